Source: an optimization exercise on an open RTL-to-GDS flow (aim: small area, a short achievable clock period and few clock cycles). Production flows keep margins and buffers that such runs may drop.
RTL that was checked went through simulation tests only; none was proved equivalent to the original.
The runs stand in the order in which they began. Some may have run side by side, so a run need not build on the results above it, and the first need not be the original design.
Some runs may be left out. An edit can pass the tests and still lose a function that they never use.
Only the layout flow was run in run 2; the RTL was not checked for function there.
Power figures rest on the tool's default switching activity, not on a simulated workload.

===== run.sh =====
#!/bin/bash
# synth_recipe.tcl (not shown) runs the flow's synth.tcl, then flattens the netlist and writes it again
# the make line also repeats each setting of config.mk as NAME=value (left out here)
make -C /OpenROAD-flow-scripts/flow DESIGN_CONFIG=/design/flow/config.mk WORK_HOME=/design/flow/orfs CLKGATE_MAP_FILE= SYNTH_SCRIPT=/design/flow/synth_recipe.tcl finish

===== config.mk =====
export PLATFORM = sky130hd
export DESIGN_NAME = hsh_engine
export DESIGN_NICKNAME = hsh_engine
export VERILOG_FILES = /design/flow/design.v
export SDC_FILE = /design/flow/constraint.sdc
export NUM_CORES = 4
export LEC_CHECK = 0
export CAP_MARGIN = 20
export CORE_MARGIN = 2
export CORE_UTILIZATION = 40
export SLEW_MARGIN = 20

===== constraint.sdc =====
create_clock -name core_clock -period 11.5 [get_ports {clk}]
set_input_delay 2.3000 -clock core_clock [delete_from_list [all_inputs] [get_ports {clk}]]
set_output_delay 2.3000 -clock core_clock [all_outputs]
set_load 0.01 [all_outputs]

===== design.v =====
module hsh_engine (
    input  wire        clk,
    input  wire        rst,         
    input  wire        req_valid,
    output wire        req_ready,
    input  wire        req_start,
    input  wire        req_final,
    input  wire [16:0] req_len,
    input  wire        in_valid,
    output wire        in_ready,
    input  wire [63:0] in_data,
    output wire        out_valid,
    input  wire        out_ready,
    output reg  [63:0] out_data
);
    localparam [2:0] S_IDLE = 3'd0,
                     S_LOAD = 3'd1,    
                     S_BLK  = 3'd2,    
                     S_RND  = 3'd3,    
                     S_ADD  = 3'd4,    
                     S_OUT  = 3'd5;    
    localparam [511:0] IV = {64'hcbbb9d5dc1059ed8, 64'h629a292a367cd507,
                             64'h9159015a3070dd17, 64'h152fecd8f70e5939,
                             64'h67332667ffc00b31, 64'h8eb44a8768581511,
                             64'hdb0c2e0d64f98fa7, 64'h47b5481dbefa4fa4};
    reg [2:0]    state;
    reg          final_r;
    reg [16:0]   len_r;
    reg [9:0]    nblk;       
    reg [9:0]    bidx;       
    reg [3:0]    widx;       
    reg [6:0]    rnd;
    reg [511:0]  hv;         
    reg [127:0]  cnt;        
    reg [1023:0] w;          
    reg [63:0]   a, b, c, d, e, f, g, h;
    wire [6:0] kidx = rnd;
    wire [63:0] kt =
        ({64{kidx == 7'd0}} & 64'h428a2f98d728ae22) |
        ({64{kidx == 7'd1}} & 64'h7137449123ef65cd) |
        ({64{kidx == 7'd2}} & 64'hb5c0fbcfec4d3b2f) |
        ({64{kidx == 7'd3}} & 64'he9b5dba58189dbbc) |
        ({64{kidx == 7'd4}} & 64'h3956c25bf348b538) |
        ({64{kidx == 7'd5}} & 64'h59f111f1b605d019) |
        ({64{kidx == 7'd6}} & 64'h923f82a4af194f9b) |
        ({64{kidx == 7'd7}} & 64'hab1c5ed5da6d8118) |
        ({64{kidx == 7'd8}} & 64'hd807aa98a3030242) |
        ({64{kidx == 7'd9}} & 64'h12835b0145706fbe) |
        ({64{kidx == 7'd10}} & 64'h243185be4ee4b28c) |
        ({64{kidx == 7'd11}} & 64'h550c7dc3d5ffb4e2) |
        ({64{kidx == 7'd12}} & 64'h72be5d74f27b896f) |
        ({64{kidx == 7'd13}} & 64'h80deb1fe3b1696b1) |
        ({64{kidx == 7'd14}} & 64'h9bdc06a725c71235) |
        ({64{kidx == 7'd15}} & 64'hc19bf174cf692694) |
        ({64{kidx == 7'd16}} & 64'he49b69c19ef14ad2) |
        ({64{kidx == 7'd17}} & 64'hefbe4786384f25e3) |
        ({64{kidx == 7'd18}} & 64'h0fc19dc68b8cd5b5) |
        ({64{kidx == 7'd19}} & 64'h240ca1cc77ac9c65) |
        ({64{kidx == 7'd20}} & 64'h2de92c6f592b0275) |
        ({64{kidx == 7'd21}} & 64'h4a7484aa6ea6e483) |
        ({64{kidx == 7'd22}} & 64'h5cb0a9dcbd41fbd4) |
        ({64{kidx == 7'd23}} & 64'h76f988da831153b5) |
        ({64{kidx == 7'd24}} & 64'h983e5152ee66dfab) |
        ({64{kidx == 7'd25}} & 64'ha831c66d2db43210) |
        ({64{kidx == 7'd26}} & 64'hb00327c898fb213f) |
        ({64{kidx == 7'd27}} & 64'hbf597fc7beef0ee4) |
        ({64{kidx == 7'd28}} & 64'hc6e00bf33da88fc2) |
        ({64{kidx == 7'd29}} & 64'hd5a79147930aa725) |
        ({64{kidx == 7'd30}} & 64'h06ca6351e003826f) |
        ({64{kidx == 7'd31}} & 64'h142929670a0e6e70) |
        ({64{kidx == 7'd32}} & 64'h27b70a8546d22ffc) |
        ({64{kidx == 7'd33}} & 64'h2e1b21385c26c926) |
        ({64{kidx == 7'd34}} & 64'h4d2c6dfc5ac42aed) |
        ({64{kidx == 7'd35}} & 64'h53380d139d95b3df) |
        ({64{kidx == 7'd36}} & 64'h650a73548baf63de) |
        ({64{kidx == 7'd37}} & 64'h766a0abb3c77b2a8) |
        ({64{kidx == 7'd38}} & 64'h81c2c92e47edaee6) |
        ({64{kidx == 7'd39}} & 64'h92722c851482353b) |
        ({64{kidx == 7'd40}} & 64'ha2bfe8a14cf10364) |
        ({64{kidx == 7'd41}} & 64'ha81a664bbc423001) |
        ({64{kidx == 7'd42}} & 64'hc24b8b70d0f89791) |
        ({64{kidx == 7'd43}} & 64'hc76c51a30654be30) |
        ({64{kidx == 7'd44}} & 64'hd192e819d6ef5218) |
        ({64{kidx == 7'd45}} & 64'hd69906245565a910) |
        ({64{kidx == 7'd46}} & 64'hf40e35855771202a) |
        ({64{kidx == 7'd47}} & 64'h106aa07032bbd1b8) |
        ({64{kidx == 7'd48}} & 64'h19a4c116b8d2d0c8) |
        ({64{kidx == 7'd49}} & 64'h1e376c085141ab53) |
        ({64{kidx == 7'd50}} & 64'h2748774cdf8eeb99) |
        ({64{kidx == 7'd51}} & 64'h34b0bcb5e19b48a8) |
        ({64{kidx == 7'd52}} & 64'h391c0cb3c5c95a63) |
        ({64{kidx == 7'd53}} & 64'h4ed8aa4ae3418acb) |
        ({64{kidx == 7'd54}} & 64'h5b9cca4f7763e373) |
        ({64{kidx == 7'd55}} & 64'h682e6ff3d6b2b8a3) |
        ({64{kidx == 7'd56}} & 64'h748f82ee5defb2fc) |
        ({64{kidx == 7'd57}} & 64'h78a5636f43172f60) |
        ({64{kidx == 7'd58}} & 64'h84c87814a1f0ab72) |
        ({64{kidx == 7'd59}} & 64'h8cc702081a6439ec) |
        ({64{kidx == 7'd60}} & 64'h90befffa23631e28) |
        ({64{kidx == 7'd61}} & 64'ha4506cebde82bde9) |
        ({64{kidx == 7'd62}} & 64'hbef9a3f7b2c67915) |
        ({64{kidx == 7'd63}} & 64'hc67178f2e372532b) |
        ({64{kidx == 7'd64}} & 64'hca273eceea26619c) |
        ({64{kidx == 7'd65}} & 64'hd186b8c721c0c207) |
        ({64{kidx == 7'd66}} & 64'heada7dd6cde0eb1e) |
        ({64{kidx == 7'd67}} & 64'hf57d4f7fee6ed178) |
        ({64{kidx == 7'd68}} & 64'h06f067aa72176fba) |
        ({64{kidx == 7'd69}} & 64'h0a637dc5a2c898a6) |
        ({64{kidx == 7'd70}} & 64'h113f9804bef90dae) |
        ({64{kidx == 7'd71}} & 64'h1b710b35131c471b) |
        ({64{kidx == 7'd72}} & 64'h28db77f523047d84) |
        ({64{kidx == 7'd73}} & 64'h32caab7b40c72493) |
        ({64{kidx == 7'd74}} & 64'h3c9ebe0a15c9bebc) |
        ({64{kidx == 7'd75}} & 64'h431d67c49c100d4c) |
        ({64{kidx == 7'd76}} & 64'h4cc5d4becb3e42b6) |
        ({64{kidx == 7'd77}} & 64'h597f299cfc657e2a) |
        ({64{kidx == 7'd78}} & 64'h5fcb6fab3ad6faec) |
        ({64{kidx == 7'd79}} & 64'h6c44198c4a475817);
    wire [127:0] total  = cnt + {111'd0, len_r};
    wire [127:0] bitlen = {total[124:0], 3'b000};
    wire [17:0] boff     = {1'b0, bidx, widx, 3'b000};
    wire        word_in  = boff < {1'b0, len_r};
    wire        pad_here = final_r && (boff[17:3] == {1'b0, len_r[16:3]});
    wire        lenword  = final_r && (bidx == nblk - 10'd1) && (widx[3:1] == 3'b111);
    wire [63:0] keep_mask = ~(64'hffffffffffffffff >> {len_r[2:0], 3'b000});
    wire [63:0] pad_bit   = 64'h8000000000000000 >> {len_r[2:0], 3'b000};
    reg  [63:0] gword;
    always @(*) begin
        if (word_in) begin
            if (pad_here)
                gword = (in_data & keep_mask) | pad_bit;
            else
                gword = in_data;
        end else if (pad_here) begin
            gword = 64'h8000000000000000;
        end else if (lenword) begin
            gword = widx[0] ? bitlen[63:0] : bitlen[127:64];
        end else begin
            gword = 64'h0;
        end
    end
    wire gather_go = (state == S_BLK) && (!word_in || in_valid);
    wire [63:0] w0  = w[63:0];
    wire [63:0] w1  = w[127:64];
    wire [63:0] w9  = w[639:576];
    wire [63:0] w14 = w[959:896];
    wire [63:0] ss0 = {w1[0:0], w1[63:1]} ^ {w1[7:0], w1[63:8]} ^ (w1 >> 7);
    wire [63:0] ss1 = {w14[18:0], w14[63:19]} ^ {w14[60:0], w14[63:61]} ^ (w14 >> 6);
    wire [63:0] wnext = w0 + ss0 + w9 + ss1;
    wire [63:0] bs1 = {e[13:0], e[63:14]} ^ {e[17:0], e[63:18]} ^ {e[40:0], e[63:41]};
    wire [63:0] bs0 = {a[27:0], a[63:28]} ^ {a[33:0], a[63:34]} ^ {a[38:0], a[63:39]};
    wire [63:0] ch  = (e & f) ^ (~e & g);
    wire [63:0] maj = (a & b) ^ (a & c) ^ (b & c);
    wire [63:0] t1  = h + bs1 + ch + kt + w0;
    wire [63:0] t2  = bs0 + maj;
    assign req_ready = (state == S_IDLE);
    assign in_ready  = (state == S_LOAD) || ((state == S_BLK) && word_in);
    assign out_valid = (state == S_OUT);
    always @(*) begin
        case (widx)
            4'd0: out_data = hv[511:448];
            4'd1: out_data = hv[447:384];
            4'd2: out_data = hv[383:320];
            4'd3: out_data = hv[319:256];
            4'd4: out_data = hv[255:192];
            4'd5: out_data = hv[191:128];
            4'd6: out_data = hv[127:64];
            4'd7: out_data = hv[63:0];
            4'd8: out_data = total[63:0];
            default: out_data = total[127:64];
        endcase
    end
    wire [17:0] nblk_calc = req_final ? (({1'b0, req_len} + 18'd144) >> 7)
                                      : ({1'b0, req_len} >> 7);
    always @(posedge clk) begin
        if (rst) begin
            state <= S_IDLE;
            widx  <= 4'd0;
        end else begin
            case (state)
                S_IDLE: begin
                    if (req_valid) begin
                        final_r <= req_final;
                        len_r   <= req_len;
                        nblk    <= nblk_calc[9:0];
                        bidx    <= 10'd0;
                        widx    <= 4'd0;
                        if (req_start) begin
                            hv    <= IV;
                            cnt   <= 128'd0;
                            state <= (nblk_calc == 18'd0) ? S_OUT : S_BLK;
                        end else begin
                            state <= S_LOAD;
                        end
                    end
                end
                S_LOAD: begin
                    if (in_valid) begin
                        if (widx < 4'd8)
                            hv <= {hv[447:0], in_data};
                        else
                            cnt <= {in_data, cnt[127:64]};
                        if (widx == 4'd9) begin
                            widx  <= 4'd0;
                            state <= (nblk == 10'd0) ? S_OUT : S_BLK;
                        end else begin
                            widx <= widx + 4'd1;
                        end
                    end
                end
                S_BLK: begin
                    if (gather_go) begin
                        w    <= {gword, w[1023:64]};
                        widx <= widx + 4'd1;
                        if (widx == 4'd15) begin
                            {a, b, c, d, e, f, g, h} <= hv;
                            rnd   <= 7'd0;
                            state <= S_RND;
                        end
                    end
                end
                S_RND: begin
                    a <= t1 + t2;
                    b <= a;
                    c <= b;
                    d <= c;
                    e <= d + t1;
                    f <= e;
                    g <= f;
                    h <= g;
                    w <= {wnext, w[1023:64]};
                    rnd <= rnd + 7'd1;
                    if (rnd == 7'd79)
                        state <= S_ADD;
                end
                S_ADD: begin
                    hv <= {hv[511:448] + a, hv[447:384] + b, hv[383:320] + c, hv[319:256] + d,
                           hv[255:192] + e, hv[191:128] + f, hv[127:64]  + g, hv[63:0]    + h};
                    if (bidx == nblk - 10'd1) begin
                        state <= S_OUT;
                    end else begin
                        bidx  <= bidx + 10'd1;
                        state <= S_BLK;
                    end
                end
                S_OUT: begin
                    if (out_ready) begin
                        if (widx == 4'd9) begin
                            widx  <= 4'd0;
                            state <= S_IDLE;
                        end else begin
                            widx <= widx + 4'd1;
                        end
                    end
                end
                default: state <= S_IDLE;
            endcase
        end
    end
endmodule

==> summary.md, run 1 <==
| Metric | Value |
|---|---|
| Status | `finished clean` |
| Most common cell in the netlist | `nand2_1` |
| Worst-case clock skew | `124 ps` |
| Placed cells | `21,100` |
| Multi-input gate area | `78,600 sq um` |
| Gr busiest metal | `met2` |
| WL/cell | `34.9 microns` |
| Layout fillers | `35,500` |
| Max-Cap Viols | `0` |
| Syn nets | `16,500` |
| FF+latch count, synth | `2,228` |
| Drt via density | `6.12` |
| Setup tns final | `0 ps` |
| Drc violations | `0` |
| Synth cell count leaders | `2,249 x nand2_1, 2,221 x edfxtp_1, 1,167 x a21oi_1` |
| Root buffer cell | `clkbuf_16` |
| Tcrit/Tclk final | `97.5%` |
| Vias in the first global route | `123,000` |
| CTS tree | `done` |
| Share of cells above drive strength 1 | `12.6%` |
| Die Ht | `619 microns` |
| Crit end category | `register` |
| Clock sinks | `2,228` |
| Hold Fails Final Rpt | `0` |
| Sequential-to-total area share from yosys stat | `44.2%` |
| H-tree Lvls | `5` |
| Clk Latency, worst-skew pair | `980 ps` |
| RD Place Congestion | `1.11` |
| Total GRT Usage | `38.4%` |
| Layout Cells excl Fill | `21,600` |
| Slowest cell on crit path | `a2111oi_2` |
| Final Slew Violations | `0` |
| Critical Path Source Type | `register` |
| Layout net count | `17,600` |
| CTS buffer count | `270` |
| Crit Path Class | `register to register` |
| Die area | `383,000 sq um` |
| Crit path largest cell delay | `910 ps` |
| Top FF cell, synth | `edfxtp_1` |
| F_max | `89.2 MHz` |
| Min-delay worst type | `register to register` |
| Ys async rst share | `0%` |
| Post-route minimum period | `11,220 ps` |
| Starting DRT DRC Count | `18,400` |
| Reg area | `66,800 sq um` |
| Initial antenna violation count | `61` |
| Req. time, crit path | `12,140 ps` |
| # setup viols final | `0` |
| IO Port Bufs | `154` |
| Netlist cell types | `114` |
| Die Width | `619 microns` |
| Syn Area/Cell | `9.90 sq um` |
| Pre-Repair DR Iteration Count | `7` |
| CP arrival | `11,850 ps` |
| Syn Inst Count | `15,300` |
| Cell Rows | `225` |
| Dominant cells by area after synthesis | `edfxtp_1 44%, ha_1 6.6%, nand2_1 5.6%` |
| Most used cell, CP | `buf_4` |
| Post-synth top area share | `44.1%` |
| First-pass GRT wire length | `1020 mm` |
| Worst Max-Slew Pin Slew | `1310 ps` |
| Dpl hpwl | `607 mm` |
| Largest net degree at the start of global routing | `211` |
| Post-DRT Antenna Nets | `0` |
| Yosys Warn Count | `1` |
| Met2 usage | `55.3%` |
| Mapped cell area | `151,000 sq um` |
| Area growth syn-to-layout | `16.9%` |
| Yosys top cell by area | `edfxtp_1` |
| I/O pins | `155` |
| Register clock-pin slew on the reported worst setup and hold paths | `60 ps` |
| Met1 Track Usage GR | `50.7%` |
| Worst-path fanout max | `5` |
| Maximum clock path buffer count | `4` |
| Met3 Track Usage GR | `8.60%` |
| Floorplan Core Area | `376,000 sq um` |
| Post-synth EDFFs | `2,221` |
| Vias after detailed routing | `132,000` |
| Final wirelength | `754 mm` |
| Max_slew headroom | `12.6%` |
| GRT overflow | `0` |
| Initial core utilization | `40.2%` |
[final timing paths]
| check | startpoint | cells after the start | slack (ps) | endpoint |
|---|---|---|---|---|
| setup / recovery | rnd[1]$_SDFFCE_PN0P_ | 46 | 280 | e[63]$_DFFE_PP_ |
| hold / removal | w[348]$_DFFE_PP_ | 0 | 330 | w[284]$_DFFE_PP_ |
| setup reg to reg | rnd[1]$_SDFFCE_PN0P_ | 46 | 280 | e[63]$_DFFE_PP_ |
| hold reg to reg | w[348]$_DFFE_PP_ | 0 | 330 | w[284]$_DFFE_PP_ |
[kinds of logic after synthesis]
group	count (synthesis)	share of synthesized area (%)
compound gates	4191	17.5
xor+xnor	1360	7.88
fa+ha+maj	1214	11.9
buf+inv	1612	4.04
flops	2228	44.2
mux	82	0.593
simple gates	4577	13.8
[critical path, delay by kind of cell, from the launching register on]
family | cells | cell delay, ps
AO/OA/AOI/OAI | 17 | 4400
adder cells (fa/ha/maj) | 6 | 2390
buffers and inverters | 11 | 1790
AND/OR/NAND/NOR | 9 | 1450
XOR/XNOR | 3 | 470
flip-flops | 1 | 450
[metrics by stage]
step                      utilization [%]  hold slack (ps)  setup slack [ps]  cell area, sq um
final                                47.0              330               284            177000
after global routing                 47.0              347             -33.9            177000
after CTS                            46.9              333              14.7            176000
after detailed placement             44.7              405             -71.5            168000
after global placement               44.6              400              -221            168000
after floorplan                         -              400            -55180            151000
[state kept, by name, indices dropped and copies added (netlist names), 10 cells and up]
| name | count |
|---|---|
| bidx | 10 |
| d | 64 |
| len_r | 17 |
| b | 64 |
| g | 64 |
| cnt | 128 |
| h | 64 |
| e | 64 |
| f | 64 |
| nblk | 10 |
| a | 64 |
| w | 1024 |
| c | 64 |
| hv | 512 |
[metal layers]
metal / share of wire (%) / routed length (microns) / vias up
li1: - / - / 57600
met1: 39 / 297000 / 65100
met2: 41 / 311000 / 8108
met3: 11 / 80400 / 1604
met4: 8.8 / 66600 / 18
met5: 0.015 / 111 / -
[cells in the final DEF, fill, tap and decap left out, drive strengths merged, types with 99 or more instances in the layout]
cell type	instances
a211oi	101
edfxtp	2221
and2	173
ha	798
nand2b	120
a21oi	1172
o21ai	1122
inv	830
o21a	99
buf	1478
nand3	316
xor2	584
nand4	236
o21bai	123
fa	388
clkdlybuf4s50	154
a22oi	176
nand2	2251
nor3	204
and3	125
a31oi	135
nor2	735
xnor2	776
a21o	532
clkbuf	341
[final cells by class]
cell class                 count  share of cell area, %
multi-input combinational  11400                   44.5
clock buffer                 341                   4.01
tap                         4994                   3.54
timing repair buffer        1632                   7.53
clock inverter               130                  0.751
sequential                  2228                   37.8
antenna                       63                 0.0892
inverter                     817                   1.74
[timing repair]
action / in CTS / in global routing
endpoints found under the setup margin: 5 / 37
gates cloned: 0 / 0
setup buffers: 0 / 8
gates resized for setup: 1 / 43
pin swaps: 0 / 7
hold buffers: 0 / 0
Testbench counts, summed over its fixed seeds: cycles 49,251.
Power of run 1 is left out: the tool's default activity adds up to more than one toggle a clock period on the data nets, which glitch-free logic cannot reach.
==> run 2: changes to the inputs <==
==> design.v (replaced) <==
module hsh_engine (
    input  wire        clk,
    input  wire        rst,         
    input  wire        req_valid,
    output wire        req_ready,
    input  wire        req_start,
    input  wire        req_final,
    input  wire [16:0] req_len,
    input  wire        in_valid,
    output wire        in_ready,
    input  wire [63:0] in_data,
    output wire        out_valid,
    input  wire        out_ready,
    output wire [63:0] out_data
);
    localparam [1:0] P_IDLE = 2'd0,
                     P_LOAD = 2'd1,    
                     P_RUN  = 2'd2,    
                     P_OUT  = 2'd3;    
    localparam [511:0] IV = {64'hcbbb9d5dc1059ed8, 64'h629a292a367cd507,
                             64'h9159015a3070dd17, 64'h152fecd8f70e5939,
                             64'h67332667ffc00b31, 64'h8eb44a8768581511,
                             64'hdb0c2e0d64f98fa7, 64'h47b5481dbefa4fa4};
    reg [1:0]    phase;
    reg          final_r;
    reg [16:0]   len_r;
    reg [9:0]    nb;         
    reg [13:0]   mw;         
    reg          padded;     
    reg [6:0]    cyc;        
    reg          wact;       
    reg          pact;       
    reg [3:0]    ocnt;       
    reg [511:0]  hv;
    reg [127:0]  cnt;
    reg [1023:0] w;          
    reg [63:0]   a, b, c, d, e, f, g, h;
    reg [63:0]   q;          
    wire [63:0] kc =
        ({64{cyc == 7'd1}} & 64'h428a2f98d728ae22) |
        ({64{cyc == 7'd2}} & 64'h7137449123ef65cd) |
        ({64{cyc == 7'd3}} & 64'hb5c0fbcfec4d3b2f) |
        ({64{cyc == 7'd4}} & 64'he9b5dba58189dbbc) |
        ({64{cyc == 7'd5}} & 64'h3956c25bf348b538) |
        ({64{cyc == 7'd6}} & 64'h59f111f1b605d019) |
        ({64{cyc == 7'd7}} & 64'h923f82a4af194f9b) |
        ({64{cyc == 7'd8}} & 64'hab1c5ed5da6d8118) |
        ({64{cyc == 7'd9}} & 64'hd807aa98a3030242) |
        ({64{cyc == 7'd10}} & 64'h12835b0145706fbe) |
        ({64{cyc == 7'd11}} & 64'h243185be4ee4b28c) |
        ({64{cyc == 7'd12}} & 64'h550c7dc3d5ffb4e2) |
        ({64{cyc == 7'd13}} & 64'h72be5d74f27b896f) |
        ({64{cyc == 7'd14}} & 64'h80deb1fe3b1696b1) |
        ({64{cyc == 7'd15}} & 64'h9bdc06a725c71235) |
        ({64{cyc == 7'd16}} & 64'hc19bf174cf692694) |
        ({64{cyc == 7'd17}} & 64'he49b69c19ef14ad2) |
        ({64{cyc == 7'd18}} & 64'hefbe4786384f25e3) |
        ({64{cyc == 7'd19}} & 64'h0fc19dc68b8cd5b5) |
        ({64{cyc == 7'd20}} & 64'h240ca1cc77ac9c65) |
        ({64{cyc == 7'd21}} & 64'h2de92c6f592b0275) |
        ({64{cyc == 7'd22}} & 64'h4a7484aa6ea6e483) |
        ({64{cyc == 7'd23}} & 64'h5cb0a9dcbd41fbd4) |
        ({64{cyc == 7'd24}} & 64'h76f988da831153b5) |
        ({64{cyc == 7'd25}} & 64'h983e5152ee66dfab) |
        ({64{cyc == 7'd26}} & 64'ha831c66d2db43210) |
        ({64{cyc == 7'd27}} & 64'hb00327c898fb213f) |
        ({64{cyc == 7'd28}} & 64'hbf597fc7beef0ee4) |
        ({64{cyc == 7'd29}} & 64'hc6e00bf33da88fc2) |
        ({64{cyc == 7'd30}} & 64'hd5a79147930aa725) |
        ({64{cyc == 7'd31}} & 64'h06ca6351e003826f) |
        ({64{cyc == 7'd32}} & 64'h142929670a0e6e70) |
        ({64{cyc == 7'd33}} & 64'h27b70a8546d22ffc) |
        ({64{cyc == 7'd34}} & 64'h2e1b21385c26c926) |
        ({64{cyc == 7'd35}} & 64'h4d2c6dfc5ac42aed) |
        ({64{cyc == 7'd36}} & 64'h53380d139d95b3df) |
        ({64{cyc == 7'd37}} & 64'h650a73548baf63de) |
        ({64{cyc == 7'd38}} & 64'h766a0abb3c77b2a8) |
        ({64{cyc == 7'd39}} & 64'h81c2c92e47edaee6) |
        ({64{cyc == 7'd40}} & 64'h92722c851482353b) |
        ({64{cyc == 7'd41}} & 64'ha2bfe8a14cf10364) |
        ({64{cyc == 7'd42}} & 64'ha81a664bbc423001) |
        ({64{cyc == 7'd43}} & 64'hc24b8b70d0f89791) |
        ({64{cyc == 7'd44}} & 64'hc76c51a30654be30) |
        ({64{cyc == 7'd45}} & 64'hd192e819d6ef5218) |
        ({64{cyc == 7'd46}} & 64'hd69906245565a910) |
        ({64{cyc == 7'd47}} & 64'hf40e35855771202a) |
        ({64{cyc == 7'd48}} & 64'h106aa07032bbd1b8) |
        ({64{cyc == 7'd49}} & 64'h19a4c116b8d2d0c8) |
        ({64{cyc == 7'd50}} & 64'h1e376c085141ab53) |
        ({64{cyc == 7'd51}} & 64'h2748774cdf8eeb99) |
        ({64{cyc == 7'd52}} & 64'h34b0bcb5e19b48a8) |
        ({64{cyc == 7'd53}} & 64'h391c0cb3c5c95a63) |
        ({64{cyc == 7'd54}} & 64'h4ed8aa4ae3418acb) |
        ({64{cyc == 7'd55}} & 64'h5b9cca4f7763e373) |
        ({64{cyc == 7'd56}} & 64'h682e6ff3d6b2b8a3) |
        ({64{cyc == 7'd57}} & 64'h748f82ee5defb2fc) |
        ({64{cyc == 7'd58}} & 64'h78a5636f43172f60) |
        ({64{cyc == 7'd59}} & 64'h84c87814a1f0ab72) |
        ({64{cyc == 7'd60}} & 64'h8cc702081a6439ec) |
        ({64{cyc == 7'd61}} & 64'h90befffa23631e28) |
        ({64{cyc == 7'd62}} & 64'ha4506cebde82bde9) |
        ({64{cyc == 7'd63}} & 64'hbef9a3f7b2c67915) |
        ({64{cyc == 7'd64}} & 64'hc67178f2e372532b) |
        ({64{cyc == 7'd65}} & 64'hca273eceea26619c) |
        ({64{cyc == 7'd66}} & 64'hd186b8c721c0c207) |
        ({64{cyc == 7'd67}} & 64'heada7dd6cde0eb1e) |
        ({64{cyc == 7'd68}} & 64'hf57d4f7fee6ed178) |
        ({64{cyc == 7'd69}} & 64'h06f067aa72176fba) |
        ({64{cyc == 7'd70}} & 64'h0a637dc5a2c898a6) |
        ({64{cyc == 7'd71}} & 64'h113f9804bef90dae) |
        ({64{cyc == 7'd72}} & 64'h1b710b35131c471b) |
        ({64{cyc == 7'd73}} & 64'h28db77f523047d84) |
        ({64{cyc == 7'd74}} & 64'h32caab7b40c72493) |
        ({64{cyc == 7'd75}} & 64'h3c9ebe0a15c9bebc) |
        ({64{cyc == 7'd76}} & 64'h431d67c49c100d4c) |
        ({64{cyc == 7'd77}} & 64'h4cc5d4becb3e42b6) |
        ({64{cyc == 7'd78}} & 64'h597f299cfc657e2a) |
        ({64{cyc == 7'd79}} & 64'h5fcb6fab3ad6faec) |
        ({64{cyc == 7'd80}} & 64'h6c44198c4a475817);
    wire [127:0] total  = cnt + {111'd0, len_r};
    wire [127:0] bitlen = {total[124:0], 3'b000};
    wire        word_in  = (mw != 14'd0);
    wire        msg_slot = wact && (cyc[6:4] == 3'd0);           
    wire        lenword  = final_r && (nb == 10'd1) && (cyc[3:1] == 3'b111);
    wire        pad_part = final_r && (mw == 14'd1) && (len_r[2:0] != 3'd0);
    wire [63:0] keep_mask = ~(64'hffffffffffffffff >> {len_r[2:0], 3'b000});
    wire [63:0] pad_bit   = 64'h8000000000000000 >> {len_r[2:0], 3'b000};
    reg  [63:0] gword;
    always @(*) begin
        if (word_in) begin
            if (pad_part)
                gword = (in_data & keep_mask) | pad_bit;
            else
                gword = in_data;
        end else if (final_r && !padded) begin
            gword = 64'h8000000000000000;
        end else if (lenword) begin
            gword = cyc[0] ? bitlen[63:0] : bitlen[127:64];
        end else begin
            gword = 64'h0;
        end
    end
    wire [63:0] w0  = w[63:0];
    wire [63:0] w1  = w[127:64];
    wire [63:0] w9  = w[639:576];
    wire [63:0] w14 = w[959:896];
    wire [63:0] w15 = w[1023:960];
    wire [63:0] ss0 = {w1[0:0], w1[63:1]} ^ {w1[7:0], w1[63:8]} ^ (w1 >> 7);
    wire [63:0] ss1 = {w14[18:0], w14[63:19]} ^ {w14[60:0], w14[63:61]} ^ (w14 >> 6);
    wire [63:0] wnext = w0 + ss0 + w9 + ss1;
    wire [63:0] bs1 = {e[13:0], e[63:14]} ^ {e[17:0], e[63:18]} ^ {e[40:0], e[63:41]};
    wire [63:0] bs0 = {a[27:0], a[63:28]} ^ {a[33:0], a[63:34]} ^ {a[38:0], a[63:39]};
    wire [63:0] ch  = (e & f) ^ (~e & g);
    wire [63:0] maj = (a & b) ^ (a & c) ^ (b & c);
    wire [63:0] t1  = q + bs1 + ch;
    wire [63:0] a_n = t1 + bs0 + maj;
    wire [63:0] e_n = t1 + d;
    wire        first = (cyc == 7'd1);
    wire [63:0] qx  = first ? hv[63:0] : g;
    wire [63:0] qy  = (first && pact) ? h : 64'd0;
    wire [63:0] q_n = qx + qy + kc + w15;
    wire [511:0] hsum = {hv[511:448] + a, hv[447:384] + b, hv[383:320] + c, hv[319:256] + d,
                         hv[255:192] + e, hv[191:128] + f, hv[127:64]  + g, hv[63:0]    + h};
    wire in_take = msg_slot && word_in;
    assign req_ready = (phase == P_IDLE);
    assign in_ready  = (phase == P_LOAD) || ((phase == P_RUN) && in_take);
    assign out_valid = (phase == P_OUT);
    assign out_data  = hv[511:448];
    wire go     = !(in_take && !in_valid);
    wire rnd_en = (cyc == 7'd0) ? pact : (cyc != 7'd1);
    wire wstep  = wact && (cyc != 7'd80);
    wire [17:0] nblk_calc = req_final ? (({1'b0, req_len} + 18'd144) >> 7)
                                      : ({1'b0, req_len} >> 7);
    always @(posedge clk) begin
        if (rst) begin
            phase <= P_IDLE;
            wact  <= 1'b0;
            pact  <= 1'b0;
        end else begin
            case (phase)
                P_IDLE: begin
                    if (req_valid) begin
                        final_r <= req_final;
                        len_r   <= req_len;
                        nb      <= nblk_calc[9:0];
                        mw      <= ({1'b0, req_len} + 18'd7) >> 3;
                        padded  <= 1'b0;
                        ocnt    <= 4'd0;
                        cyc     <= 7'd0;
                        wact    <= (nblk_calc != 18'd0);
                        pact    <= 1'b0;
                        if (req_start) begin
                            hv    <= IV;
                            cnt   <= 128'd0;
                            phase <= (nblk_calc == 18'd0) ? P_OUT : P_RUN;
                        end else begin
                            phase <= P_LOAD;
                        end
                    end
                end
                P_LOAD: begin
                    if (in_valid) begin
                        hv  <= {hv[447:0], cnt[63:0]};
                        cnt <= {in_data, cnt[127:64]};
                        ocnt <= ocnt + 4'd1;
                        if (ocnt == 4'd9) begin
                            ocnt  <= 4'd0;
                            phase <= wact ? P_RUN : P_OUT;
                        end
                    end
                end
                P_RUN: begin
                    if (go) begin
                        if (wstep) begin
                            if (msg_slot) begin
                                w <= {gword, w[1023:64]};
                                if (word_in)
                                    mw <= mw - 14'd1;
                                if (pad_part || (!word_in && final_r))
                                    padded <= 1'b1;
                            end else begin
                                w <= {wnext, w[1023:64]};
                            end
                        end
                        q <= q_n;
                        if (rnd_en) begin
                            a <= a_n;
                            b <= a;
                            c <= b;
                            d <= c;
                            e <= e_n;
                            f <= e;
                            g <= f;
                            h <= g;
                        end else if (pact) begin
                            {a, b, c, d, e, f, g, h} <= hsum;
                            hv <= hsum;
                        end else begin
                            {a, b, c, d, e, f, g, h} <= hv;
                        end
                        if (cyc == 7'd80) begin
                            cyc  <= 7'd0;
                            nb   <= nb - 10'd1;
                            pact <= 1'b1;
                            wact <= (nb != 10'd1);
                        end else if (cyc == 7'd1 && !wact) begin
                            pact  <= 1'b0;
                            cnt   <= total;
                            phase <= P_OUT;
                        end else begin
                            cyc <= cyc + 7'd1;
                        end
                    end
                end
                P_OUT: begin
                    if (out_ready) begin
                        hv  <= {hv[447:0], cnt[63:0]};
                        cnt <= {64'd0, cnt[127:64]};
                        ocnt <= ocnt + 4'd1;
                        if (ocnt == 4'd9) begin
                            ocnt  <= 4'd0;
                            phase <= P_IDLE;
                        end
                    end
                end
            endcase
        end
    end
endmodule
==> summary.md, run 2 <==
| Metric | Value |
|---|---|
| Hold Path End | `w[718]$_DFFE_PP_` |
| Min-delay worst type | `register to register` |
| Worst Max-Slew Pin Slew | `1270 ps` |
| IO Port Bufs | `154` |
| Met3 Track Usage GR | `5.62%` |
| H-tree Lvls | `5` |
| Cell Rows | `232` |
| Reg area | `69,000 sq um` |
| Met2 usage | `48.0%` |
| Syn Area/Cell | `10.1 sq um` |
| CTS tree | `done` |
| Floorplan Core Area | `400,000 sq um` |
| RD Place Congestion | `1.04` |
| Commonest non-fill, non-tap cell in the layout | `edfxtp_1` |
| Hold depth | `0` |
| Dpl hpwl | `523 mm` |
| RR Endpoint | `q[63]$_DFFE_PP_` |
| Root buffer cell | `clkbuf_16` |
| Layout net count | `17,000` |
| CTS buffer count | `278` |
| Layout fillers | `38,000` |
| Final wirelength | `680 mm` |
| R2R Setup Slk | `2020 ps` |
| Largest register FFs | `1,024` |
| Crit path largest cell delay | `760 ps` |
| Area growth syn-to-layout | `9.88%` |
| Mapped cell area | `161,000 sq um` |
| Die Width | `638 microns` |
| Share of cells above drive strength 1 | `4.98%` |
| Worst path cell trace | `nor2b_1 -> nand2_1 -> nor2_1 -> nor2_1 -> nand2_1 -> nor3_1 -> nand2_1 -> nor3_1 -> fa_1 -> inv_1 -> fa_1 -> ha_1 -> and3_1 -> a221oi_1 -> a21boi_1 -> a31o_2 -> a31oi_1 -> o31ai_2 -> a2111oi_1 -> o41ai_1 -> a21oi_1 -> o21ai_1 -> a21oi_1 -> xnor2_1` |
| Tcrit/Tclk final | `82.4%` |
| Hold path startpoint | `w[782]$_DFFE_PP_` |
| Netlist cell types | `115` |
| F_max | `105 MHz` |
| CP arrival | `10,110 ps` |
| RSZ-0062 raised after global routing | `no` |
| Clock sinks | `2,298` |
| Vias after detailed routing | `130,000` |
| Most common cell in the netlist | `edfxtp_1` |
| CTS Hold Bufs | `0` |
| Pre-Repair DR Iteration Count | `9` |
| GRT overflow | `0` |
| Die Ht | `638 microns` |
| Drt via density | `6.14` |
| Post CTS Setup Buffer Count | `0` |
| First-pass GRT wire length | `944 mm` |
| # setup viols final | `0` |
| Ys async rst share | `0%` |
| Multi-input gate area | `84,600 sq um` |
| Top delay family on crit path | `simple AND/OR/NAND/NOR gates` |
| Layout Cells excl Fill | `21,100` |
| Post-DRT Antenna Nets | `0` |
| Most frequent cells in the layout | `2,294 x edfxtp_1, 1,281 x nand2_1, 1,147 x a21oi_1` |
| Worst-path fanout max | `20` |
| Clk Latency, worst-skew pair | `960 ps` |
| Reg with most FFs | `w` |
| Worst r2r path cells | `24` |
| Req. time, crit path | `12,130 ps` |
| Final Worst Setup Slack | `2020 ps` |
| Max-Cap Viols | `0` |
| Dominant cells by area after synthesis | `edfxtp_1 43%, ha_1 6.6%, fa_1 4.9%` |
| I/O pins | `155` |
| Gr busiest metal | `met2` |
| Drc violations | `0` |
| Maximum clock path buffer count | `4` |
| FF+latch count, synth | `2,298` |
| Met1 Track Usage GR | `44.3%` |
| Worst-case clock skew | `90.3 ps` |
| Top FF cell, synth | `edfxtp_1` |
| Yosys top cell by area | `edfxtp_1` |
| Initial core utilization | `40.2%` |
| Max_slew headroom | `14.9%` |
| Dpl ws | `2370 ps` |
| Final Slew Violations | `0` |
| Critical Path Source Type | `register` |
| Yosys Warn Count | `1` |
| Syn nets | `17,200` |
| Status | `finished clean` |
| Post-synth EDFFs | `2,294` |
| Synth cell count leaders | `2,294 x edfxtp_1, 1,286 x nand2_1, 1,150 x a21oi_1` |
| Post-route minimum period | `9480 ps` |
| Placed cells | `20,600` |
| Starting DRT DRC Count | `16,600` |
| Most used cell, CP | `nand2_1` |
| Sequential-to-total area share from yosys stat | `42.9%` |
| Register clock-pin slew on the reported worst setup and hold paths | `60 ps` |
| Die area | `407,000 sq um` |
| WL/cell | `32.2 microns` |
| Crit Path Class | `register to register` |
| Syn Inst Count | `15,900` |
| Crit end category | `register` |
| Initial antenna violation count | `53` |
| Reg2reg start | `cyc[2]$_SDFFCE_PN0P_` |
| Vias in the first global route | `123,000` |
| Post-synth top area share | `42.8%` |
| Buf/Inv on CP | `1` |
| Setup tns final | `0 ps` |
| Hold Fails Final Rpt | `0` |
| Largest net degree at the start of global routing | `193` |
| Slowest cell on crit path | `edfxtp_1` |
| Total GRT Usage | `32.4%` |
| Post-cts sizing count | `0` |
| Largest registers | `w: 1024 flops, hv: 512 flops, cnt: 128 flops` |
run 2: worst max path at each step:
stage | from | endpoint | slack (ps) | cells after the start
6_report | cyc[2]$_SDFFCE_PN0P_ | q[63]$_DFFE_PP_ | 2020 | 24
5_1_grt | cyc[2]$_SDFFCE_PN0P_ | q[63]$_DFFE_PP_ | 1610 | 25
4_1_cts | cyc[2]$_SDFFCE_PN0P_ | q[63]$_DFFE_PP_ | 2270 | 25
3_5_place_dp | cyc[2]$_SDFFCE_PN0P_ | q[63]$_DFFE_PP_ | 2370 | 25
3_3_place_gp | cyc[2]$_SDFFCE_PN0P_ | q[63]$_DFFE_PP_ | 2230 | 24
2_1_floorplan | rst | w[0]$_DFFE_PP_ | -16060 | 3
run 2: final cells by class:
| type | count | share of cell area, % |
|---|---|---|
| Tap cell | 5265 | 3.73 |
| Clock inverter | 173 | 1.08 |
| Multi-Input combinational cell | 11600 | 47.9 |
| Antenna cell | 25 | 0.0354 |
| Clock buffer | 323 | 4.05 |
| Timing Repair Buffer | 383 | 2.01 |
| Sequential cell | 2298 | 39.0 |
| Inverter | 1030 | 2.19 |
run 2: through the flow:
step	cell area [sq um]	hold WS, ps	util (%)
global route	177000	409	44.2
detailed placement	167000	405	41.9
global placement	167000	400	41.9
CTS	177000	379	44.2
finish	177000	404	44.2
floorplan	161000	400	-
run 2: cell families (layout without fill, tap and decap cells):
group | after synthesis | in the layout | synth area share, %
other | 0 | 25 | 0
buffers and inverters | 1941 | 1909 | 4.69
adder cells (fa/ha/maj) | 1242 | 1242 | 11.5
XOR/XNOR | 1460 | 1460 | 7.97
AND/OR/NAND/NOR | 4009 | 4009 | 11.6
AO/OA/AOI/OAI | 4380 | 4380 | 17.9
multiplexers | 552 | 552 | 3.44
flip-flops | 2298 | 2298 | 42.9
run 2: layer usage:
| metal | wire (microns) | up-vias |
|---|---|---|
| met2 | 288000 | 6577 |
| met5 | 147 | - |
| met3 | 59300 | 1390 |
| met1 | 284000 | 64200 |
| li1 | - | 57700 |
| met4 | 48700 | 20 |
Power of run 2 is left out for the same reason.
==> run 3: changes to the inputs <==
==> design.v (replaced) <==
module hsh_engine (
    input  wire        clk,
    input  wire        rst,         
    input  wire        req_valid,
    output wire        req_ready,
    input  wire        req_start,
    input  wire        req_final,
    input  wire [16:0] req_len,
    input  wire        in_valid,
    output wire        in_ready,
    input  wire [63:0] in_data,
    output wire        out_valid,
    input  wire        out_ready,
    output wire [63:0] out_data
);
    localparam [511:0] IV = {64'hcbbb9d5dc1059ed8, 64'h629a292a367cd507,
                             64'h9159015a3070dd17, 64'h152fecd8f70e5939,
                             64'h67332667ffc00b31, 64'h8eb44a8768581511,
                             64'hdb0c2e0d64f98fa7, 64'h47b5481dbefa4fa4};
    reg          nx_v, nx_start, nx_final;
    reg [16:0]   nx_len;
    reg          cur_v;       
    reg          start_r, final_r;
    reg [16:0]   len_r;
    reg [9:0]    nb;          
    reg [13:0]   mw;          
    reg          padded;      
    reg          first_blk;   
    reg          cnt_ok;      
    reg          wl;          
    reg [6:0]    cyc;         
    reg          wact;        
    reg          pact;        
    reg          plast;       
    reg          ld_pend, ld_iv, ld_rot;
    reg [3:0]    lc;
    reg          out_pend;
    reg [3:0]    oc;
    reg [9:0]    osel;        
    reg [63:0]   hA, hB, hC, hD, hE, hF, hG, hH;
    reg [127:0]  cnt;
    reg [1023:0] w;           
    reg [63:0]   a, b, c, d, e, f, g, h;
    reg [63:0]   q;           
    reg [63:0]   kr;          
    reg          s0, s1, s79, s80;    
    reg  [63:0] kc;
    always @(*) begin
        case (cyc)
            7'd0: kc[63:48] = 16'h428a;
            7'd1: kc[63:48] = 16'h7137;
            7'd2: kc[63:48] = 16'hb5c0;
            7'd3: kc[63:48] = 16'he9b5;
            7'd4: kc[63:48] = 16'h3956;
            7'd5: kc[63:48] = 16'h59f1;
            7'd6: kc[63:48] = 16'h923f;
            7'd7: kc[63:48] = 16'hab1c;
            7'd8: kc[63:48] = 16'hd807;
            7'd9: kc[63:48] = 16'h1283;
            7'd10: kc[63:48] = 16'h2431;
            7'd11: kc[63:48] = 16'h550c;
            7'd12: kc[63:48] = 16'h72be;
            7'd13: kc[63:48] = 16'h80de;
            7'd14: kc[63:48] = 16'h9bdc;
            7'd15: kc[63:48] = 16'hc19b;
            7'd16: kc[63:48] = 16'he49b;
            7'd17: kc[63:48] = 16'hefbe;
            7'd18: kc[63:48] = 16'h0fc1;
            7'd19: kc[63:48] = 16'h240c;
            7'd20: kc[63:48] = 16'h2de9;
            7'd21: kc[63:48] = 16'h4a74;
            7'd22: kc[63:48] = 16'h5cb0;
            7'd23: kc[63:48] = 16'h76f9;
            7'd24: kc[63:48] = 16'h983e;
            7'd25: kc[63:48] = 16'ha831;
            7'd26: kc[63:48] = 16'hb003;
            7'd27: kc[63:48] = 16'hbf59;
            7'd28: kc[63:48] = 16'hc6e0;
            7'd29: kc[63:48] = 16'hd5a7;
            7'd30: kc[63:48] = 16'h06ca;
            7'd31: kc[63:48] = 16'h1429;
            7'd32: kc[63:48] = 16'h27b7;
            7'd33: kc[63:48] = 16'h2e1b;
            7'd34: kc[63:48] = 16'h4d2c;
            7'd35: kc[63:48] = 16'h5338;
            7'd36: kc[63:48] = 16'h650a;
            7'd37: kc[63:48] = 16'h766a;
            7'd38: kc[63:48] = 16'h81c2;
            7'd39: kc[63:48] = 16'h9272;
            7'd40: kc[63:48] = 16'ha2bf;
            7'd41: kc[63:48] = 16'ha81a;
            7'd42: kc[63:48] = 16'hc24b;
            7'd43: kc[63:48] = 16'hc76c;
            7'd44: kc[63:48] = 16'hd192;
            7'd45: kc[63:48] = 16'hd699;
            7'd46: kc[63:48] = 16'hf40e;
            7'd47: kc[63:48] = 16'h106a;
            7'd48: kc[63:48] = 16'h19a4;
            7'd49: kc[63:48] = 16'h1e37;
            7'd50: kc[63:48] = 16'h2748;
            7'd51: kc[63:48] = 16'h34b0;
            7'd52: kc[63:48] = 16'h391c;
            7'd53: kc[63:48] = 16'h4ed8;
            7'd54: kc[63:48] = 16'h5b9c;
            7'd55: kc[63:48] = 16'h682e;
            7'd56: kc[63:48] = 16'h748f;
            7'd57: kc[63:48] = 16'h78a5;
            7'd58: kc[63:48] = 16'h84c8;
            7'd59: kc[63:48] = 16'h8cc7;
            7'd60: kc[63:48] = 16'h90be;
            7'd61: kc[63:48] = 16'ha450;
            7'd62: kc[63:48] = 16'hbef9;
            7'd63: kc[63:48] = 16'hc671;
            7'd64: kc[63:48] = 16'hca27;
            7'd65: kc[63:48] = 16'hd186;
            7'd66: kc[63:48] = 16'heada;
            7'd67: kc[63:48] = 16'hf57d;
            7'd68: kc[63:48] = 16'h06f0;
            7'd69: kc[63:48] = 16'h0a63;
            7'd70: kc[63:48] = 16'h113f;
            7'd71: kc[63:48] = 16'h1b71;
            7'd72: kc[63:48] = 16'h28db;
            7'd73: kc[63:48] = 16'h32ca;
            7'd74: kc[63:48] = 16'h3c9e;
            7'd75: kc[63:48] = 16'h431d;
            7'd76: kc[63:48] = 16'h4cc5;
            7'd77: kc[63:48] = 16'h597f;
            7'd78: kc[63:48] = 16'h5fcb;
            7'd79: kc[63:48] = 16'h6c44;
            default: kc[63:48] = 16'h0;
        endcase
    end
    always @(*) begin
        case (cyc)
            7'd0: kc[47:32] = 16'h2f98;
            7'd1: kc[47:32] = 16'h4491;
            7'd2: kc[47:32] = 16'hfbcf;
            7'd3: kc[47:32] = 16'hdba5;
            7'd4: kc[47:32] = 16'hc25b;
            7'd5: kc[47:32] = 16'h11f1;
            7'd6: kc[47:32] = 16'h82a4;
            7'd7: kc[47:32] = 16'h5ed5;
            7'd8: kc[47:32] = 16'haa98;
            7'd9: kc[47:32] = 16'h5b01;
            7'd10: kc[47:32] = 16'h85be;
            7'd11: kc[47:32] = 16'h7dc3;
            7'd12: kc[47:32] = 16'h5d74;
            7'd13: kc[47:32] = 16'hb1fe;
            7'd14: kc[47:32] = 16'h06a7;
            7'd15: kc[47:32] = 16'hf174;
            7'd16: kc[47:32] = 16'h69c1;
            7'd17: kc[47:32] = 16'h4786;
            7'd18: kc[47:32] = 16'h9dc6;
            7'd19: kc[47:32] = 16'ha1cc;
            7'd20: kc[47:32] = 16'h2c6f;
            7'd21: kc[47:32] = 16'h84aa;
            7'd22: kc[47:32] = 16'ha9dc;
            7'd23: kc[47:32] = 16'h88da;
            7'd24: kc[47:32] = 16'h5152;
            7'd25: kc[47:32] = 16'hc66d;
            7'd26: kc[47:32] = 16'h27c8;
            7'd27: kc[47:32] = 16'h7fc7;
            7'd28: kc[47:32] = 16'h0bf3;
            7'd29: kc[47:32] = 16'h9147;
            7'd30: kc[47:32] = 16'h6351;
            7'd31: kc[47:32] = 16'h2967;
            7'd32: kc[47:32] = 16'h0a85;
            7'd33: kc[47:32] = 16'h2138;
            7'd34: kc[47:32] = 16'h6dfc;
            7'd35: kc[47:32] = 16'h0d13;
            7'd36: kc[47:32] = 16'h7354;
            7'd37: kc[47:32] = 16'h0abb;
            7'd38: kc[47:32] = 16'hc92e;
            7'd39: kc[47:32] = 16'h2c85;
            7'd40: kc[47:32] = 16'he8a1;
            7'd41: kc[47:32] = 16'h664b;
            7'd42: kc[47:32] = 16'h8b70;
            7'd43: kc[47:32] = 16'h51a3;
            7'd44: kc[47:32] = 16'he819;
            7'd45: kc[47:32] = 16'h0624;
            7'd46: kc[47:32] = 16'h3585;
            7'd47: kc[47:32] = 16'ha070;
            7'd48: kc[47:32] = 16'hc116;
            7'd49: kc[47:32] = 16'h6c08;
            7'd50: kc[47:32] = 16'h774c;
            7'd51: kc[47:32] = 16'hbcb5;
            7'd52: kc[47:32] = 16'h0cb3;
            7'd53: kc[47:32] = 16'haa4a;
            7'd54: kc[47:32] = 16'hca4f;
            7'd55: kc[47:32] = 16'h6ff3;
            7'd56: kc[47:32] = 16'h82ee;
            7'd57: kc[47:32] = 16'h636f;
            7'd58: kc[47:32] = 16'h7814;
            7'd59: kc[47:32] = 16'h0208;
            7'd60: kc[47:32] = 16'hfffa;
            7'd61: kc[47:32] = 16'h6ceb;
            7'd62: kc[47:32] = 16'ha3f7;
            7'd63: kc[47:32] = 16'h78f2;
            7'd64: kc[47:32] = 16'h3ece;
            7'd65: kc[47:32] = 16'hb8c7;
            7'd66: kc[47:32] = 16'h7dd6;
            7'd67: kc[47:32] = 16'h4f7f;
            7'd68: kc[47:32] = 16'h67aa;
            7'd69: kc[47:32] = 16'h7dc5;
            7'd70: kc[47:32] = 16'h9804;
            7'd71: kc[47:32] = 16'h0b35;
            7'd72: kc[47:32] = 16'h77f5;
            7'd73: kc[47:32] = 16'hab7b;
            7'd74: kc[47:32] = 16'hbe0a;
            7'd75: kc[47:32] = 16'h67c4;
            7'd76: kc[47:32] = 16'hd4be;
            7'd77: kc[47:32] = 16'h299c;
            7'd78: kc[47:32] = 16'h6fab;
            7'd79: kc[47:32] = 16'h198c;
            default: kc[47:32] = 16'h0;
        endcase
    end
    always @(*) begin
        case (cyc)
            7'd0: kc[31:16] = 16'hd728;
            7'd1: kc[31:16] = 16'h23ef;
            7'd2: kc[31:16] = 16'hec4d;
            7'd3: kc[31:16] = 16'h8189;
            7'd4: kc[31:16] = 16'hf348;
            7'd5: kc[31:16] = 16'hb605;
            7'd6: kc[31:16] = 16'haf19;
            7'd7: kc[31:16] = 16'hda6d;
            7'd8: kc[31:16] = 16'ha303;
            7'd9: kc[31:16] = 16'h4570;
            7'd10: kc[31:16] = 16'h4ee4;
            7'd11: kc[31:16] = 16'hd5ff;
            7'd12: kc[31:16] = 16'hf27b;
            7'd13: kc[31:16] = 16'h3b16;
            7'd14: kc[31:16] = 16'h25c7;
            7'd15: kc[31:16] = 16'hcf69;
            7'd16: kc[31:16] = 16'h9ef1;
            7'd17: kc[31:16] = 16'h384f;
            7'd18: kc[31:16] = 16'h8b8c;
            7'd19: kc[31:16] = 16'h77ac;
            7'd20: kc[31:16] = 16'h592b;
            7'd21: kc[31:16] = 16'h6ea6;
            7'd22: kc[31:16] = 16'hbd41;
            7'd23: kc[31:16] = 16'h8311;
            7'd24: kc[31:16] = 16'hee66;
            7'd25: kc[31:16] = 16'h2db4;
            7'd26: kc[31:16] = 16'h98fb;
            7'd27: kc[31:16] = 16'hbeef;
            7'd28: kc[31:16] = 16'h3da8;
            7'd29: kc[31:16] = 16'h930a;
            7'd30: kc[31:16] = 16'he003;
            7'd31: kc[31:16] = 16'h0a0e;
            7'd32: kc[31:16] = 16'h46d2;
            7'd33: kc[31:16] = 16'h5c26;
            7'd34: kc[31:16] = 16'h5ac4;
            7'd35: kc[31:16] = 16'h9d95;
            7'd36: kc[31:16] = 16'h8baf;
            7'd37: kc[31:16] = 16'h3c77;
            7'd38: kc[31:16] = 16'h47ed;
            7'd39: kc[31:16] = 16'h1482;
            7'd40: kc[31:16] = 16'h4cf1;
            7'd41: kc[31:16] = 16'hbc42;
            7'd42: kc[31:16] = 16'hd0f8;
            7'd43: kc[31:16] = 16'h0654;
            7'd44: kc[31:16] = 16'hd6ef;
            7'd45: kc[31:16] = 16'h5565;
            7'd46: kc[31:16] = 16'h5771;
            7'd47: kc[31:16] = 16'h32bb;
            7'd48: kc[31:16] = 16'hb8d2;
            7'd49: kc[31:16] = 16'h5141;
            7'd50: kc[31:16] = 16'hdf8e;
            7'd51: kc[31:16] = 16'he19b;
            7'd52: kc[31:16] = 16'hc5c9;
            7'd53: kc[31:16] = 16'he341;
            7'd54: kc[31:16] = 16'h7763;
            7'd55: kc[31:16] = 16'hd6b2;
            7'd56: kc[31:16] = 16'h5def;
            7'd57: kc[31:16] = 16'h4317;
            7'd58: kc[31:16] = 16'ha1f0;
            7'd59: kc[31:16] = 16'h1a64;
            7'd60: kc[31:16] = 16'h2363;
            7'd61: kc[31:16] = 16'hde82;
            7'd62: kc[31:16] = 16'hb2c6;
            7'd63: kc[31:16] = 16'he372;
            7'd64: kc[31:16] = 16'hea26;
            7'd65: kc[31:16] = 16'h21c0;
            7'd66: kc[31:16] = 16'hcde0;
            7'd67: kc[31:16] = 16'hee6e;
            7'd68: kc[31:16] = 16'h7217;
            7'd69: kc[31:16] = 16'ha2c8;
            7'd70: kc[31:16] = 16'hbef9;
            7'd71: kc[31:16] = 16'h131c;
            7'd72: kc[31:16] = 16'h2304;
            7'd73: kc[31:16] = 16'h40c7;
            7'd74: kc[31:16] = 16'h15c9;
            7'd75: kc[31:16] = 16'h9c10;
            7'd76: kc[31:16] = 16'hcb3e;
            7'd77: kc[31:16] = 16'hfc65;
            7'd78: kc[31:16] = 16'h3ad6;
            7'd79: kc[31:16] = 16'h4a47;
            default: kc[31:16] = 16'h0;
        endcase
    end
    always @(*) begin
        case (cyc)
            7'd0: kc[15:0] = 16'hae22;
            7'd1: kc[15:0] = 16'h65cd;
            7'd2: kc[15:0] = 16'h3b2f;
            7'd3: kc[15:0] = 16'hdbbc;
            7'd4: kc[15:0] = 16'hb538;
            7'd5: kc[15:0] = 16'hd019;
            7'd6: kc[15:0] = 16'h4f9b;
            7'd7: kc[15:0] = 16'h8118;
            7'd8: kc[15:0] = 16'h0242;
            7'd9: kc[15:0] = 16'h6fbe;
            7'd10: kc[15:0] = 16'hb28c;
            7'd11: kc[15:0] = 16'hb4e2;
            7'd12: kc[15:0] = 16'h896f;
            7'd13: kc[15:0] = 16'h96b1;
            7'd14: kc[15:0] = 16'h1235;
            7'd15: kc[15:0] = 16'h2694;
            7'd16: kc[15:0] = 16'h4ad2;
            7'd17: kc[15:0] = 16'h25e3;
            7'd18: kc[15:0] = 16'hd5b5;
            7'd19: kc[15:0] = 16'h9c65;
            7'd20: kc[15:0] = 16'h0275;
            7'd21: kc[15:0] = 16'he483;
            7'd22: kc[15:0] = 16'hfbd4;
            7'd23: kc[15:0] = 16'h53b5;
            7'd24: kc[15:0] = 16'hdfab;
            7'd25: kc[15:0] = 16'h3210;
            7'd26: kc[15:0] = 16'h213f;
            7'd27: kc[15:0] = 16'h0ee4;
            7'd28: kc[15:0] = 16'h8fc2;
            7'd29: kc[15:0] = 16'ha725;
            7'd30: kc[15:0] = 16'h826f;
            7'd31: kc[15:0] = 16'h6e70;
            7'd32: kc[15:0] = 16'h2ffc;
            7'd33: kc[15:0] = 16'hc926;
            7'd34: kc[15:0] = 16'h2aed;
            7'd35: kc[15:0] = 16'hb3df;
            7'd36: kc[15:0] = 16'h63de;
            7'd37: kc[15:0] = 16'hb2a8;
            7'd38: kc[15:0] = 16'haee6;
            7'd39: kc[15:0] = 16'h353b;
            7'd40: kc[15:0] = 16'h0364;
            7'd41: kc[15:0] = 16'h3001;
            7'd42: kc[15:0] = 16'h9791;
            7'd43: kc[15:0] = 16'hbe30;
            7'd44: kc[15:0] = 16'h5218;
            7'd45: kc[15:0] = 16'ha910;
            7'd46: kc[15:0] = 16'h202a;
            7'd47: kc[15:0] = 16'hd1b8;
            7'd48: kc[15:0] = 16'hd0c8;
            7'd49: kc[15:0] = 16'hab53;
            7'd50: kc[15:0] = 16'heb99;
            7'd51: kc[15:0] = 16'h48a8;
            7'd52: kc[15:0] = 16'h5a63;
            7'd53: kc[15:0] = 16'h8acb;
            7'd54: kc[15:0] = 16'he373;
            7'd55: kc[15:0] = 16'hb8a3;
            7'd56: kc[15:0] = 16'hb2fc;
            7'd57: kc[15:0] = 16'h2f60;
            7'd58: kc[15:0] = 16'hab72;
            7'd59: kc[15:0] = 16'h39ec;
            7'd60: kc[15:0] = 16'h1e28;
            7'd61: kc[15:0] = 16'hbde9;
            7'd62: kc[15:0] = 16'h7915;
            7'd63: kc[15:0] = 16'h532b;
            7'd64: kc[15:0] = 16'h619c;
            7'd65: kc[15:0] = 16'hc207;
            7'd66: kc[15:0] = 16'heb1e;
            7'd67: kc[15:0] = 16'hd178;
            7'd68: kc[15:0] = 16'h6fba;
            7'd69: kc[15:0] = 16'h98a6;
            7'd70: kc[15:0] = 16'h0dae;
            7'd71: kc[15:0] = 16'h471b;
            7'd72: kc[15:0] = 16'h7d84;
            7'd73: kc[15:0] = 16'h2493;
            7'd74: kc[15:0] = 16'hbebc;
            7'd75: kc[15:0] = 16'h0d4c;
            7'd76: kc[15:0] = 16'h42b6;
            7'd77: kc[15:0] = 16'h7e2a;
            7'd78: kc[15:0] = 16'hfaec;
            7'd79: kc[15:0] = 16'h5817;
            default: kc[15:0] = 16'h0;
        endcase
    end
    wire [127:0] bitlen  = {cnt[124:0], 3'b000};
    wire        word_in  = (mw != 14'd0);
    wire        msg_slot = wact && (cyc[6:4] == 3'd0);           
    wire        lenword  = final_r && (nb == 10'd1) && (cyc[3:1] == 3'b111);
    wire        pad_part = final_r && (mw == 14'd1) && (len_r[2:0] != 3'd0);
    wire [63:0] keep_mask = ~(64'hffffffffffffffff >> {len_r[2:0], 3'b000});
    wire [63:0] pad_bit   = 64'h8000000000000000 >> {len_r[2:0], 3'b000};
    reg  [63:0] gword;
    always @(*) begin
        if (word_in) begin
            if (pad_part)
                gword = (in_data & keep_mask) | pad_bit;
            else
                gword = in_data;
        end else if (final_r && !padded) begin
            gword = 64'h8000000000000000;
        end else if (lenword) begin
            gword = cyc[0] ? bitlen[63:0] : bitlen[127:64];
        end else begin
            gword = 64'h0;
        end
    end
    wire [63:0] w0  = w[63:0];
    wire [63:0] w1  = w[127:64];
    wire [63:0] w9  = w[639:576];
    wire [63:0] w14 = w[959:896];
    wire [63:0] w15 = w[1023:960];
    wire [63:0] ss0 = {w1[0:0], w1[63:1]} ^ {w1[7:0], w1[63:8]} ^ (w1 >> 7);
    wire [63:0] ss1 = {w14[18:0], w14[63:19]} ^ {w14[60:0], w14[63:61]} ^ (w14 >> 6);
    wire [63:0] ws1 = w0 ^ w9 ^ ss0;
    wire [63:0] wc1 = {(w0[62:0] & w9[62:0]) | (w0[62:0] & ss0[62:0]) | (w9[62:0] & ss0[62:0]), 1'b0};
    wire [63:0] ws2 = ws1 ^ wc1 ^ ss1;
    wire [63:0] wc2 = {(ws1[62:0] & wc1[62:0]) | (ws1[62:0] & ss1[62:0]) | (wc1[62:0] & ss1[62:0]), 1'b0};
    wire [63:0] wnext = ws2 + wc2;
    wire [63:0] bs1 = {e[13:0], e[63:14]} ^ {e[17:0], e[63:18]} ^ {e[40:0], e[63:41]};
    wire [63:0] bs0 = {a[27:0], a[63:28]} ^ {a[33:0], a[63:34]} ^ {a[38:0], a[63:39]};
    wire [63:0] ch  = (e & f) ^ (~e & g);
    wire [63:0] maj = (a & b) ^ (a & c) ^ (b & c);
    wire [63:0] as1 = q ^ ch ^ maj;
    wire [63:0] ac1 = {(q[62:0] & ch[62:0]) | (q[62:0] & maj[62:0]) | (ch[62:0] & maj[62:0]), 1'b0};
    wire [63:0] as2 = as1 ^ ac1 ^ bs1;
    wire [63:0] ac2 = {(as1[62:0] & ac1[62:0]) | (as1[62:0] & bs1[62:0]) | (ac1[62:0] & bs1[62:0]), 1'b0};
    wire [63:0] as3 = as2 ^ ac2 ^ bs0;
    wire [63:0] ac3 = {(as2[62:0] & ac2[62:0]) | (as2[62:0] & bs0[62:0]) | (ac2[62:0] & bs0[62:0]), 1'b0};
    wire [63:0] a_n = as3 + ac3;
    wire [63:0] es1 = q ^ ch ^ d;
    wire [63:0] ec1 = {(q[62:0] & ch[62:0]) | (q[62:0] & d[62:0]) | (ch[62:0] & d[62:0]), 1'b0};
    wire [63:0] es2 = es1 ^ ec1 ^ bs1;
    wire [63:0] ec2 = {(es1[62:0] & ec1[62:0]) | (es1[62:0] & bs1[62:0]) | (ec1[62:0] & bs1[62:0]), 1'b0};
    wire [63:0] e_n = es2 + ec2;
    wire        ivs  = first_blk && start_r;            
    wire [63:0] qs1  = g ^ kr ^ w15;
    wire [63:0] qc1  = {(g[62:0] & kr[62:0]) | (g[62:0] & w15[62:0]) | (kr[62:0] & w15[62:0]), 1'b0};
    wire [63:0] q_n  = qs1 + qc1;
    wire        rot01 = pact || (first_blk && !start_r);    
    wire        rot   = s79 || s80 || ((s0 || s1) && rot01);
    wire [63:0] suma  = hD + a;
    wire [63:0] sume  = hH + e;
    wire [4:0]  ld_pos  = {1'b0, lc} + (ld_rot ? 5'd2 : 5'd0);
    wire        ld_ok   = ld_pend && !(pact && plast) && (!out_pend || (ld_pos < {1'b0, oc}));
    wire        ld_go   = ld_ok && (ld_iv || in_valid);
    reg  [63:0] ivw;
    always @(*) begin
        case (lc)
            4'd0: ivw = IV[511:448];
            4'd1: ivw = IV[447:384];
            4'd2: ivw = IV[383:320];
            4'd3: ivw = IV[319:256];
            4'd4: ivw = IV[255:192];
            4'd5: ivw = IV[191:128];
            4'd6: ivw = IV[127:64];
            4'd7: ivw = IV[63:0];
            default: ivw = 64'd0;
        endcase
    end
    wire [63:0] ldw = ld_iv ? ivw : in_data;
    wire ldA = ld_go && (lc == (ld_rot ? 4'd2 : 4'd0));
    wire ldB = ld_go && (lc == (ld_rot ? 4'd3 : 4'd1));
    wire ldC = ld_go && (lc == (ld_rot ? 4'd0 : 4'd2));
    wire ldD = ld_go && (lc == (ld_rot ? 4'd1 : 4'd3));
    wire ldE = ld_go && (lc == (ld_rot ? 4'd6 : 4'd4));
    wire ldF = ld_go && (lc == (ld_rot ? 4'd7 : 4'd5));
    wire ldG = ld_go && (lc == (ld_rot ? 4'd4 : 4'd6));
    wire ldH = ld_go && (lc == (ld_rot ? 4'd5 : 4'd7));
    wire ldL = ld_go && (lc == 4'd8);
    wire ldU = ld_go && (lc == 4'd9);
    assign out_data = ({64{osel[0]}} & hA) | ({64{osel[1]}} & hB) |
                      ({64{osel[2]}} & hC) | ({64{osel[3]}} & hD) |
                      ({64{osel[4]}} & hE) | ({64{osel[5]}} & hF) |
                      ({64{osel[6]}} & hG) | ({64{osel[7]}} & hH) |
                      ({64{osel[8]}} & cnt[63:0]) | ({64{osel[9]}} & cnt[127:64]);
    wire in_take = msg_slot && word_in;
    assign req_ready = !nx_v;
    assign in_ready  = in_take || (ld_ok && !ld_iv);
    assign out_valid = out_pend;
    wire go = !(in_take && !in_valid) && !(s79 && ld_pend) && !(lenword && !cnt_ok);
    wire rnd_en = s0 ? pact : !s1;
    wire wstep  = wact && !s80;
    wire [17:0] nblk_nx = nx_final ? (({1'b0, nx_len} + 18'd144) >> 7)
                                   : ({1'b0, nx_len} >> 7);
    wire        nx_blocks = (nblk_nx != 18'd0);
    wire last_blk = (nb == 10'd1);
    wire end_blk  = wact && s80 && go;
    wire take_b   = end_blk && last_blk && nx_v && nx_start && nx_blocks && cnt_ok;
    wire idle     = !cur_v && !wact && !pact && !ld_pend;
    wire take_c   = idle && nx_v;
    wire take     = take_b || take_c;
    wire ld_last  = ld_go && (lc == 4'd9);
    wire blk_go   = wl && ld_last && (nb != 10'd0);       
    wire new_go   = take && nx_start && nx_blocks;        
    wire       run    = go && (wact || pact);
    wire       cyc_we = run || new_go || blk_go;
    wire [6:0] cyc_nx = (!run || s80 || (s1 && !wact)) ? 7'd0 : cyc + 7'd1;
    wire fix = cur_v && !ld_pend && !cnt_ok;              
    wire [127:0] cnt_sum = cnt + {111'd0, len_r};
    always @(posedge clk) begin
        if (cyc_we) begin
            cyc <= cyc_nx;
            s0  <= (cyc_nx == 7'd0);
            s1  <= (cyc_nx == 7'd1);
            s79 <= (cyc_nx == 7'd79);
            s80 <= (cyc_nx == 7'd80);
        end
        if (run)
            kr <= kc;
        if (run && wstep)
            w <= {(msg_slot ? gword : wnext), w[1023:64]};
        if (run)
            q <= q_n;
    end
    wire ab_rnd  = run && rnd_en;
    wire ab_load = run && s1;
    always @(posedge clk) begin
        if (ab_rnd) begin
            {a, b, c, d} <= {a_n, a, b, c};
            {e, f, h}    <= {e_n, e, g};
        end else if (ab_load) begin
            if (ivs)
                {a, b, c, d, e, f, h} <= {IV[511:128], IV[63:0]};
            else
                {a, b, c, d, e, f, h} <= {suma, hA, hB, hC, sume, hE, hG};
        end else if (blk_go) begin
            a <= 64'd0;
            e <= 64'd0;
        end
        if (run && s0)
            g <= ivs ? IV[63:0] : hF;
        else if (ab_rnd)
            g <= f;
        else if (ab_load)
            g <= ivs ? IV[127:64] : hF;
    end
    wire rot_go = run && rot;
    always @(posedge clk) begin
        if (ldA) hA <= ldw; else if (rot_go) hA <= suma;
        if (ldB) hB <= ldw; else if (rot_go) hB <= hA;
        if (ldC) hC <= ldw; else if (rot_go) hC <= hB;
        if (ldD) hD <= ldw; else if (rot_go) hD <= hC;
        if (ldE) hE <= ldw; else if (rot_go) hE <= sume;
        if (ldF) hF <= ldw; else if (rot_go) hF <= hE;
        if (ldG) hG <= ldw; else if (rot_go) hG <= hF;
        if (ldH) hH <= ldw; else if (rot_go) hH <= hG;
        if (ldL) cnt[63:0]   <= ldw; else if (fix) cnt[63:0]   <= cnt_sum[63:0];
        if (ldU) cnt[127:64] <= ldw; else if (fix) cnt[127:64] <= cnt_sum[127:64];
    end
    always @(posedge clk) begin
        if (rst) begin
            nx_v     <= 1'b0;
            cur_v    <= 1'b0;
            wact     <= 1'b0;
            pact     <= 1'b0;
            plast    <= 1'b0;
            ld_pend  <= 1'b0;
            out_pend <= 1'b0;
            wl       <= 1'b0;
        end else begin
            if (req_valid && !nx_v) begin
                nx_v     <= 1'b1;
                nx_start <= req_start;
                nx_final <= req_final;
                nx_len   <= req_len;
            end
            if (out_pend && out_ready) begin
                oc   <= oc + 4'd1;
                osel <= {osel[8:0], 1'b0};
                if (oc == 4'd9)
                    out_pend <= 1'b0;
            end
            if (ld_go) begin
                lc <= lc + 4'd1;
                if (lc == 4'd9)
                    ld_pend <= 1'b0;
            end
            if (fix)
                cnt_ok <= 1'b1;
            if (wl && ld_last) begin
                wl <= 1'b0;
                if (nb == 10'd0) begin
                    cur_v    <= 1'b0;
                    out_pend <= 1'b1;
                    oc       <= 4'd0;
                    osel     <= 10'd1;
                end else begin
                    wact      <= 1'b1;
                    first_blk <= 1'b1;
                end
            end
            if (run) begin
                if (msg_slot && wstep) begin
                    if (word_in)
                        mw <= mw - 14'd1;
                    if (pad_part || (!word_in && final_r))
                        padded <= 1'b1;
                end
                if (s1)
                    first_blk <= 1'b0;
                if (s80) begin
                    nb    <= nb - 10'd1;
                    pact  <= 1'b1;
                    plast <= last_blk;
                    if (last_blk) begin
                        wact  <= 1'b0;
                        cur_v <= 1'b0;
                    end
                end else if (s1 && !wact) begin
                    pact <= 1'b0;
                end
                if (s1 && pact) begin
                    plast <= 1'b0;
                    if (plast) begin
                        out_pend <= 1'b1;
                        oc       <= 4'd0;
                        osel     <= 10'd1;
                    end
                end
            end
            if (take) begin
                nx_v      <= 1'b0;
                cur_v     <= 1'b1;
                start_r   <= nx_start;
                final_r   <= nx_final;
                len_r     <= nx_len;
                nb        <= nblk_nx[9:0];
                mw        <= ({1'b0, nx_len} + 18'd7) >> 3;
                padded    <= 1'b0;
                cnt_ok    <= 1'b0;
                ld_pend   <= 1'b1;
                ld_iv     <= nx_start;
                ld_rot    <= !nx_start && nx_blocks;
                lc        <= 4'd0;
                if (new_go) begin
                    wact      <= 1'b1;
                    first_blk <= 1'b1;
                    wl        <= 1'b0;
                end else begin
                    wl        <= 1'b1;
                end
            end
        end
    end
endmodule
--- a/config.mk
+++ b/config.mk
@@ -9,3 +9,4 @@
 export CORE_MARGIN = 2
 export CORE_UTILIZATION = 40
+export SETUP_SLACK_MARGIN = 5
 export SLEW_MARGIN = 20
==> summary.md, run 3 <==
| Metric | Value |
|---|---|
| Worst-case clock skew | `65.0 ps` |
| Hold Fails Final Rpt | `0` |
| Maximum clock path buffer count | `4` |
| Crit end category | `output port` |
| Max layer used | `met5` |
| Min-delay worst type | `register to register` |
| Critical Path Source Type | `register` |
| Tcrit/Tclk final | `58.4%` |
| F_max | `149 MHz` |
| Netlist cell types | `95` |
| IO Port Bufs | `154` |
| Clock sinks | `2,399` |
| Final wirelength | `643 mm` |
| Maximum vdd drop | `0.150 mV` |
| Dpl ws | `4410 ps` |
| Starting DRT DRC Count | `17,300` |
| CTS buffer count | `279` |
| Worst r2r path cells | `17` |
| RD Place Congestion | `1.08` |
| CP arrival | `4410 ps` |
| Syn Area/Cell | `11.1 sq um` |
| WL/cell | `37.0 microns` |
| Floorplan Core Area | `346,000 sq um` |
| Reg with most FFs | `w` |
| Syn Inst Count | `12,600` |
| Largest register FFs | `1,024` |
| WHS | `374 ps` |
| # setup viols final | `0` |
| Final Slew Violations | `0` |
| Clk Latency, worst-skew pair | `990 ps` |
| Cell Rows | `216` |
| Post-route minimum period | `6710 ps` |
| Largest registers | `w: 1024 flops, cnt: 128 flops` |
| Worst Max-Slew Pin Slew | `1390 ps` |
| Power per cell area | `209 nW/um^2` |
| Share of cells above drive strength 1 | `6.69%` |
| Dpl hpwl | `485 mm` |
| Syn nets | `13,600` |
| Most common cell in the netlist | `edfxtp_1` |
| Vias in the first global route | `101,000` |
| Register clock-pin slew on the reported worst setup and hold paths | `60 ps` |
| First-pass GRT wire length | `867 mm` |
| Most frequent cells in the layout | `2,335 x edfxtp_1, 1,662 x nand2_1, 1,259 x o21ai_0` |
| Area growth syn-to-layout | `11.8%` |
| H-tree Lvls | `5` |
| Final Worst Setup Slack | `4790 ps` |
| Mapped cell area | `139,000 sq um` |
| Req. time, crit path | `9200 ps` |
| Top FF cell, synth | `edfxtp_1` |
| Met3 WL post-DR | `78.4 mm` |
| Max_slew headroom | `7.57%` |
| Sequential-to-total area share from yosys stat | `51.3%` |
| Worst path cell trace | `buf_4 -> buf_4 -> a22oi_1 -> nand4_1 -> clkdlybuf4s50_1` |
| Ys async rst share | `0%` |
| Top delay family on crit path | `buffers and inverters` |
| Yosys Warn Count | `1` |
| Die Width | `594 microns` |
| Crit Path Class | `register to output port` |
| Total GRT Usage | `35.6%` |
| Routed met2 length | `261 mm` |
| Synth cell count leaders | `2,335 x edfxtp_1, 1,682 x nand2_1, 1,269 x o21ai_0` |
| Commonest non-fill, non-tap cell in the layout | `edfxtp_1` |
| CTS tree | `done` |
| Post-DRT Antenna Nets | `0` |
| Yosys top cell by area | `edfxtp_1` |
| Levels on crit path | `5` |
| CTS Hold Bufs | `0` |
| Status | `finished clean` |
| Root buffer cell | `clkbuf_16` |
| Most used cell, CP | `buf_4` |
| Max-Cap Viols | `0` |
| Post-synth top area share | `50.4%` |
| Wire length on met1 | `248 mm` |
| Hold depth | `0` |
| Crit path largest cell delay | `1160 ps` |
| Pre-Repair DR Iteration Count | `9` |
| Largest net degree at the start of global routing | `198` |
| Setup tns final | `0 ps` |
| Buf/Inv on CP | `3` |
| FF+latch count, synth | `2,399` |
| Worst-path fanout max | `38` |
| Die Ht | `594 microns` |
| Slowest cell on crit path | `a22oi_1` |
| Post-synth EDFFs | `2,335` |
| Initial antenna violation count | `56` |
| Die area | `352,000 sq um` |
| Tot Pwr | `32,500 uW` |
| Leak | `0.0574 uW` |
| RSZ-0062 raised after global routing | `yes` |
| Drt via density | `6.32` |
| GRT overflow | `0` |
| Drc violations | `0` |
| I/O pins | `155` |
| Layout net count | `13,600` |
| Dominant cells by area after synthesis | `edfxtp_1 50%, fa_1 7.4%, xnor2_1 4.7%` |
| Vias after detailed routing | `110,000` |
| Initial core utilization | `40.2%` |
-- run 3: worst register-to-register path: stages (launching register included) --
cell and delay (ps):
edfxtp_1 780, mux2i_1 470, fa_1 520, fa_1 540, inv_1 50, fa_1 440
ha_1 370, and3_1 270, nor2b_1 250, o211ai_1 160, nand3_1 250, a41o_1 490
a211oi_1 210, o31ai_2 390, a41oi_1 280, o41ai_1 470, xnor2_1 160, o21ai_0 80
-- run 3: layout make-up --
type / instances / area, sq um
tap: 4578 / 5730
clock inverter: 165 / 1550
sequential: 2399 / 71400
clock buffer: 333 / 7290
antenna: 36 / 90.1
timing repair buffer: 462 / 4010
multi-input combinational: 8836 / 63200
inverter: 569 / 2140
fill: 32400 / 191000
-- run 3: final timing paths --
check | slack [ps] | to | from
max reg2reg | 5050 | a[61]$_DFFE_PP_ | e[16]$_DFFE_PP_
min | 370 | w[132]$_DFFE_PP_ | w[196]$_DFFE_PP_
min reg2reg | 370 | w[132]$_DFFE_PP_ | w[196]$_DFFE_PP_
max | 4790 | out_data[42] | osel[8]$_DFFE_PN_
-- run 3: timing repair --
| item | 4_1_cts | 5_1_grt |
|---|---|---|
| setup buffers | 6 | 10 |
| setup endpoints to repair | 12 | 14 |
| resized for setup | 7 | 15 |
| gates cloned | 0 | 0 |
| pin swaps | 2 | 0 |
-- run 3: kinds of logic after synthesis --
group / synth area share (%)
xor+xnor: 6.57
compound gates: 15.1
simple gates: 10.1
mux: 1.96
fa+ha+maj: 11.4
buf+inv: 3.64
flops: 51.3
-- run 3: power by group --
| part | switching [uW] | total, uW | internal [uW] |
|---|---|---|---|
| combinational | 8330 | 12700 | 4330 |
| sequential | 578 | 11000 | 10400 |
| clock | 3920 | 8890 | 4960 |
| total | 12800 | 32500 | 19700 |
-- run 3: stage by stage --
stage / utilization [%] / area, sq um / instances
2_1_floorplan: - / 139000 / 12600
3_3_place_gp: 42.2 / 146000 / 16800
3_5_place_dp: 42.3 / 146000 / 16800
4_1_cts: 44.8 / 155000 / 17300
5_1_grt: 44.9 / 155000 / 17300
6_report: 44.9 / 155000 / 17400
-- run 3: routing by layer --
metal,GRT usage [%],vias to the layer above
li1,-,45700
met1,47.3,54900
met2,49.9,7704
met3,9.99,1631
met4,25.1,32
met5,0,-
Testbench counts for the RTL of run 3, summed over its fixed seeds: cycles 40,034.
==> run 4: changes to the inputs <==
--- a/config.mk
+++ b/config.mk
@@ -11,2 +11,3 @@
 export SETUP_SLACK_MARGIN = 5
 export SLEW_MARGIN = 20
+export TNS_END_PERCENT = 0
==> summary.md, run 4 <==
| Metric | Value |
|---|---|
| Placement Cell Area | `146,000 sq um` |
| RSZ-0062 raised after global routing | `yes` |
| CTS tree | `done` |
| Tcrit/Tclk final | `59.3%` |
| Worst Max-Slew Pin Slew | `1310 ps` |
| Die Width | `594 microns` |
| Max_slew headroom | `12.0%` |
| Power per cell area | `210 nW/um^2` |
| Dominant cells by area after synthesis | `edfxtp_1 50%, fa_1 7.4%, xnor2_1 4.7%` |
| Area growth syn-to-layout | `11.8%` |
| CTS Hold Bufs | `0` |
| Crit Path Class | `register to output port` |
| Ys async rst share | `0%` |
| Largest net degree at the start of global routing | `192` |
| Mapped cell area | `139,000 sq um` |
| Vias after detailed routing | `110,000` |
| # setup viols final | `0` |
| Vias in the first global route | `102,000` |
| Largest registers | `w: 1024 flops, cnt: 128 flops` |
| Syn Inst Count | `12,600` |
| I/O pins | `155` |
| Maximum clock path buffer count | `4` |
| Yosys Warn Count | `1` |
| IO Port Bufs | `154` |
| Multi-input gate area | `63,200 sq um` |
| Status | `finished clean` |
| Top delay family on crit path | `buffers and inverters` |
| Layout fillers | `32,400` |
| CTS buffer count | `280` |
| Register clock-pin slew on the reported worst setup and hold paths | `70 ps` |
| Levels on crit path | `4` |
| Starting DRT DRC Count | `18,700` |
| First-pass GRT wire length | `862 mm` |
| Worst r2r path cells | `18` |
| Floorplan Core Area | `346,000 sq um` |
| Setup tns final | `0 ps` |
| RD Place Congestion | `1.10` |
| Drt via density | `6.35` |
| Clock sinks | `2,399` |
| Min-delay worst type | `register to register` |
| Total GRT Usage | `35.4%` |
| GRT overflow | `0` |
| Sequential-to-total area share from yosys stat | `51.3%` |
| Die Ht | `594 microns` |
| Synth cell count leaders | `2,335 x edfxtp_1, 1,682 x nand2_1, 1,269 x o21ai_0` |
| Worst-path fanout max | `49` |
| H-tree Lvls | `5` |
| Post-cts sizing count | `7` |
| Max-Cap Viols | `0` |
| Crit end category | `output port` |
| Post-synth EDFFs | `2,335` |
| Maximum vdd drop | `0.121 mV` |
| Clk Latency, worst-skew pair | `950 ps` |
| F_max | `147 MHz` |
| Final wirelength | `640 mm` |
| Syn nets | `13,600` |
| Initial antenna violation count | `50` |
| Worst-case clock skew | `71.9 ps` |
| Yosys top cell by area | `edfxtp_1` |
| Post CTS Setup Buffer Count | `0` |
| Finished Cell Area | `155,000 sq um` |
| Post-synth top area share | `50.4%` |
| Leak | `0.0574 uW` |
| Share of cells above drive strength 1 | `6.63%` |
| Req. time, crit path | `9200 ps` |
| Top FF cell, synth | `edfxtp_1` |
| Hold depth | `0` |
| Worst path cell trace | `buf_4 -> a22oi_1 -> nand4_1 -> clkdlybuf4s50_1` |
| Die area | `352,000 sq um` |
| Critical Path Source Type | `register` |
| Crit path largest cell delay | `1040 ps` |
| Reg with most FFs | `w` |
| Commonest non-fill, non-tap cell in the layout | `edfxtp_1` |
| Drc violations | `0` |
| Layout net count | `13,600` |
| WL/cell | `36.9 microns` |
| Most frequent cells in the layout | `2,335 x edfxtp_1, 1,661 x nand2_1, 1,265 x o21ai_0` |
| Syn Area/Cell | `11.1 sq um` |
| Final Slew Violations | `0` |
| Post-DRT Antenna Nets | `0` |
| Slowest cell on crit path | `a22oi_1` |
| Hold Fails Final Rpt | `0` |
| Dpl hpwl | `483 mm` |
| FF+latch count, synth | `2,399` |
| CP arrival | `4520 ps` |
| Netlist cell types | `95` |
| Largest register FFs | `1,024` |
| Buf/Inv on CP | `2` |
| Reg area | `71,400 sq um` |
| Pre-Repair DR Iteration Count | `7` |
| Most common cell in the netlist | `edfxtp_1` |
| Post-route minimum period | `6820 ps` |
| Cell Rows | `216` |
| Initial core utilization | `40.2%` |
| Root buffer cell | `clkbuf_16` |
## run 4: worst paths after layout
path / start / to / slack (ps)
worst max-delay path: osel[8]$_DFFE_PN_ / out_data[39] / 4680
worst min register to register: w[881]$_DFFE_PP_ / w[817]$_DFFE_PP_ / 390
worst min-delay path: w[881]$_DFFE_PP_ / w[817]$_DFFE_PP_ / 390
worst max register to register: e[4]$_DFFE_PP_ / e[60]$_DFFE_PP_ / 4780
## run 4: layout make-up
type                    count  share of cell area [%]
diodes                     27                  0.0435
clock buffers             338                    4.80
clock inverters           163                    1.02
inverters                 569                    1.38
multi-input cells        8836                    40.7
flip-flops and latches   2399                    45.9
well taps                4578                    3.68
repair buffers            447                    2.51
## run 4: report_power, final
part	total (uW)	leakage (uW)	switching [uW]	internal (uW)
registers	11000	0.0218	576	10400
logic	12600	0.0313	8320	4310
clock network	9050	0.00437	3870	5180
total	32700	0.0574	12800	19900
## run 4: logic make-up after synthesis
| kind of cell | after synthesis | synth area share (%) |
|---|---|---|
| xor+xnor | 1043 | 6.57 |
| simple gates | 3191 | 10.1 |
| compound gates | 3382 | 15.1 |
| flops | 2399 | 51.3 |
| mux | 263 | 1.96 |
| fa+ha+maj | 957 | 11.4 |
| buf+inv | 1336 | 3.64 |
## run 4: layer usage
layer / share of wire [%] / global-route usage, % / routed length [microns]
met5: 0.027 / 0 / 172
met4: 8.9 / 25.4 / 56800
met3: 12 / 9.90 / 78600
met2: 40 / 49.4 / 258000
met1: 39 / 47.1 / 247000
## run 4: per-stage QoR
step	instances	utilization (%)	hold WS, ps	setup slack [ps]	total power, uW
after global placement	16800	42.2	400	4710	23200
after CTS	17300	44.9	367	4870	32200
after detailed placement	16800	42.3	405	4710	23100
after global routing	17300	44.9	378	4700	33800
final	17400	44.9	395	4680	32700
after floorplan	12600	-	400	-17290	18900
## run 4: worst register-to-register path: cells and delay by family (launching register included)
| kind | cells | cell delay, ps |
|---|---|---|
| buffers and inverters | 2 | 290 |
| DFF | 1 | 770 |
| muxes | 1 | 530 |
| AOI/OAI and AO/OA | 11 | 3360 |
| xor gates and xnor gates | 1 | 160 |
| adders and majority gates | 3 | 1350 |
==> run 5: changes to the inputs <==
--- a/design.v
+++ b/design.v
@@ -28,4 +28,6 @@
     reg          first_blk;   
     reg          cnt_ok;      
+    reg [2:0]    fx;          
+    reg          fcy;         
     reg          wl;          
     reg [6:0]    cyc;         
@@ -458,4 +460,5 @@
             4'd6: ivw = IV[127:64];
             4'd7: ivw = IV[63:0];
+            4'd8: ivw = {47'd0, len_r};           
             default: ivw = 64'd0;
         endcase
@@ -499,6 +502,7 @@
     wire       cyc_we = run || new_go || blk_go;
     wire [6:0] cyc_nx = (!run || s80 || (s1 && !wact)) ? 7'd0 : cyc + 7'd1;
-    wire fix = cur_v && !ld_pend && !cnt_ok;              
-    wire [127:0] cnt_sum = cnt + {111'd0, len_r};
+    wire fix = cur_v && !ld_pend && !cnt_ok;
+    wire [15:0] fadd = (fx == 3'd0) ? len_r[15:0] : {15'd0, (fx == 3'd1) & len_r[16]};
+    wire [16:0] fsum = {1'b0, cnt[15:0]} + {1'b0, fadd} + {16'd0, fcy};
     always @(posedge clk) begin
         if (cyc_we) begin
@@ -548,6 +552,6 @@
         if (ldG) hG <= ldw; else if (rot_go) hG <= hF;
         if (ldH) hH <= ldw; else if (rot_go) hH <= hG;
-        if (ldL) cnt[63:0]   <= ldw; else if (fix) cnt[63:0]   <= cnt_sum[63:0];
-        if (ldU) cnt[127:64] <= ldw; else if (fix) cnt[127:64] <= cnt_sum[127:64];
+        if (ldL) cnt[63:0]   <= ldw; else if (fix) cnt[63:0]   <= cnt[79:16];
+        if (ldU) cnt[127:64] <= ldw; else if (fix) cnt[127:64] <= {fsum[15:0], cnt[127:80]};
     end
     always @(posedge clk) begin
@@ -579,5 +583,11 @@
                     ld_pend <= 1'b0;
             end
-            if (fix)
+            if (fix) begin
+                fx  <= fx + 3'd1;
+                fcy <= fsum[16];
+                if (fx == 3'd7)
+                    cnt_ok <= 1'b1;
+            end
+            if (ld_last && ld_iv)
                 cnt_ok <= 1'b1;
             if (wl && ld_last) begin
@@ -632,4 +642,6 @@
                 padded    <= 1'b0;
                 cnt_ok    <= 1'b0;
+                fx        <= 3'd0;
+                fcy       <= 1'b0;
                 ld_pend   <= 1'b1;
                 ld_iv     <= nx_start;
==> flow/run.sh (new file) <==
#!/bin/bash
# Standard layout, with timing repair aiming for extra setup slack beyond the clock period.
set -euo pipefail
bash standard.sh SETUP_SLACK_MARGIN=6.0 finish > standard.log 2>&1
==> standard.sh (new file) <==
#!/bin/bash
# synth_recipe.tcl (not shown) runs the flow's synth.tcl, then flattens the netlist and writes it again
# the make line also repeats each setting of config.mk as NAME=value (left out here)
make -C /OpenROAD-flow-scripts/flow DESIGN_CONFIG=/design/flow/config.mk WORK_HOME=/design/flow/orfs CLKGATE_MAP_FILE= SYNTH_SCRIPT=/design/flow/synth_recipe.tcl "${@:-finish}"
--- a/config.mk
+++ b/config.mk
@@ -9,5 +9,3 @@
 export CORE_MARGIN = 2
 export CORE_UTILIZATION = 40
-export SETUP_SLACK_MARGIN = 5
 export SLEW_MARGIN = 20
-export TNS_END_PERCENT = 0
removed: run.sh
==> summary.md, run 5 <==
| Metric | Value |
|---|---|
| Status | `finished clean` |
| Worst-case clock skew | `85.8 ps` |
| Most common cell in the netlist | `edfxtp_1` |
| FF+latch count, synth | `2,347` |
| GRT overflow | `0` |
| Worst-path fanout max | `4` |
| Die Ht | `591 microns` |
| # setup viols final | `0` |
| Setup tns final | `0 ps` |
| Hold depth | `0` |
| Die area | `350,000 sq um` |
| Synth cell count leaders | `2,339 x edfxtp_1, 1,773 x nand2_1, 1,341 x o21ai_0` |
| Sw frac | `39.9%` |
| Yosys top cell by area | `edfxtp_1` |
| Reg with most FFs | `w` |
| Worst path cell trace | `a21o_1 -> o21ai_2 -> fa_1 -> fa_1 -> inv_1 -> fa_1 -> ha_2 -> inv_2 -> fa_2 -> and2b_1 -> o31a_1 -> o221ai_4 -> o21ai_4 -> a311oi_2 -> buf_4 -> a2111oi_4 -> buf_4 -> o21ai_4 -> a211oi_2 -> buf_4 -> o211ai_1 -> and3_1 -> o32ai_2` |
| CP arrival | `6590 ps` |
| Area growth syn-to-layout | `14.2%` |
| Register clock-pin slew on the reported worst setup and hold paths | `70 ps` |
| Max-Cap Viols | `0` |
| Drc violations | `0` |
| Starting DRT DRC Count | `18,300` |
| Worst Max-Slew Pin Slew | `1330 ps` |
| Layout net count | `13,800` |
| Final Slew Violations | `0` |
| CTS buffer count | `276` |
| Cell Rows | `215` |
| Req. time, crit path | `12,250 ps` |
| Buf/Inv on CP | `5` |
| Largest net degree at the start of global routing | `202` |
| Final wirelength | `657 mm` |
| Initial antenna violation count | `45` |
| Mapped cell area | `138,000 sq um` |
| Pre-Repair DR Iteration Count | `7` |
| Slowest cell on crit path | `fa_1` |
| Hold Fails Final Rpt | `0` |
| Ys async rst share | `0%` |
| Largest register FFs | `1,024` |
| Maximum vdd drop | `0.148 mV` |
| Crit Path Class | `register to register` |
| Die Width | `591 microns` |
| Combinational fraction of design power | `41.9%` |
| Layout fillers | `32,100` |
| Post-route minimum period | `5850 ps` |
| Tcrit/Tclk final | `50.9%` |
| Crit end category | `register` |
| Total GRT Usage | `36.7%` |
| Sw power | `13,400 uW` |
| Vias in the first global route | `102,000` |
| Root buffer cell | `clkbuf_16` |
| Top delay family on crit path | `compound AO/OA/AOI/OAI gates` |
| Share of cells above drive strength 1 | `9.91%` |
| Internal power | `20,300 uW` |
| Yosys Warn Count | `1` |
| Maximum clock path buffer count | `4` |
| Top FF cell, synth | `edfxtp_1` |
| Syn Area/Cell | `10.9 sq um` |
| Clock sinks | `2,347` |
| Dpl ws | `4740 ps` |
| I/O pins | `155` |
| Post-DRT Antenna Nets | `0` |
| Clk Latency, worst-skew pair | `980 ps` |
| Levels on crit path | `23` |
| WL/cell | `37.5 microns` |
| Worst r2r path cells | `23` |
| First-pass GRT wire length | `879 mm` |
| IO Port Bufs | `154` |
| Drt via density | `6.32` |
| Leak | `0.0592 uW` |
| RSZ-0062 raised after global routing | `yes` |
| Dpl hpwl | `490 mm` |
| Sequential power share | `31.7%` |
| Critical Path Source Type | `register` |
| RD Place Congestion | `1.09` |
| H-tree Lvls | `5` |
| Post-synth EDFFs | `2,339` |
| Vias after detailed routing | `111,000` |
| Most frequent cells in the layout | `2,339 x edfxtp_1, 1,751 x nand2_1, 1,290 x o21ai_0` |
| Largest registers | `w: 1024 flops, cnt: 128 flops` |
| Floorplan Core Area | `343,000 sq um` |
| Sequential-to-total area share from yosys stat | `51.0%` |
| Syn nets | `13,700` |
| Crit path largest cell delay | `560 ps` |
| Netlist cell types | `115` |
| Min-delay worst type | `register to register` |
| Final Worst Setup Slack | `5650 ps` |
| Post-synth top area share | `50.9%` |
| Power share of the clock group | `26.3%` |
| Syn Inst Count | `12,600` |
| Max_slew headroom | `10.7%` |
| WHS | `359 ps` |
| Power per cell area | `214 nW/um^2` |
| Initial core utilization | `40.2%` |
| CTS tree | `done` |
| Dominant cells by area after synthesis | `edfxtp_1 51%, fa_1 7.4%, o21ai_0 4.9%` |
| Commonest non-fill, non-tap cell in the layout | `edfxtp_1` |
| F_max | `171 MHz` |
[run 5: cell count changes after synthesis, sizes merged, moves of 51 or more]
cell,previous run,this run
a21o,295,378
a21oi,655,737
a22oi,261,200
clkbuf,653,704
dfxtp,64,8
mux2i,254,186
nand2,1682,1775
o21ai,1286,1377
xor2,289,208
[run 5: timing repair]
action | CTS | global route
setup buffers | 180 | 63
endpoints found under the setup margin | 163 | 81
hold buffers | 0 | 0
pin swaps | 71 | 43
gates resized for setup | 283 | 98
gates cloned | 5 | 0
[run 5: cells by family (layout without fill, tap and decap cells)]
logic type	count (synthesis)	after routing	share of synthesized area (%)
compound gates	3615	3615	16.4
simple gates	3193	3193	10.1
flops	2347	2347	51.0
buf+inv	1411	1749	3.89
fa+ha+maj	947	947	11.4
xor+xnor	921	921	5.84
mux	190	190	1.41
other cells	0	27	0
[run 5: stage by stage]
stage / cells / utilization, % / total power, uW / area (sq um)
after floorplan: 12600 / - / 18900 / 138000
after CTS: 17500 / 45.6 / 33000 / 156000
after detailed placement: 16800 / 42.2 / 23400 / 145000
final: 17500 / 45.9 / 33700 / 158000
after global placement: 16800 / 42.2 / 23500 / 145000
after global routing: 17500 / 45.9 / 34900 / 158000
[run 5: worst paths after layout]
check,startpoint,endpoint,slack (ps)
hold / removal,w[808]$_DFFE_PP_,w[744]$_DFFE_PP_,360
setup reg to reg,a[1]$_DFFE_PP_,a[61]$_DFFE_PP_,5650
hold reg to reg,w[808]$_DFFE_PP_,w[744]$_DFFE_PP_,360
setup / recovery,a[1]$_DFFE_PP_,a[61]$_DFFE_PP_,5650
[run 5: routing by layer]
metal | share of wire [%] | track usage (%) | wire length [microns]
met1 | 39 | 49.8 | 256000
met2 | 40 | 51.1 | 266000
met3 | 12 | 10.2 | 81900
met4 | 8.2 | 24.6 | 53600
met5 | 0.025 | 0 | 162
[run 5: power by group through the flow]
| stage | clock network [uW] | logic, uW | registers, uW |
|---|---|---|---|
| after floorplan | 0 | 8270 | 10600 |
| after detailed placement | 0 | 12500 | 10900 |
| after global placement | 0 | 12600 | 10900 |
| after global routing | 9250 | 14900 | 10700 |
| after CTS | 8950 | 13300 | 10700 |
| final | 8880 | 14100 | 10700 |
[run 5: final cells by class]
type	instances	area, sq um	share of cell area [%]
flip-flops and latches	2347	70400	44.7
diodes	27	67.6	0.0429
multi-input cells	8866	64200	40.7
repair buffers	684	6240	3.96
inverters	575	2160	1.37
clock buffers	328	7230	4.59
clock inverters	162	1620	1.03
well taps	4557	5700	3.62
Testbench counts for the RTL of run 5, summed over its fixed seeds: cycles 40,034.
==> run 6: changes to the inputs <==
--- a/design.v
+++ b/design.v
@@ -18,4 +18,6 @@
                              64'h67332667ffc00b31, 64'h8eb44a8768581511,
                              64'hdb0c2e0d64f98fa7, 64'h47b5481dbefa4fa4};
+    reg          ib_v;
+    reg [63:0]   ib;
     reg          nx_v, nx_start, nx_final;
     reg [16:0]   nx_len;
@@ -399,7 +401,7 @@
         if (word_in) begin
             if (pad_part)
-                gword = (in_data & keep_mask) | pad_bit;
+                gword = (ib & keep_mask) | pad_bit;
             else
-                gword = in_data;
+                gword = ib;
         end else if (final_r && !padded) begin
             gword = 64'h8000000000000000;
@@ -448,5 +450,5 @@
     wire [4:0]  ld_pos  = {1'b0, lc} + (ld_rot ? 5'd2 : 5'd0);
     wire        ld_ok   = ld_pend && !(pact && plast) && (!out_pend || (ld_pos < {1'b0, oc}));
-    wire        ld_go   = ld_ok && (ld_iv || in_valid);
+    wire        ld_go   = ld_ok && (ld_iv || ib_v);
     reg  [63:0] ivw;
     always @(*) begin
@@ -464,5 +466,5 @@
         endcase
     end
-    wire [63:0] ldw = ld_iv ? ivw : in_data;
+    wire [63:0] ldw = ld_iv ? ivw : ib;
     wire ldA = ld_go && (lc == (ld_rot ? 4'd2 : 4'd0));
     wire ldB = ld_go && (lc == (ld_rot ? 4'd3 : 4'd1));
@@ -482,7 +484,8 @@
     wire in_take = msg_slot && word_in;
     assign req_ready = !nx_v;
-    assign in_ready  = in_take || (ld_ok && !ld_iv);
+    wire ib_take = (run && in_take) || (ld_go && !ld_iv);
+    assign in_ready  = !ib_v || ib_take;
     assign out_valid = out_pend;
-    wire go = !(in_take && !in_valid) && !(s79 && ld_pend) && !(lenword && !cnt_ok);
+    wire go = !(in_take && !ib_v) && !(s79 && ld_pend) && !(lenword && !cnt_ok);
     wire rnd_en = s0 ? pact : !s1;
     wire wstep  = wact && !s80;
@@ -506,4 +509,6 @@
     wire [16:0] fsum = {1'b0, cnt[15:0]} + {1'b0, fadd} + {16'd0, fcy};
     always @(posedge clk) begin
+        if (in_valid && in_ready)
+            ib <= in_data;
         if (cyc_we) begin
             cyc <= cyc_nx;
@@ -558,4 +563,5 @@
         if (rst) begin
             nx_v     <= 1'b0;
+            ib_v     <= 1'b0;
             cur_v    <= 1'b0;
             wact     <= 1'b0;
@@ -566,4 +572,8 @@
             wl       <= 1'b0;
         end else begin
+            if (in_valid && in_ready)
+                ib_v <= 1'b1;
+            else if (ib_take)
+                ib_v <= 1'b0;
             if (req_valid && !nx_v) begin
                 nx_v     <= 1'b1;
==> summary.md, run 6 <==
| Metric | Value |
|---|---|
| Status | `finished clean` |
| CTS Hold Bufs | `0` |
| Syn nets | `13,600` |
| Top delay family on crit path | `compound AO/OA/AOI/OAI gates` |
| Sequential-to-total area share from yosys stat | `51.8%` |
| GRT overflow | `0` |
| Post-route minimum period | `5760 ps` |
| Met3 Track Usage GR | `10.4%` |
| H-tree Lvls | `5` |
| Clk Latency, worst-skew pair | `980 ps` |
| Crit path launch | `a[7]$_DFFE_PP_` |
| Post-synth top area share | `51.6%` |
| Maximum clock path buffer count | `4` |
| Placement Cell Area | `147,000 sq um` |
| Maximum vdd drop | `0.157 mV` |
| Top FF cell, synth | `edfxtp_1` |
| First-pass GRT wire length | `879 mm` |
| Worst-path fanout max | `6` |
| IO Port Bufs | `154` |
| Die Width | `595 microns` |
| Worst path cell trace | `buf_4 -> buf_4 -> ha_1 -> o21ai_1 -> a21oi_1 -> o41ai_2 -> a211oi_1 -> o21ai_1 -> a21oi_1 -> o21ai_0 -> nand2_1 -> a31oi_1 -> nor4_1 -> a2111oi_1` |
| Share of cells above drive strength 1 | `11.6%` |
| Max-Cap Viols | `0` |
| Power per cell area | `218 nW/um^2` |
| Pre-Repair DR Iteration Count | `7` |
| Finished Cell Area | `162,000 sq um` |
| Slowest cell on crit path | `o21ai_1` |
| Worst Setup EP | `a[51]$_DFFE_PP_` |
| Largest register FFs | `1,024` |
| Reg2reg start | `a[7]$_DFFE_PP_` |
| Mapped cell area | `140,000 sq um` |
| Post-synth EDFFs | `2,403` |
| Tcrit/Tclk final | `50.1%` |
| Crit path largest cell delay | `730 ps` |
| Post-DRT Antenna Nets | `0` |
| Initial core utilization | `40.1%` |
| Cell Rows | `217` |
| Adder-cell share of the synthesized area | `11.2%` |
| Most common cell in the netlist | `edfxtp_1` |
| Placed cells | `16,800` |
| Initial antenna violation count | `54` |
| Final wirelength | `656 mm` |
| Register clock-pin slew on the reported worst setup and hold paths | `60 ps` |
| Worst-case clock skew | `88.2 ps` |
| Commonest non-fill, non-tap cell in the layout | `edfxtp_1` |
| Power share of the clock group | `25.4%` |
| Vias after detailed routing | `113,000` |
| CTS tree | `done` |
| WL/cell | `37.1 microns` |
| # setup viols final | `0` |
| Root buffer cell | `clkbuf_16` |
| Drc violations | `0` |
| Starting DRT DRC Count | `18,800` |
| Min-delay worst type | `register to register` |
| Syn Area/Cell | `11.1 sq um` |
| Dpl hpwl | `489 mm` |
| Ys async rst share | `0%` |
| Yosys Warn Count | `1` |
| Gr busiest metal | `met2` |
| Netlist cell types | `109` |
| FF+latch count, synth | `2,412` |
| Sequential power share | `31.1%` |
| Yosys top cell by area | `edfxtp_1` |
| Syn Inst Count | `12,600` |
| Die area | `354,000 sq um` |
| Sw frac | `40.4%` |
| Buf/Inv on CP | `2` |
| Compound-Gate Fraction of Synth Area | `15.9%` |
| Req. time, crit path | `12,210 ps` |
| F_max | `174 MHz` |
| RR Endpoint | `a[51]$_DFFE_PP_` |
| Most frequent cells in the layout | `2,403 x edfxtp_1, 1,666 x nand2_1, 1,178 x o21ai_0` |
| Met1 Track Usage GR | `48.4%` |
| Layout net count | `13,900` |
| RD Place Congestion | `1.08` |
| Reg with most FFs | `w` |
| Largest registers | `w: 1024 flops, cnt: 128 flops` |
| Worst r2r path cells | `14` |
| Xor/xnor share of the synthesized area | `5.81%` |
| Final Slew Violations | `0` |
| Synth cell count leaders | `2,403 x edfxtp_1, 1,688 x nand2_1, 1,234 x o21ai_0` |
| Critical Path Source Type | `register` |
| RSZ-0062 raised after global routing | `yes` |
| Total GRT Usage | `36.0%` |
| CP arrival | `6470 ps` |
| Clock sinks | `2,412` |
| Worst Max-Slew Pin Slew | `1330 ps` |
| CTS buffer count | `280` |
| Hold Fails Final Rpt | `0` |
| Combinational fraction of design power | `43.5%` |
| Post-synthesis simple-gate area fraction | `9.92%` |
| Levels on crit path | `14` |
| Vias in the first global route | `104,000` |
| Drt via density | `6.38` |
| Met2 usage | `50.4%` |
| Leak | `0.0594 uW` |
| I/O pins | `155` |
| Floorplan Core Area | `349,000 sq um` |
| Crit Path Class | `register to register` |
| Internal power | `21,000 uW` |
| Max_slew headroom | `10.8%` |
| Main combinational cell family by area after synthesis | `compound AO/OA/AOI/OAI gates` |
| Layout fillers | `32,400` |
| Sw power | `14,200 uW` |
| Die Ht | `595 microns` |
| Mux contribution to synthesized area | `1.66%` |
| Area growth syn-to-layout | `15.6%` |
| R2R Setup Slk | `5740 ps` |
| Largest net degree at the start of global routing | `191` |
| Crit end category | `register` |
| Dominant cells by area after synthesis | `edfxtp_1 52%, fa_1 7.3%, nand2_1 4.5%` |
| Layout Cells excl Fill | `17,700` |
-- run 6: cell types whose count changed after synthesis, sizes merged, moves of 30 or more --
cell | previous run | this run
a21o | 378 | 337
buf | 132 | 94
edfxtp | 2339 | 2403
mux2i | 186 | 223
nand2 | 1775 | 1690
nor2 | 496 | 526
o21ai | 1377 | 1266
o221ai | 23 | 64
-- run 6: logic make-up (layout without fill, tap and decap cells) --
kind of cell    after synthesis  in the layout
compound gates             3561           3561
xor+xnor                    927            927
fa+ha+maj                   947            947
buf+inv                    1373           1851
flops                      2412           2412
mux                         228            228
other cells                   0             20
simple gates               3159           3159
-- run 6: timing repair --
item	in CTS	in global routing
gates resized for setup	414	194
pin swaps	118	115
endpoints found under the hold margin	0	0
gates cloned	7	0
setup endpoints to repair	595	86
setup buffers	254	106
-- run 6: area by class of cell --
class,count,area (sq um),share of cell area [%]
diodes,20,50.0,0.0310
clock inverters,166,1660,1.03
well taps,4599,5750,3.56
inverters,564,2160,1.34
multi-input cells,8822,65300,40.4
clock buffers,335,7260,4.49
flip-flops and latches,2412,72300,44.8
repair buffers,783,6970,4.31
repair inverters,3,26.3,0.0163
-- run 6: power by group through the flow --
stage | registers, uW | logic, uW | clock network, uW
finish | 11000 | 15300 | 8960
global route | 11000 | 16100 | 9320
CTS | 11000 | 14100 | 9020
detailed placement | 11200 | 12800 | 0
global placement | 11200 | 12800 | 0
floorplan | 10900 | 8390 | 0
-- run 6: layer usage --
layer / wire, microns / vias up / part of all wire, %
li1: - / 46600 / -
met5: 165 / - / 0.025
met1: 250000 / 56500 / 38
met4: 53800 / 26 / 8.2
met3: 85800 / 1608 / 13
met2: 266000 / 8179 / 41
-- run 6: worst min path at each step --
stage	startpoint	endpoint	slack [ps]	depth (start not counted)
after floorplan	w[164]$_DFFE_PP_	w[100]$_DFFE_PP_	400	0
after global placement	w[676]$_DFFE_PP_	w[612]$_DFFE_PP_	400	0
after detailed placement	w[185]$_DFFE_PP_	w[121]$_DFFE_PP_	400	0
after CTS	w[810]$_DFFE_PP_	w[746]$_DFFE_PP_	340	0
after global routing	w[810]$_DFFE_PP_	w[746]$_DFFE_PP_	350	0
final	w[810]$_DFFE_PP_	w[746]$_DFFE_PP_	360	0
-- run 6: stage by stage --
step                      hold WS, ps  setup TNS (ps)  total power [uW]  util (%)  setup WS (ps)
after floorplan                   400        -6171790             19300         -          -6030
after global placement            400               0             24000      42.1           4410
after detailed placement          405               0             24000      42.1           4340
after CTS                         337               0             34000      45.8           5820
after global routing              353               0             36400      46.3           5710
final                             358               0             35300      46.3           5740
Testbench counts for the RTL of run 6, summed over its fixed seeds: cycles 40,034.
==> run 7: changes to the inputs <==
--- a/design.v
+++ b/design.v
@@ -18,6 +18,4 @@
                              64'h67332667ffc00b31, 64'h8eb44a8768581511,
                              64'hdb0c2e0d64f98fa7, 64'h47b5481dbefa4fa4};
-    reg          ib_v;
-    reg [63:0]   ib;
     reg          nx_v, nx_start, nx_final;
     reg [16:0]   nx_len;
@@ -401,7 +399,7 @@
         if (word_in) begin
             if (pad_part)
-                gword = (ib & keep_mask) | pad_bit;
+                gword = (in_data & keep_mask) | pad_bit;
             else
-                gword = ib;
+                gword = in_data;
         end else if (final_r && !padded) begin
             gword = 64'h8000000000000000;
@@ -450,5 +448,5 @@
     wire [4:0]  ld_pos  = {1'b0, lc} + (ld_rot ? 5'd2 : 5'd0);
     wire        ld_ok   = ld_pend && !(pact && plast) && (!out_pend || (ld_pos < {1'b0, oc}));
-    wire        ld_go   = ld_ok && (ld_iv || ib_v);
+    wire        ld_go   = ld_ok && (ld_iv || in_valid);
     reg  [63:0] ivw;
     always @(*) begin
@@ -466,5 +464,5 @@
         endcase
     end
-    wire [63:0] ldw = ld_iv ? ivw : ib;
+    wire [63:0] ldw = ld_iv ? ivw : in_data;
     wire ldA = ld_go && (lc == (ld_rot ? 4'd2 : 4'd0));
     wire ldB = ld_go && (lc == (ld_rot ? 4'd3 : 4'd1));
@@ -484,8 +482,7 @@
     wire in_take = msg_slot && word_in;
     assign req_ready = !nx_v;
-    wire ib_take = (run && in_take) || (ld_go && !ld_iv);
-    assign in_ready  = !ib_v || ib_take;
+    assign in_ready  = in_take || (ld_ok && !ld_iv);
     assign out_valid = out_pend;
-    wire go = !(in_take && !ib_v) && !(s79 && ld_pend) && !(lenword && !cnt_ok);
+    wire go = !(in_take && !in_valid) && !(s79 && ld_pend) && !(lenword && !cnt_ok);
     wire rnd_en = s0 ? pact : !s1;
     wire wstep  = wact && !s80;
@@ -509,6 +506,4 @@
     wire [16:0] fsum = {1'b0, cnt[15:0]} + {1'b0, fadd} + {16'd0, fcy};
     always @(posedge clk) begin
-        if (in_valid && in_ready)
-            ib <= in_data;
         if (cyc_we) begin
             cyc <= cyc_nx;
@@ -563,5 +558,4 @@
         if (rst) begin
             nx_v     <= 1'b0;
-            ib_v     <= 1'b0;
             cur_v    <= 1'b0;
             wact     <= 1'b0;
@@ -572,8 +566,4 @@
             wl       <= 1'b0;
         end else begin
-            if (in_valid && in_ready)
-                ib_v <= 1'b1;
-            else if (ib_take)
-                ib_v <= 1'b0;
             if (req_valid && !nx_v) begin
                 nx_v     <= 1'b1;
--- a/config.mk
+++ b/config.mk
@@ -6,6 +6,6 @@
 export NUM_CORES = 4
 export LEC_CHECK = 0
-export CAP_MARGIN = 20
+export CAP_MARGIN = 10
 export CORE_MARGIN = 2
 export CORE_UTILIZATION = 40
-export SLEW_MARGIN = 20
+export SLEW_MARGIN = 10
==> summary.md, run 7 <==
| Metric | Value |
|---|---|
| Maximum clock path buffer count | `4` |
| Worst-path fanout max | `7` |
| Max-Cap Viols | `1` |
| Cell Rows | `215` |
| SO Viols | `max-capacitance violations, max-slew violations` |
| H-tree Lvls | `5` |
| Total GRT Usage | `36.8%` |
| Max layer used | `met5` |
| Post-synthesis simple-gate area fraction | `10.1%` |
| Largest net degree at the start of global routing | `202` |
| Largest registers | `w: 1024 flops, cnt: 128 flops` |
| Max_slew headroom | `-4.25%` |
| Sequential-to-total area share from yosys stat | `51.0%` |
| Reg with most FFs | `w` |
| Dpl hpwl | `490 mm` |
| Finished Cell Area | `158,000 sq um` |
| F_max | `173 MHz` |
| Vias in the first global route | `102,000` |
| Maximum vdd drop | `0.208 mV` |
| Critical Path Source Type | `register` |
| Yosys top cell by area | `edfxtp_1` |
| Die area | `350,000 sq um` |
| Wire length on met1 | `255 mm` |
| Initial antenna violation count | `51` |
| Main combinational cell family by area after synthesis | `compound AO/OA/AOI/OAI gates` |
| Compound-Gate Fraction of Synth Area | `16.4%` |
| Worst-case clock skew | `88.2 ps` |
| Dominant cells by area after synthesis | `edfxtp_1 51%, fa_1 7.4%, o21ai_0 4.9%` |
| Power per cell area | `215 nW/um^2` |
| Mux contribution to synthesized area | `1.41%` |
| Clk Latency, worst-skew pair | `980 ps` |
| Drc violations | `0` |
| Register clock-pin slew on the reported worst setup and hold paths | `70 ps` |
| CP arrival | `6420 ps` |
| Post-synth EDFFs | `2,339` |
| Leak | `0.0593 uW` |
| Drt via density | `6.32` |
| Worst path cell trace | `xnor2_1 -> fa_1 -> ha_4 -> nand4_1 -> nor2_1 -> nand4_1 -> a211oi_2 -> and4b_4 -> o41a_4 -> o41ai_4 -> a41oi_2 -> o21ai_2 -> xnor2_1 -> o21ai_1` |
| Req. time, crit path | `12,150 ps` |
| Tcrit/Tclk final | `50.2%` |
| RD Place Congestion | `1.09` |
| Die Ht | `591 microns` |
| Crit Path Class | `register to register` |
| Top delay family on crit path | `compound AO/OA/AOI/OAI gates` |
| Area growth syn-to-layout | `14.4%` |
| Netlist cell types | `115` |
| First-pass GRT wire length | `879 mm` |
| Worst Max-Slew Pin Slew | `1560 ps` |
| Yosys Warn Count | `1` |
| Layout fillers | `32,000` |
| Routed met2 length | `265 mm` |
| Syn nets | `13,700` |
| Final Worst Setup Slack | `5730 ps` |
| Post-DRT Antenna Nets | `0` |
| Min-delay worst type | `register to register` |
| Root buffer cell | `clkbuf_16` |
| Most frequent cells in the layout | `2,339 x edfxtp_1, 1,751 x nand2_1, 1,297 x o21ai_0` |
| Die Width | `591 microns` |
| Top FF cell, synth | `edfxtp_1` |
| I/O pins | `155` |
| IO Port Bufs | `154` |
| Final Slew Violations | `4` |
| Vias after detailed routing | `111,000` |
| CTS buffer count | `275` |
| Starting DRT DRC Count | `18,300` |
| Post-route minimum period | `5770 ps` |
| Synth cell count leaders | `2,339 x edfxtp_1, 1,773 x nand2_1, 1,341 x o21ai_0` |
| Slowest cell on crit path | `xnor2_1` |
| Dpl ws | `4730 ps` |
| CTS tree | `done` |
| # setup viols final | `0` |
| FF+latch count, synth | `2,347` |
| Crit path largest cell delay | `1100 ps` |
| Largest register FFs | `1,024` |
| Commonest non-fill, non-tap cell in the layout | `edfxtp_1` |
| Share of cells above drive strength 1 | `10.1%` |
| Clock sinks | `2,347` |
| Placement Cell Area | `145,000 sq um` |
| WL/cell | `37.4 microns` |
| Pre-Repair DR Iteration Count | `7` |
| Xor/xnor share of the synthesized area | `5.84%` |
| Mapped cell area | `138,000 sq um` |
| Adder-cell share of the synthesized area | `11.4%` |
| RSZ-0062 raised after global routing | `yes` |
| Met3 WL post-DR | `82.8 mm` |
| Hold Fails Final Rpt | `0` |
| Syn Area/Cell | `10.9 sq um` |
| R2R Setup Slk | `5730 ps` |
| Most common cell in the netlist | `edfxtp_1` |
| Status | `complete, but fails checks` |
| CTS Hold Bufs | `0` |
| Final wirelength | `657 mm` |
| Syn Inst Count | `12,600` |
| Floorplan Core Area | `343,000 sq um` |
| Post-synth top area share | `50.9%` |
| Layout net count | `13,800` |
| Buf/Inv on CP | `0` |
| Crit end category | `register` |
| Ys async rst share | `0%` |
| Initial core utilization | `40.2%` |
| GRT overflow | `0` |
run 7: changes by cell type after synthesis, sizes merged, moves of 17 or more:
cell / change
nand2: +85
o221ai: -41
a21oi: -17
o21ai: +111
nand3: -22
a21o: +41
buf: +38
nand2b: -17
nor2: -30
o21a: -19
edfxtp: -64
mux2i: -37
run 7: area by class of cell:
class | count | area, sq um | area share [%]
antenna | 28 | 70.1 | 0.0444
clock buffer | 331 | 7310 | 4.63
clock inverter | 158 | 1580 | 1.00
inverter | 575 | 2160 | 1.37
multi-input combinational | 8866 | 64200 | 40.7
sequential | 2347 | 70400 | 44.6
tap | 4557 | 5700 | 3.61
timing repair buffer | 713 | 6450 | 4.08
run 7: cells by family after synthesis:
kind of cell	Yosys count
AOI/OAI and AO/OA	3615
and+or+nand+nor	3193
DFF	2347
adders and majority gates	947
muxes	190
buffers and inverters	1411
xor gates and xnor gates	921
run 7: layer usage:
metal	global-route usage, %	up-vias
met3	10.2	1504
li1	-	46200
met4	24.4	24
met1	49.9	55500
met2	51.2	7781
met5	0	-
run 7: worst paths after layout:
kind               startpoint          endpoint  cells past startpoint
min          w[895]$_DFFE_PP_  w[831]$_DFFE_PP_                      0
min reg2reg  w[895]$_DFFE_PP_  w[831]$_DFFE_PP_                      0
max           a[50]$_DFFE_PP_   a[62]$_DFFE_PP_                     14
max reg2reg   a[50]$_DFFE_PP_   a[62]$_DFFE_PP_                     14
run 7: per-stage QoR:
step / utilization [%] / total power [uW] / TNS, ps / std cells / hold WS, ps
final: 46.0 / 34000 / 0 / 17600 / 364
after global routing: 46.0 / 35100 / 0 / 17500 / 367
after CTS: 45.6 / 33000 / 0 / 17500 / 349
after detailed placement: 42.2 / 23400 / 0 / 16800 / 405
after global placement: 42.2 / 23500 / 0 / 16800 / 400
after floorplan: - / 18900 / -6747840 / 12600 / 400
run 7: timing repair:
action                                 in CTS  in global routing
endpoints found under the hold margin       0                  0
cloned                                      5                  0
setup endpoints to repair                 164                 87
resized for setup                         265                137
pin swaps                                  66                 70
setup buffers                             192                 87
run 7: report_power, final:
part / total (uW) / internal, uW / switching, uW
clock network: 8970 / 5130 / 3830
logic: 14300 / 5170 / 9130
registers: 10700 / 10200 / 510
total: 34000 / 20500 / 13500
Testbench counts for the RTL of run 7, summed over its fixed seeds: cycles 40,034.
==> run 8: changes to the inputs <==
--- a/config.mk
+++ b/config.mk
@@ -6,6 +6,6 @@
 export NUM_CORES = 4
 export LEC_CHECK = 0
-export CAP_MARGIN = 10
+export CAP_MARGIN = 20
 export CORE_MARGIN = 2
-export CORE_UTILIZATION = 40
-export SLEW_MARGIN = 10
+export CORE_UTILIZATION = 45
+export SLEW_MARGIN = 20
==> summary.md, run 8 <==
| Metric | Value |
|---|---|
| F_max | `168 MHz` |
| Most frequent cells in the layout | `2,339 x edfxtp_1, 1,749 x nand2_1, 1,284 x o21ai_0` |
| Root buffer cell | `clkbuf_16` |
| Clk Latency, worst-skew pair | `930 ps` |
| Max_slew headroom | `7.55%` |
| Register clock-pin slew on the reported worst setup and hold paths | `60 ps` |
| Die area | `311,000 sq um` |
| Post-synth EDFFs | `2,339` |
| Drt via density | `6.70` |
| Final Slew Violations | `0` |
| Post-DRT Antenna Nets | `0` |
| Req. time, crit path | `12,100 ps` |
| Total GRT Usage | `43.9%` |
| Maximum clock path buffer count | `4` |
| Layout fillers | `26,900` |
| Worst Max-Slew Pin Slew | `1380 ps` |
| Worst r2r path cells | `23` |
| Multi-input gate area | `65,100 sq um` |
| Hold Path End | `w[440]$_DFFE_PP_` |
| Leak | `0.0599 uW` |
| RD Place Congestion | `1.09` |
| Min-delay worst type | `register to register` |
| Clock sinks | `2,347` |
| CP arrival | `6550 ps` |
| Reg2reg start | `b[1]$_DFFE_PP_` |
| CTS Hold Bufs | `0` |
| Vias after detailed routing | `115,000` |
| Power per cell area | `222 nW/um^2` |
| CTS buffer count | `271` |
| Syn Inst Count | `12,600` |
| Netlist cell types | `115` |
| Floorplan Core Area | `306,000 sq um` |
| Layout net count | `13,900` |
| FF+latch count, synth | `2,347` |
| Top FF cell, synth | `edfxtp_1` |
| H-tree Lvls | `5` |
| Post-synth top area share | `50.9%` |
| WHS | `360 ps` |
| I/O pins | `155` |
| Layout Cells excl Fill | `17,200` |
| Worst-case clock skew | `73.3 ps` |
| Cell Rows | `203` |
| Sequential-to-total area share from yosys stat | `51.0%` |
| First-pass GRT wire length | `924 mm` |
| Commonest non-fill, non-tap cell in the layout | `edfxtp_1` |
| Synth cell count leaders | `2,339 x edfxtp_1, 1,773 x nand2_1, 1,341 x o21ai_0` |
| Max-Cap Viols | `0` |
| Status | `finished clean` |
| Placed cells | `16,300` |
| Mapped cell area | `138,000 sq um` |
| Dpl hpwl | `525 mm` |
| Crit end category | `register` |
| Worst-path fanout max | `4` |
| RSZ-0062 raised after global routing | `yes` |
| Post-route minimum period | `5950 ps` |
| Most common cell in the netlist | `edfxtp_1` |
| Initial core utilization | `45.2%` |
| Starting DRT DRC Count | `21,600` |
| # setup viols final | `0` |
| WL/cell | `40.8 microns` |
| Initial antenna violation count | `68` |
| RR Endpoint | `a[63]$_DFFE_PP_` |
| Die Width | `558 microns` |
| Drc violations | `0` |
| Hold depth | `0` |
| Area growth syn-to-layout | `15.1%` |
| IO Port Bufs | `154` |
| GRT overflow | `0` |
| Largest register FFs | `1,024` |
| Syn nets | `13,700` |
| R2R Setup Slk | `5550 ps` |
| Crit Path Class | `register to register` |
| Hold path startpoint | `w[504]$_DFFE_PP_` |
| Hold Fails Final Rpt | `0` |
| Tot Pwr | `35,200 uW` |
| Ys async rst share | `0%` |
| Maximum vdd drop | `0.154 mV` |
| Largest registers | `w: 1024 flops, cnt: 128 flops` |
| Syn Area/Cell | `10.9 sq um` |
| Die Ht | `558 microns` |
| Reg with most FFs | `w` |
| Tcrit/Tclk final | `51.7%` |
| Share of cells above drive strength 1 | `11.6%` |
| Yosys Warn Count | `1` |
| Vias in the first global route | `105,000` |
| Critical Path Source Type | `register` |
| Dominant cells by area after synthesis | `edfxtp_1 51%, fa_1 7.4%, o21ai_0 4.9%` |
| Yosys top cell by area | `edfxtp_1` |
| CTS tree | `done` |
| Finished Cell Area | `159,000 sq um` |
| Final wirelength | `700 mm` |
| Largest net degree at the start of global routing | `199` |
| Placement Cell Area | `145,000 sq um` |
| Pre-Repair DR Iteration Count | `8` |
| Reg area | `70,400 sq um` |
[run 8: cell counts after synthesis]
No cell type changed its count.
[run 8: metal layers]
layer	GRT usage [%]	share of wire, %	up-vias
met3	15.4	15	1544
li1	-	-	46300
met4	24.2	6.8	34
met2	58.4	39	9301
met5	0.849	0.11	-
met1	61.7	39	57900
[run 8: worst max path at each step]
stage / cells after the start / endpoint / from / slack [ps]
6_report: 23 / a[63]$_DFFE_PP_ / b[1]$_DFFE_PP_ / 5550
4_1_cts: 23 / a[61]$_DFFE_PP_ / b[1]$_DFFE_PP_ / 5620
5_1_grt: 23 / a[61]$_DFFE_PP_ / b[1]$_DFFE_PP_ / 5380
3_5_place_dp: 20 / a[63]$_DFFE_PP_ / a[1]$_DFFE_PP_ / 4350
2_1_floorplan: 3 / w[0]$_DFFE_PP_ / in_valid / -6590
3_3_place_gp: 18 / e[57]$_DFFE_PP_ / e[1]$_DFFE_PP_ / 4090
[run 8: kinds of logic (layout without fill, tap and decap cells)]
family	count (synthesis)	count (layout)	synth area share [%]
fa+ha+maj	947	947	11.4
xor+xnor	921	921	5.84
other cells	0	34	0
simple gates	3193	3194	10.1
mux	190	190	1.41
flops	2347	2347	51.0
compound gates	3615	3615	16.4
buf+inv	1411	1821	3.89
[run 8: layout make-up]
class                   count  share of cell area, %
diodes                     34                 0.0535
well taps                4100                   3.23
multi-input cells        8867                   41.0
clock buffers             311                   4.40
clock inverters           172                   1.18
inverters                 575                   1.37
flip-flops and latches   2347                   44.3
repair buffers            763                   4.50
[run 8: stage by stage]
step                utilization [%]  setup TNS (ps)  setup slack [ps]
finish                         52.0               0              5550
global route                   52.0               0              5380
floorplan                         -        -6747840             -6590
global placement               47.3               0              4090
detailed placement             47.3               0              4350
CTS                            51.5               0              5620
[run 8: worst max-delay path: stages (launching register included)]
cell	delay, ps
edfxtp_1	440
a21o_1	230
o21ai_2	80
fa_1	440
fa_1	590
inv_1	70
fa_1	490
ha_2	190
inv_2	40
fa_2	320
and2b_1	240
o31a_1	260
o221ai_4	160
o21ai_4	230
buf_6	160
a311oi_4	90
buf_6	180
a2111oi_4	310
buf_6	200
o21ai_4	110
a211oi_4	350
nor3_1	130
nor3b_4	220
o32ai_2	110
[run 8: where the power goes]
part           leakage [uW]  internal, uW  total, uW  switching [uW]
combinational        0.0342          5370      15600           10300
sequential           0.0214         10200      10700             487
clock               0.00432          5050       8900            3850
total                0.0599         20600      35200           14600
[run 8: repair_timing]
item                                   4_1_cts  5_1_grt
gates cloned                                10        1
resized for setup                          396      187
setup endpoints to repair                  344      208
setup buffers                              219       78
pin swaps                                  105       98
endpoints found under the hold margin        0        0
==> run 9: changes to the inputs <==
==> flow/run.sh (replaced) <==
#!/bin/bash
# Standard layout, with timing repair aiming for extra setup slack beyond the clock period.
set -euo pipefail
bash standard.sh SETUP_SLACK_MARGIN=5.75 finish > standard.log 2>&1
--- a/config.mk
+++ b/config.mk
@@ -8,4 +8,4 @@
 export CAP_MARGIN = 20
 export CORE_MARGIN = 2
-export CORE_UTILIZATION = 45
+export CORE_UTILIZATION = 40
 export SLEW_MARGIN = 20
==> summary.md, run 9 <==
| Metric | Value |
|---|---|
| Max_slew headroom | `-4.76%` |
| Synth cell count leaders | `2,339 x edfxtp_1, 1,773 x nand2_1, 1,341 x o21ai_0` |
| Sequential-to-total area share from yosys stat | `51.0%` |
| Final wirelength | `648 mm` |
| Setup tns final | `0 ps` |
| Final Slew Violations | `56` |
| CTS tree | `done` |
| Hold Fails Final Rpt | `0` |
| GRT overflow | `0` |
| Syn Area/Cell | `10.9 sq um` |
| WL/cell | `37.1 microns` |
| Multi-input gate area | `63,800 sq um` |
| Mapped cell area | `138,000 sq um` |
| Netlist cell types | `115` |
| Worst-path fanout max | `8` |
| Leak | `0.0585 uW` |
| Most common cell in the netlist | `edfxtp_1` |
| Clock sinks | `2,347` |
| RSZ-0062 raised after global routing | `yes` |
| Cell Rows | `215` |
| CP arrival | `6550 ps` |
| Top FF cell, synth | `edfxtp_1` |
| CTS buffer count | `276` |
| F_max | `168 MHz` |
| Drc violations | `0` |
| Internal power | `20,000 uW` |
| Ys async rst share | `0%` |
| H-tree Lvls | `5` |
| Total GRT Usage | `36.2%` |
| Worst Max-Slew Pin Slew | `1570 ps` |
| Post-DRT Antenna Nets | `0` |
| Clk Latency, worst-skew pair | `980 ps` |
| IO Port Bufs | `154` |
| Sw power | `13,200 uW` |
| Worst-case clock skew | `84.7 ps` |
| Initial antenna violation count | `64` |
| Maximum vdd drop | `0.140 mV` |
| Die Ht | `591 microns` |
| Post-route minimum period | `5940 ps` |
| Reg with most FFs | `w` |
| Pre-Repair DR Iteration Count | `8` |
| Reg area | `70,400 sq um` |
| Layout net count | `13,700` |
| Power share of the clock group | `26.6%` |
| Largest register FFs | `1,024` |
| Post-synth top area share | `50.9%` |
| Combinational fraction of design power | `41.2%` |
| Largest net degree at the start of global routing | `202` |
| Maximum clock path buffer count | `4` |
| Yosys top cell by area | `edfxtp_1` |
| Hold depth | `0` |
| Die area | `350,000 sq um` |
| Layout fillers | `32,200` |
| WHS | `363 ps` |
| Register clock-pin slew on the reported worst setup and hold paths | `60 ps` |
| First-pass GRT wire length | `868 mm` |
| Initial core utilization | `40.2%` |
| Max-Cap Viols | `0` |
| Area growth syn-to-layout | `13.2%` |
| Share of cells above drive strength 1 | `8.79%` |
| I/O pins | `155` |
| Post-synth EDFFs | `2,339` |
| RD Place Congestion | `1.09` |
| Status | `complete, but fails checks` |
| Dpl hpwl | `490 mm` |
| Min-delay worst type | `register to register` |
| Sw frac | `39.8%` |
| Crit end category | `register` |
| Power per cell area | `213 nW/um^2` |
| Drt via density | `6.33` |
| Dominant cells by area after synthesis | `edfxtp_1 51%, fa_1 7.4%, o21ai_0 4.9%` |
| Critical Path Source Type | `register` |
| Largest registers | `w: 1024 flops, cnt: 128 flops` |
| Tcrit/Tclk final | `51.7%` |
| Crit Path Class | `register to register` |
| # setup viols final | `0` |
| Worst r2r path cells | `14` |
| Floorplan Core Area | `343,000 sq um` |
| Sequential power share | `32.2%` |
| Syn Inst Count | `12,600` |
| Syn nets | `13,700` |
| SO Viols | `max-slew violations` |
| Vias in the first global route | `101,000` |
| FF+latch count, synth | `2,347` |
| Vias after detailed routing | `110,000` |
| Die Width | `591 microns` |
| Most frequent cells in the layout | `2,339 x edfxtp_1, 1,751 x nand2_1, 1,308 x o21ai_0` |
| Root buffer cell | `clkbuf_16` |
| Yosys Warn Count | `1` |
| Req. time, crit path | `12,100 ps` |
| Commonest non-fill, non-tap cell in the layout | `edfxtp_1` |
| Starting DRT DRC Count | `17,600` |
==> run 9: cell counts after synthesis <==
No cell type changed its count.
==> run 9: logic make-up (layout without fill, tap and decap cells) <==
kind of cell,after synthesis,in the layout,share of synthesized area (%)
buffers and inverters,1411,1648,3.89
AO/OA/AOI/OAI,3615,3615,16.4
multiplexers,190,190,1.41
adder cells (fa/ha/maj),947,947,11.4
other,0,31,0
XOR/XNOR,921,921,5.84
AND/OR/NAND/NOR,3193,3193,10.1
flip-flops,2347,2347,51.0
==> run 9: cell type report <==
class                           count  share of cell area (%)
Clock inverter                    162                    1.04
Timing Repair Buffer              583                    3.35
Tap cell                         4557                    3.65
Inverter                          575                    1.39
Multi-Input combinational cell   8866                    40.8
Antenna cell                       31                  0.0497
Sequential cell                  2347                    45.1
Clock buffer                      328                    4.63
==> run 9: repair_timing <==
item	4_1_cts	5_1_grt
endpoints found under the setup margin	102	70
pin swaps	30	29
resized for setup	115	114
hold buffers	0	0
setup buffers	99	49
==> run 9: power groups by stage <==
| stage | clock network [uW] | logic (uW) | registers [uW] |
|---|---|---|---|
| after floorplan | 0 | 8270 | 10600 |
| after global placement | 0 | 12600 | 10900 |
| after detailed placement | 0 | 12500 | 10900 |
| after CTS | 8950 | 12800 | 10700 |
| after global routing | 9250 | 14500 | 10700 |
| final | 8870 | 13700 | 10700 |
==> run 9: per-stage QoR <==
stage | util [%] | cell area (sq um) | std cells | setup WS [ps] | power (uW)
after global placement | 42.2 | 145000 | 16800 | 4750 | 23500
final | 45.5 | 156000 | 17400 | 5560 | 33300
after floorplan | - | 138000 | 12600 | -6590 | 18900
after CTS | 45.1 | 155000 | 17400 | 5630 | 32500
after detailed placement | 42.2 | 145000 | 16800 | 4740 | 23400
after global routing | 45.5 | 156000 | 17400 | 5540 | 34500
==> run 9: worst max-delay path: stages, from the launching register on <==
cell	delay [ps]
edfxtp_1	960
xnor2_1	160
xnor2_1	770
fa_1	570
fa_1	460
ha_1	520
nand2_1	140
nor3_1	300
nand3_1	150
o41a_4	540
o41ai_4	460
buf_4	200
a21oi_2	70
xnor2_1	180
o22ai_1	100
==> run 9: layer usage <==
layer  wire [microns]  share of wire, %  GRT usage (%)
met1           253000                39           49.0
met4            50600               7.8           23.3
met5              278             0.043              0
met2           265000                41           50.8
met3            79100                12           10.1
==> run 9: final timing paths <==
| check | startpoint | to | slack, ps |
|---|---|---|---|
| max | e[51]$_DFFE_PP_ | a[54]$_DFFE_PP_ | 5560 |
| min | w[808]$_DFFE_PP_ | w[744]$_DFFE_PP_ | 360 |
| max reg2reg | e[51]$_DFFE_PP_ | a[54]$_DFFE_PP_ | 5560 |
| min reg2reg | w[808]$_DFFE_PP_ | w[744]$_DFFE_PP_ | 360 |

==> what the ideal ports hide <==
The results above use ideal ports. As a check the final layouts listed here were re-extracted and re-timed, cells and wires unchanged. Step 1, drivers: a clkbuf_16 drives clk and a buf_2 each remaining input, both assumed. Step 2 adds t to the input delays and takes it off the output delays; t is the mean of the earliest and latest rising clock arrival at the registers after step 1. Input paths then give back, and output paths get back, about the clock's delay inside the block. Three values: ideal, step 1, step 2; two values: the first two.
| run | t (ns) | slack for setup (ns) | hold WS [ns] | worst setup path at the end | clock arrival spread, ns |
|---|---|---|---|---|---|
| run 1 | 1.042 | 0.284 / 0.284 / 0.284 | 0.330 / 0.330 / 0.330 | register to register | 0.125 / 0.125 |
| run 2 | 1.024 | 2.020 / 2.020 / 2.020 | 0.404 / 0.404 / 0.404 | register to register | 0.100 / 0.100 |
| run 3 | 1.046 | 4.788 / 4.697 / 4.271 | 0.374 / 0.374 / 0.374 | input to register | 0.065 / 0.065 |
| run 4 | 1.026 | 4.682 / 4.566 / 4.566 | 0.395 / 0.395 / 0.395 | input to register | 0.073 / 0.073 |
| run 5 | 1.046 | 5.651 / 5.651 / 5.073 | 0.359 / 0.359 / 0.359 | input to register | 0.094 / 0.094 |
| run 6 | 1.036 | 5.743 / 5.743 / 5.743 | 0.358 / 0.358 / 0.358 | register to register | 0.088 / 0.089 |
| run 7 | 1.038 | 5.733 / 5.733 / 5.202 | 0.364 / 0.364 / 0.364 | input to register | 0.088 / 0.088 |
| run 8 | 1.022 | 5.553 / 5.553 / 5.063 | 0.360 / 0.360 / 0.360 | input to register | 0.077 / 0.076 |
| run 9 | 1.044 | 5.555 / 5.555 / 5.004 | 0.363 / 0.363 / 0.363 | input to register | 0.098 / 0.098 |
For run 5, which loses most, drivers alone change the setup slack by 0.000 ns; drivers and shift together by -0.578 ns.
